Background: an optimization exercise with open tools, aiming at small area, a short achievable clock period and few clock cycles per item. Do not read the settings as production practice.
At most, simulation tests tie the RTL to the original design; equivalence was not proved.
Runs are listed by start time; runs that overlapped did not see each other's results, and the first one shown may already differ from the original design.
Some runs may be left out. An edit can pass the tests and still lose a function that they never use.
Function not checked in runs 2 to 4 and 7 to 9: the RTL went through the layout flow alone.

==> config.mk <==
export PLATFORM = sky130hd
export DESIGN_NAME = aes_core
export DESIGN_NICKNAME = aes_core
export VERILOG_FILES = /design/flow/design.v
export SDC_FILE = /design/flow/constraint.sdc
export NUM_CORES = 4
export LEC_CHECK = 0
export CAP_MARGIN = 20
export CORE_MARGIN = 2
export CORE_UTILIZATION = 25
export SLEW_MARGIN = 20
==> constraint.sdc <==
create_clock -name core_clock -period 7.0 [get_ports {clk}]
set_input_delay 1.4000 -clock core_clock [delete_from_list [all_inputs] [get_ports {clk}]]
set_output_delay 1.4000 -clock core_clock [all_outputs]
set_load 0.01 [all_outputs]
==> design.v <==
module aes_sbox (
    input  wire [7:0] a,
    output wire [7:0] y
);
    wire T1, T2, T3, T4, T5, T6, T7, T8, T9, T10, T11, T12, T13, T14, T15, T16, T17, T18, T19, T20, T21, T22, T23, T24, T25, T26, T27, M1, M2, M3, M4, M5, M6, M7, M8, M9, M10, M11, M12, M13, M14, M15, M16, M17, M18, M19, M20, M21, M22, M23, M24, M25, M26, M27, M28, M29, M30, M31, M32, M33, M34, M35, M36, M37, M38, M39, M40, M41, M42, M43, M44, M45, M46, M47, M48, M49, M50, M51, M52, M53, M54, M55, M56, M57, M58, M59, M60, M61, M62, M63, L0, L1, L2, L3, L4, L5, L6, L7, L8, L9, L10, L11, L12, L13, L14, L15, L16, L17, L18, L19, L20, L21, L22, L23, L24, L25, L26, L27, L28, L29;
    wire U0, U1, U2, U3, U4, U5, U6, U7;
    assign U0 = a[7];
    assign U1 = a[6];
    assign U2 = a[5];
    assign U3 = a[4];
    assign U4 = a[3];
    assign U5 = a[2];
    assign U6 = a[1];
    assign U7 = a[0];
    assign T1 = U0 ^ U3;
    assign T2 = U0 ^ U5;
    assign T3 = U0 ^ U6;
    assign T4 = U3 ^ U5;
    assign T5 = U4 ^ U6;
    assign T6 = T1 ^ T5;
    assign T7 = U1 ^ U2;
    assign T8 = U7 ^ T6;
    assign T9 = U7 ^ T7;
    assign T10 = T6 ^ T7;
    assign T11 = U1 ^ U5;
    assign T12 = U2 ^ U5;
    assign T13 = T3 ^ T4;
    assign T14 = T6 ^ T11;
    assign T15 = T5 ^ T11;
    assign T16 = T5 ^ T12;
    assign T17 = T9 ^ T16;
    assign T18 = U3 ^ U7;
    assign T19 = T7 ^ T18;
    assign T20 = T1 ^ T19;
    assign T21 = U6 ^ U7;
    assign T22 = T7 ^ T21;
    assign T23 = T2 ^ T22;
    assign T24 = T2 ^ T10;
    assign T25 = T20 ^ T17;
    assign T26 = T3 ^ T16;
    assign T27 = T1 ^ T12;
    assign M1 = T13 & T6;
    assign M2 = T23 & T8;
    assign M3 = T14 ^ M1;
    assign M4 = T19 & U7;
    assign M5 = M4 ^ M1;
    assign M6 = T3 & T16;
    assign M7 = T22 & T9;
    assign M8 = T26 ^ M6;
    assign M9 = T20 & T17;
    assign M10 = M9 ^ M6;
    assign M11 = T1 & T15;
    assign M12 = T4 & T27;
    assign M13 = M12 ^ M11;
    assign M14 = T2 & T10;
    assign M15 = M14 ^ M11;
    assign M16 = M3 ^ M2;
    assign M17 = M5 ^ T24;
    assign M18 = M8 ^ M7;
    assign M19 = M10 ^ M15;
    assign M20 = M16 ^ M13;
    assign M21 = M17 ^ M15;
    assign M22 = M18 ^ M13;
    assign M23 = M19 ^ T25;
    assign M24 = M22 ^ M23;
    assign M25 = M22 & M20;
    assign M26 = M21 ^ M25;
    assign M27 = M20 ^ M21;
    assign M28 = M23 ^ M25;
    assign M29 = M28 & M27;
    assign M30 = M26 & M24;
    assign M31 = M20 & M23;
    assign M32 = M27 & M31;
    assign M33 = M27 ^ M25;
    assign M34 = M21 & M22;
    assign M35 = M24 & M34;
    assign M36 = M24 ^ M25;
    assign M37 = M21 ^ M29;
    assign M38 = M32 ^ M33;
    assign M39 = M23 ^ M30;
    assign M40 = M35 ^ M36;
    assign M41 = M38 ^ M40;
    assign M42 = M37 ^ M39;
    assign M43 = M37 ^ M38;
    assign M44 = M39 ^ M40;
    assign M45 = M42 ^ M41;
    assign M46 = M44 & T6;
    assign M47 = M40 & T8;
    assign M48 = M39 & U7;
    assign M49 = M43 & T16;
    assign M50 = M38 & T9;
    assign M51 = M37 & T17;
    assign M52 = M42 & T15;
    assign M53 = M45 & T27;
    assign M54 = M41 & T10;
    assign M55 = M44 & T13;
    assign M56 = M40 & T23;
    assign M57 = M39 & T19;
    assign M58 = M43 & T3;
    assign M59 = M38 & T22;
    assign M60 = M37 & T20;
    assign M61 = M42 & T1;
    assign M62 = M45 & T4;
    assign M63 = M41 & T2;
    assign L0 = M61 ^ M62;
    assign L1 = M50 ^ M56;
    assign L2 = M46 ^ M48;
    assign L3 = M47 ^ M55;
    assign L4 = M54 ^ M58;
    assign L5 = M49 ^ M61;
    assign L6 = M62 ^ L5;
    assign L7 = M46 ^ L3;
    assign L8 = M51 ^ M59;
    assign L9 = M52 ^ M53;
    assign L10 = M53 ^ L4;
    assign L11 = M60 ^ L2;
    assign L12 = M48 ^ M51;
    assign L13 = M50 ^ L0;
    assign L14 = M52 ^ M61;
    assign L15 = M55 ^ L1;
    assign L16 = M56 ^ L0;
    assign L17 = M57 ^ L1;
    assign L18 = M58 ^ L8;
    assign L19 = M63 ^ L4;
    assign L20 = L0 ^ L1;
    assign L21 = L1 ^ L7;
    assign L22 = L3 ^ L12;
    assign L23 = L18 ^ L2;
    assign L24 = L15 ^ L9;
    assign L25 = L6 ^ L10;
    assign L26 = L7 ^ L9;
    assign L27 = L8 ^ L10;
    assign L28 = L11 ^ L14;
    assign L29 = L11 ^ L17;
    assign y[7] = L6 ^ L24;
    assign y[6] = ~(L16 ^ L26);
    assign y[5] = ~(L19 ^ L28);
    assign y[4] = L6 ^ L21;
    assign y[3] = L20 ^ L22;
    assign y[2] = L25 ^ L29;
    assign y[1] = ~(L13 ^ L27);
    assign y[0] = ~(L6 ^ L23);
endmodule
module aes_core (
    input  wire         clk,
    input  wire         rst,       
    input  wire         start,     
    input  wire         key_256,   
    input  wire [255:0] key,
    input  wire [127:0] din,       
    output wire         ready,     
    output reg          done,      
    output reg  [127:0] dout
);
    reg [127:0] state;    
    reg [127:0] ka;       
    reg [127:0] kb;       
    reg [7:0]   rcon;
    reg [3:0]   rnd;      
    reg         busy;
    reg         is256;
    reg         free;     
    assign ready = free;
    wire [127:0] x = state ^ ka;
    wire [127:0] sb;
    genvar gi;
    generate
        for (gi = 0; gi < 16; gi = gi + 1) begin : g_sub
            aes_sbox u_sbox (.a(x[127-8*gi -: 8]), .y(sb[127-8*gi -: 8]));
        end
    endgenerate
    wire [127:0] sr;
    generate
        for (gi = 0; gi < 16; gi = gi + 1) begin : g_shift
            localparam integer R = gi % 4;
            localparam integer C = gi / 4;
            localparam integer SRC = 4 * ((C + R) % 4) + R;
            assign sr[127-8*gi -: 8] = sb[127-8*SRC -: 8];
        end
    endgenerate
    function [7:0] xtime;
        input [7:0] b;
        xtime = {b[6:0], 1'b0} ^ (b[7] ? 8'h1b : 8'h00);
    endfunction
    function [31:0] mix_column;
        input [31:0] c;
        reg [7:0] a0, a1, a2, a3;
        begin
            a0 = c[31:24]; a1 = c[23:16]; a2 = c[15:8]; a3 = c[7:0];
            mix_column[31:24] = xtime(a0 ^ a1) ^ a1 ^ a2 ^ a3;
            mix_column[23:16] = xtime(a1 ^ a2) ^ a0 ^ a2 ^ a3;
            mix_column[15:8]  = xtime(a2 ^ a3) ^ a0 ^ a1 ^ a3;
            mix_column[7:0]   = xtime(a3 ^ a0) ^ a0 ^ a1 ^ a2;
        end
    endfunction
    wire [127:0] mc = {mix_column(sr[127:96]), mix_column(sr[95:64]),
                       mix_column(sr[63:32]),  mix_column(sr[31:0])};
    wire        use_rot   = ~is256 | rnd[0];
    wire [31:0] last_word = is256 ? kb[31:0] : ka[31:0];
    wire [31:0] sw;
    generate
        for (gi = 0; gi < 4; gi = gi + 1) begin : g_ksub
            aes_sbox u_sbox (.a(last_word[31-8*gi -: 8]), .y(sw[31-8*gi -: 8]));
        end
    endgenerate
    wire [31:0] t  = use_rot ? ({sw[23:0], sw[31:24]} ^ {rcon, 24'h0}) : sw;
    wire [31:0] w0 = ka[127:96] ^ t;
    wire [31:0] w1 = ka[95:64]  ^ w0;
    wire [31:0] w2 = ka[63:32]  ^ w1;
    wire [31:0] w3 = ka[31:0]   ^ w2;
    wire [127:0] next_key = {w0, w1, w2, w3};
    wire [127:0] rk_out = is256 ? kb : next_key;
    wire last = (rnd == (is256 ? 4'd14 : 4'd10));
    always @(posedge clk) begin
        dout <= sr ^ rk_out;
        if (free) begin
            state <= din;
            ka    <= key[255:128];
            kb    <= key[127:0];
            is256 <= key_256;
            rnd   <= 4'd1;
            rcon  <= 8'h01;
        end else begin
            state <= mc;
            rnd   <= rnd + 4'd1;
            if (is256) begin
                ka <= kb;
                kb <= next_key;
            end else begin
                ka <= next_key;
            end
            if (use_rot)
                rcon <= xtime(rcon);
        end
    end
    always @(posedge clk) begin
        if (rst) begin
            busy <= 1'b0;
            done <= 1'b0;
            free <= 1'b1;
        end else begin
            done <= busy & last;
            if (free) begin
                busy <= start;
                free <= ~start;
            end else begin
                busy <= ~last;
                free <= last | (rnd == (is256 ? 4'd13 : 4'd9));
            end
        end
    end
endmodule
==> run.sh <==
#!/bin/bash
# synth_recipe.tcl (not shown) runs the flow's synth.tcl, then flattens the netlist and writes it again
# the make line also repeats each setting of config.mk as NAME=value (left out here)
make -C /OpenROAD-flow-scripts/flow DESIGN_CONFIG=/design/flow/config.mk WORK_HOME=/design/flow/orfs CLKGATE_MAP_FILE= SYNTH_SCRIPT=/design/flow/synth_recipe.tcl finish
==> results of run 1 <==
-- sequential cells by signal (all words and copies together), names as in the netlist --
register  flops
rcon          8
busy          1
free          1
rnd           4
done          1
dout        128
kb          128
ka          128
state       128
is256         1
-- critical path: stages (launching register included) --
cell and delay (ns):
edfxtp_1 0.49, inv_6 0.30, buf_4 0.20, mux2i_1 0.07
buf_4 0.20, xnor2_2 0.43, xnor2_1 0.17, ha_1 0.33
xor2_1 0.33, xor2_2 0.37, xnor2_1 0.19, nor2_1 0.14
a221o_1 0.38, a2111oi_4 0.45, xnor2_1 0.27, xnor3_1 0.54
mux2i_1 0.35, xnor2_1 0.16, buf_4 0.21, xnor2_1 0.16
mux2i_1 0.10, buf_4 0.19, xnor2_1 0.47, buf_4 0.20
-- cell families after synthesis --
kind of cell	Yosys count
xor gates and xnor gates	2289
AOI/OAI and AO/OA	1899
and+or+nand+nor	1886
DFF	528
buffers and inverters	461
muxes	331
adders and majority gates	47
-- through the flow --
stage	hold slack (ns)	util (%)
finish	0.459	32.0
global route	0.464	32.0
CTS	0.462	31.8
detailed placement	0.454	30.9
global placement	0.447	30.9
floorplan	0.429	-
-- repair_timing --
item	CTS	global route
hold endpoints to repair	0	0
endpoints found under the setup margin	5	95
setup buffers	0	5
pin swaps	0	3
cloned	0	0
gates resized for setup	1	41
-- cells in the mapped netlist (32+ instances only) --
library cell / count / area [um^2]
xnor2_1: 1355 / 11900
nand2_1: 772 / 2900
xor2_1: 578 / 5060
o21ai_0: 547 / 2740
nor2_1: 523 / 1960
a21oi_1: 420 / 2100
dfxtp_1: 399 / 7990
clkbuf_1: 233 / 875
mux2i_1: 166 / 1660
xnor2_2: 159 / 2590
nor3_1: 158 / 791
nand3_1: 157 / 786
mux2_2: 147 / 1660
edfxtp_1: 129 / 3870
o22ai_1: 103 / 644
buf_2: 102 / 510
o21ai_1: 101 / 505
a211oi_1: 83 / 623
xnor3_1: 79 / 1780
a31oi_1: 71 / 444
inv_1: 71 / 267
o211ai_1: 70 / 526
xor2_2: 59 / 960
nand4_1: 53 / 332
a22oi_1: 43 / 323
ha_1: 43 / 538
o221ai_1: 39 / 342
a221oi_1: 35 / 307
buf_1: 34 / 128
o21a_1: 32 / 240
or3_1: 32 / 200
-- final timing paths --
check / startpoint / cells after the start / to / slack, ns
hold / removal: busy / 1 / done / 0.46
setup / recovery: is256 / 23 / dout[33] / 0.20
hold reg to reg: busy / 1 / done / 0.46
setup reg to reg: is256 / 23 / dout[33] / 0.20
-- metal layers --
layer  vias up  wire length [um]  GRT usage (%)
met3       690             20400           3.39
met5         -               271              0
li1      28400                 -              -
met2      2872            141000           37.9
met1     30300            126000           29.7
met4        44             28600           18.8
-- layout make-up --
type                    count  area, um^2
fillers                 26000      169000
multi-input cells        6452       48800
flip-flops and latches    528       11900
repair buffers           1373       11800
well taps                3330        4170
clock buffers             102        2050
inverters                  73         279
clock inverters            32         277
diodes                     23        57.6
==> flow_metrics.tcl, run 1 <==
set metrics [dict create \
    status "complete, no violations" \
    num_vias 62300 \
    clk_pin_slew_worst_paths_ns 0.06 \
    synth_comb_area_leader "XOR/XNOR gates" \
    place_inst 11800 \
    gr-total-overflow 0 \
    place_hpwl_um 262000 \
    clk_latency_ns 0.72 \
    dpl_cell_area_mm2 0.0765 \
    ys_seq_elements 528 \
    cp_max_fo 22 \
    rsz0062_at_grt "yes" \
    fin_nets 8931 \
    cp-end-kind "register" \
    fin_worst_skew_ns 0.0460 \
    synthAdderAreaFrac_pct 0.929 \
    maxCapViolCount 0 \
    report.final.slew_viol_count 0 \
    clock_path_buffers 3 \
    rows 183 \
    synth_area_mm2 0.0622 \
    yosys.area_share.simple_pct 13.3 \
    grt_usage_pct 24.1 \
    viasPerCell 5.23 \
    synth_compound_area_share_pct 19.5 \
    core_area_mm2 0.248 \
    worst_pin_slew_ns 1.13 \
    synth_mux_area_share_pct 5.77 \
    start_util_pct 25.1 \
    hold_viol_final 0 \
    drtIter0Drc 6805 \
    cts_root_buffer "clkbuf_16" \
    final_cell_area_mm2 0.0793 \
    critical_path_class "reg -> reg" \
    min_path_type "reg -> reg" \
    ios 518 \
    cts_sinks 528 \
    synth_edf_count 129 \
    dieArea_mm2 0.253 \
    slew_headroom_pct 24.4 \
    cts_tree "done" \
    ant_nets 0 \
    dieHeight_um 503 \
    synth_xor_area_share_pct 38.2 \
    grt_max_degree 180 \
    cts_inserted_buffers 72 \
    syn_inst 7441 \
    setup_viol 0 \
    place_ws_ns -0.104 \
    drt-total-wl_um 317000 \
    place.gp.congestion 1.04 \
    layout_commonest_cell "xnor2_1" \
    drive_above_1_share_pct 17.9 \
    worstSetupStartpointType "register" \
    drcViolationCount 0 \
    async_flop_share_pct 0 \
    setup_ws_ns 0.203 \
    seq_area_frac_synth_pct 19.1 \
    max_freq_mhz 147 \
    htree_num_levels 3 \
    die_width_um 503 \
    routedWlPerCell_um 26.6 \
    port_buffers 517 \
    dominantRegCellSynth "dfxtp_1" \
    period_share_pct 97.1 \
    cp_data_required_time_ns 7.64 \
    finalNonFillerCells 11900 \
    dr.pass1.iters 8 \
    synth_nets 7872 \
    grt_pass1_wl_um 445000 \
    area_delta_synth_final_pct 27.4 \
    synth_cell_type_count 116 \
    worst_ep_arrival_time_ns 7.44 \
    postSynthAreaPerCell_um2 8.36 \
    layout_common_cells "xnor2_1, buf_4, nand2_1" \
    antenna_found_initial 56 \
    ys_warn_count 1 \
    postCtsHoldBufs 0 \
    first_global_vias 60300 \
    finalSetupTns_ns 0 \
    finalCriticalPeriod_ns 6.80 \
]
Testbench counts, summed over its fixed seeds: cycles 96,600, blocks 8,000.
Power of run 1 is not shown: default switching activity piles up to over one toggle a cycle in this logic, so the estimate is an artifact.
==> run 2, diff against run 1 <==
--- a/design.v
+++ b/design.v
@@ -141,6 +141,198 @@
     assign y[1] = ~(L13 ^ L27);
     assign y[0] = ~(L6 ^ L23);
 endmodule
+module aes_sbox_a (
+    input  wire [7:0] a,
+    output wire [7:0] m
+);
+    wire T1, T2, T3, T4, T5, T6, T7, T8, T9, T10, T11, T12, T13, T14, T15, T16, T17, T18, T19, T20, T21, T22, T23, T24, T25, T26, T27, M1, M2, M3, M4, M5, M6, M7, M8, M9, M10, M11, M12, M13, M14, M15, M16, M17, M18, M19, M20, M21, M22, M23, M24, M25, M26, M27, M28, M29, M30, M31, M32, M33, M34, M35, M36, M37, M38, M39, M40, M41, M42, M43, M44;
+    wire U0, U1, U2, U3, U4, U5, U6, U7;
+    assign U0 = a[7];
+    assign U1 = a[6];
+    assign U2 = a[5];
+    assign U3 = a[4];
+    assign U4 = a[3];
+    assign U5 = a[2];
+    assign U6 = a[1];
+    assign U7 = a[0];
+    assign T1 = U0 ^ U3;
+    assign T2 = U0 ^ U5;
+    assign T3 = U0 ^ U6;
+    assign T4 = U3 ^ U5;
+    assign T5 = U4 ^ U6;
+    assign T6 = T1 ^ T5;
+    assign T7 = U1 ^ U2;
+    assign T8 = U7 ^ T6;
+    assign T9 = U7 ^ T7;
+    assign T10 = T6 ^ T7;
+    assign T11 = U1 ^ U5;
+    assign T12 = U2 ^ U5;
+    assign T13 = T3 ^ T4;
+    assign T14 = T6 ^ T11;
+    assign T15 = T5 ^ T11;
+    assign T16 = T5 ^ T12;
+    assign T17 = T9 ^ T16;
+    assign T18 = U3 ^ U7;
+    assign T19 = T7 ^ T18;
+    assign T20 = T1 ^ T19;
+    assign T21 = U6 ^ U7;
+    assign T22 = T7 ^ T21;
+    assign T23 = T2 ^ T22;
+    assign T24 = T2 ^ T10;
+    assign T25 = T20 ^ T17;
+    assign T26 = T3 ^ T16;
+    assign T27 = T1 ^ T12;
+    assign M1 = T13 & T6;
+    assign M2 = T23 & T8;
+    assign M3 = T14 ^ M1;
+    assign M4 = T19 & U7;
+    assign M5 = M4 ^ M1;
+    assign M6 = T3 & T16;
+    assign M7 = T22 & T9;
+    assign M8 = T26 ^ M6;
+    assign M9 = T20 & T17;
+    assign M10 = M9 ^ M6;
+    assign M11 = T1 & T15;
+    assign M12 = T4 & T27;
+    assign M13 = M12 ^ M11;
+    assign M14 = T2 & T10;
+    assign M15 = M14 ^ M11;
+    assign M16 = M3 ^ M2;
+    assign M17 = M5 ^ T24;
+    assign M18 = M8 ^ M7;
+    assign M19 = M10 ^ M15;
+    assign M20 = M16 ^ M13;
+    assign M21 = M17 ^ M15;
+    assign M22 = M18 ^ M13;
+    assign M23 = M19 ^ T25;
+    assign M24 = M22 ^ M23;
+    assign M25 = M22 & M20;
+    assign M26 = M21 ^ M25;
+    assign M27 = M20 ^ M21;
+    assign M28 = M23 ^ M25;
+    assign M29 = M28 & M27;
+    assign M30 = M26 & M24;
+    assign M31 = M20 & M23;
+    assign M32 = M27 & M31;
+    assign M33 = M27 ^ M25;
+    assign M34 = M21 & M22;
+    assign M35 = M24 & M34;
+    assign M36 = M24 ^ M25;
+    assign M37 = M21 ^ M29;
+    assign M38 = M32 ^ M33;
+    assign M39 = M23 ^ M30;
+    assign M40 = M35 ^ M36;
+    assign M41 = M38 ^ M40;
+    assign M42 = M37 ^ M39;
+    assign M43 = M37 ^ M38;
+    assign M44 = M39 ^ M40;
+    assign m = {M37, M38, M39, M40, M41, M42, M43, M44};
+endmodule
+module aes_sbox_b (
+    input  wire [7:0] a,
+    input  wire [7:0] m,
+    output wire [7:0] y
+);
+    wire M37, M38, M39, M40, M41, M42, M43, M44;
+    assign M37 = m[7];
+    assign M38 = m[6];
+    assign M39 = m[5];
+    assign M40 = m[4];
+    assign M41 = m[3];
+    assign M42 = m[2];
+    assign M43 = m[1];
+    assign M44 = m[0];
+    wire T1, T2, T3, T4, T5, T6, T7, T8, T9, T10, T11, T12, T13, T15, T16, T17, T18, T19, T20, T21, T22, T23, T27, M45, M46, M47, M48, M49, M50, M51, M52, M53, M54, M55, M56, M57, M58, M59, M60, M61, M62, M63, L0, L1, L2, L3, L4, L5, L6, L7, L8, L9, L10, L11, L12, L13, L14, L15, L16, L17, L18, L19, L20, L21, L22, L23, L24, L25, L26, L27, L28, L29;
+    wire U0, U1, U2, U3, U4, U5, U6, U7;
+    assign U0 = a[7];
+    assign U1 = a[6];
+    assign U2 = a[5];
+    assign U3 = a[4];
+    assign U4 = a[3];
+    assign U5 = a[2];
+    assign U6 = a[1];
+    assign U7 = a[0];
+    assign T1 = U0 ^ U3;
+    assign T2 = U0 ^ U5;
+    assign T3 = U0 ^ U6;
+    assign T4 = U3 ^ U5;
+    assign T5 = U4 ^ U6;
+    assign T6 = T1 ^ T5;
+    assign T7 = U1 ^ U2;
+    assign T8 = U7 ^ T6;
+    assign T9 = U7 ^ T7;
+    assign T10 = T6 ^ T7;
+    assign T11 = U1 ^ U5;
+    assign T12 = U2 ^ U5;
+    assign T13 = T3 ^ T4;
+    assign T15 = T5 ^ T11;
+    assign T16 = T5 ^ T12;
+    assign T17 = T9 ^ T16;
+    assign T18 = U3 ^ U7;
+    assign T19 = T7 ^ T18;
+    assign T20 = T1 ^ T19;
+    assign T21 = U6 ^ U7;
+    assign T22 = T7 ^ T21;
+    assign T23 = T2 ^ T22;
+    assign T27 = T1 ^ T12;
+    assign M45 = M42 ^ M41;
+    assign M46 = M44 & T6;
+    assign M47 = M40 & T8;
+    assign M48 = M39 & U7;
+    assign M49 = M43 & T16;
+    assign M50 = M38 & T9;
+    assign M51 = M37 & T17;
+    assign M52 = M42 & T15;
+    assign M53 = M45 & T27;
+    assign M54 = M41 & T10;
+    assign M55 = M44 & T13;
+    assign M56 = M40 & T23;
+    assign M57 = M39 & T19;
+    assign M58 = M43 & T3;
+    assign M59 = M38 & T22;
+    assign M60 = M37 & T20;
+    assign M61 = M42 & T1;
+    assign M62 = M45 & T4;
+    assign M63 = M41 & T2;
+    assign L0 = M61 ^ M62;
+    assign L1 = M50 ^ M56;
+    assign L2 = M46 ^ M48;
+    assign L3 = M47 ^ M55;
+    assign L4 = M54 ^ M58;
+    assign L5 = M49 ^ M61;
+    assign L6 = M62 ^ L5;
+    assign L7 = M46 ^ L3;
+    assign L8 = M51 ^ M59;
+    assign L9 = M52 ^ M53;
+    assign L10 = M53 ^ L4;
+    assign L11 = M60 ^ L2;
+    assign L12 = M48 ^ M51;
+    assign L13 = M50 ^ L0;
+    assign L14 = M52 ^ M61;
+    assign L15 = M55 ^ L1;
+    assign L16 = M56 ^ L0;
+    assign L17 = M57 ^ L1;
+    assign L18 = M58 ^ L8;
+    assign L19 = M63 ^ L4;
+    assign L20 = L0 ^ L1;
+    assign L21 = L1 ^ L7;
+    assign L22 = L3 ^ L12;
+    assign L23 = L18 ^ L2;
+    assign L24 = L15 ^ L9;
+    assign L25 = L6 ^ L10;
+    assign L26 = L7 ^ L9;
+    assign L27 = L8 ^ L10;
+    assign L28 = L11 ^ L14;
+    assign L29 = L11 ^ L17;
+    assign y[7] = L6 ^ L24;
+    assign y[6] = ~(L16 ^ L26);
+    assign y[5] = ~(L19 ^ L28);
+    assign y[4] = L6 ^ L21;
+    assign y[3] = L20 ^ L22;
+    assign y[2] = L25 ^ L29;
+    assign y[1] = ~(L13 ^ L27);
+    assign y[0] = ~(L6 ^ L23);
+endmodule
 module aes_core (
     input  wire         clk,
     input  wire         rst,       
@@ -152,21 +344,41 @@
     output reg          done,      
     output reg  [127:0] dout
 );
-    reg [127:0] state;    
-    reg [127:0] ka;       
-    reg [127:0] kb;       
-    reg [7:0]   rcon;
-    reg [3:0]   rnd;      
-    reg         busy;
-    reg         is256;
-    reg         free;     
-    assign ready = free;
-    wire [127:0] x = state ^ ka;
-    wire [127:0] sb;
+    reg [127:0] st0;                     
+    reg [127:0] ka0, kb0;
+    reg         v0, is256_0;
+    reg [3:0]   rnd0;
+    reg [7:0]   rcon0;
+    reg [127:0] x1;                      
+    reg [127:0] m1;                      
+    reg [31:0]  kw1;                     
+    reg [31:0]  km1;                     
+    reg [127:0] ka1, kb1;
+    reg         v1, is256_1;
+    reg [3:0]   rnd1;
+    reg [7:0]   rcon1;
+    reg         rdy;                     
+    assign ready = rdy;
     genvar gi;
+    wire [127:0] xa = st0 ^ ka0;
+    wire [127:0] ma;
+    generate
+        for (gi = 0; gi < 16; gi = gi + 1) begin : g_sa
+            aes_sbox_a u_sa (.a(xa[127-8*gi -: 8]), .m(ma[127-8*gi -: 8]));
+        end
+    endgenerate
+    wire        rot0 = ~is256_0 | rnd0[0];
+    wire [31:0] kwa  = rot0 ? {kb0[23:0], kb0[31:24]} : kb0[31:0];
+    wire [31:0] kma;
+    generate
+        for (gi = 0; gi < 4; gi = gi + 1) begin : g_ksa
+            aes_sbox_a u_ksa (.a(kwa[31-8*gi -: 8]), .m(kma[31-8*gi -: 8]));
+        end
+    endgenerate
+    wire [127:0] sb;
     generate
-        for (gi = 0; gi < 16; gi = gi + 1) begin : g_sub
-            aes_sbox u_sbox (.a(x[127-8*gi -: 8]), .y(sb[127-8*gi -: 8]));
+        for (gi = 0; gi < 16; gi = gi + 1) begin : g_sb
+            aes_sbox_b u_sb (.a(x1[127-8*gi -: 8]), .m(m1[127-8*gi -: 8]), .y(sb[127-8*gi -: 8]));
         end
     endgenerate
     wire [127:0] sr;
@@ -195,58 +407,67 @@
     endfunction
     wire [127:0] mc = {mix_column(sr[127:96]), mix_column(sr[95:64]),
                        mix_column(sr[63:32]),  mix_column(sr[31:0])};
-    wire        use_rot   = ~is256 | rnd[0];
-    wire [31:0] last_word = is256 ? kb[31:0] : ka[31:0];
     wire [31:0] sw;
     generate
-        for (gi = 0; gi < 4; gi = gi + 1) begin : g_ksub
-            aes_sbox u_sbox (.a(last_word[31-8*gi -: 8]), .y(sw[31-8*gi -: 8]));
+        for (gi = 0; gi < 4; gi = gi + 1) begin : g_ksb
+            aes_sbox_b u_ksb (.a(kw1[31-8*gi -: 8]), .m(km1[31-8*gi -: 8]), .y(sw[31-8*gi -: 8]));
         end
     endgenerate
-    wire [31:0] t  = use_rot ? ({sw[23:0], sw[31:24]} ^ {rcon, 24'h0}) : sw;
-    wire [31:0] w0 = ka[127:96] ^ t;
-    wire [31:0] w1 = ka[95:64]  ^ w0;
-    wire [31:0] w2 = ka[63:32]  ^ w1;
-    wire [31:0] w3 = ka[31:0]   ^ w2;
-    wire [127:0] next_key = {w0, w1, w2, w3};
-    wire [127:0] rk_out = is256 ? kb : next_key;
-    wire last = (rnd == (is256 ? 4'd14 : 4'd10));
+    wire        rot1 = ~is256_1 | rnd1[0];
+    wire [7:0]  rc   = rot1 ? rcon1 : 8'h00;
+    wire [31:0] p0   = ka1[127:96] ^ {rc, 24'h0};
+    wire [31:0] p1   = p0 ^ ka1[95:64];
+    wire [31:0] p2   = p0 ^ (ka1[95:64] ^ ka1[63:32]);
+    wire [31:0] p3   = p0 ^ (ka1[95:64] ^ ka1[63:32] ^ ka1[31:0]);
+    wire [127:0] next_key = {p0, p1, p2, p3} ^ {4{sw}};   
+    wire [127:0] rk_base = is256_1 ? kb1 : {p0, p1, p2, p3};
+    wire [127:0] rk      = rk_base ^ ({4{sw}} & {128{~is256_1}});
+    wire fin0 = (rnd0 == (is256_0 ? 4'd14 : 4'd10));
+    wire fin1 = (rnd1 == (is256_1 ? 4'd14 : 4'd10));
     always @(posedge clk) begin
-        dout <= sr ^ rk_out;
-        if (free) begin
-            state <= din;
-            ka    <= key[255:128];
-            kb    <= key[127:0];
-            is256 <= key_256;
-            rnd   <= 4'd1;
-            rcon  <= 8'h01;
+        x1      <= xa;
+        m1      <= ma;
+        kw1     <= kwa;
+        km1     <= kma;
+        ka1     <= ka0;
+        kb1     <= kb0;
+        is256_1 <= is256_0;
+        rnd1    <= rnd0;
+        rcon1   <= rcon0;
+        dout <= sr ^ rk;
+        if (rdy) begin
+            st0     <= din;
+            ka0     <= key[255:128];
+            kb0     <= {key_256 ? key[127:32] : key[255:160],
+                        key_256 ? key[31:0]   : key[159:128]};
+            is256_0 <= key_256;
+            rnd0    <= 4'd1;
+            rcon0   <= 8'h01;
         end else begin
-            state <= mc;
-            rnd   <= rnd + 4'd1;
-            if (is256) begin
-                ka <= kb;
-                kb <= next_key;
-            end else begin
-                ka <= next_key;
-            end
-            if (use_rot)
-                rcon <= xtime(rcon);
+            st0     <= mc;
+            ka0     <= rk;
+            kb0     <= next_key;
+            is256_0 <= is256_1;
+            rnd0    <= rnd1 + 4'd1;
+            rcon0   <= rot1 ? xtime(rcon1) : rcon1;
         end
     end
+    wire       nv0    = rdy ? start : (v1 & ~fin1);
+    wire       n256_0 = rdy ? key_256 : is256_1;
+    wire       nlate0 = rdy ? 1'b1 : (rnd1 < 4'd4);   
+    wire       slot   = ~v0 | fin0;
+    wire       order  = ~nv0 | ~n256_0 | ~nlate0;
     always @(posedge clk) begin
         if (rst) begin
-            busy <= 1'b0;
+            v0   <= 1'b0;
+            v1   <= 1'b0;
             done <= 1'b0;
-            free <= 1'b1;
+            rdy  <= 1'b1;
         end else begin
-            done <= busy & last;
-            if (free) begin
-                busy <= start;
-                free <= ~start;
-            end else begin
-                busy <= ~last;
-                free <= last | (rnd == (is256 ? 4'd13 : 4'd9));
-            end
+            v1   <= v0;
+            v0   <= nv0;
+            done <= v1 & fin1;
+            rdy  <= slot & order;
         end
     end
 endmodule
--- a/config.mk
+++ b/config.mk
@@ -5,7 +5,10 @@
 export SDC_FILE = /design/flow/constraint.sdc
 export NUM_CORES = 4
 export LEC_CHECK = 0
+export ABC_CLOCK_PERIOD_IN_PS = 4400
 export CAP_MARGIN = 20
 export CORE_MARGIN = 2
-export CORE_UTILIZATION = 25
+export CORE_UTILIZATION = 40
+export SETUP_SLACK_MARGIN = 2.6
 export SLEW_MARGIN = 20
+export TNS_END_PERCENT = 5
==> run 2 against run 1 <==
Effect of this change:
- cell area rose by 0.35%
- global-route usage rose by 1.1 points
- synthesized cell count fell by 5.1%
- critical path type unchanged
==> flow_metrics.tcl, run 2 <==
set metrics [dict create \
    status "complete, no violations" \
    first_global_vias 49000 \
    port_buffers 517 \
    finalCriticalPeriod_ns 4.55 \
    rows 151 \
    viasPerCell 5.10 \
    drive_above_1_share_pct 7.75 \
    synth_edf_count 0 \
    clk_latency_ns 0.77 \
    area_delta_synth_final_pct 17.2 \
    synthTopCellsByArea "dfxtp_1, xnor2_1, xor2_1" \
    drtIter0Drc 3590 \
    antenna_found_initial 5 \
    postCtsHoldBufs 0 \
    synth_top_area_cell "dfxtp_1" \
    start_util_pct 40.2 \
    rsz0062_at_grt "yes" \
    dr.pass1.iters 5 \
    dieHeight_um 416 \
    synth_cell_type_count 96 \
    worst_ep_arrival_time_ns 5.18 \
    synth_area_mm2 0.0679 \
    clock_path_buffers 3 \
    grt_usage_pct 25.2 \
    cp_common_cell "xnor3_1" \
    cp_max_fo 8 \
    r2r-start "kw1[31]" \
    slew_headroom_pct 22.3 \
    routed-wl-met3_um 9870 \
    met2_length_um 105000 \
    cp_data_required_time_ns 7.63 \
    maxCapViolCount 0 \
    dieArea_mm2 0.173 \
    cp-end-kind "register" \
    core_area_mm2 0.169 \
    postSynthAreaPerCell_um2 9.61 \
    report.final.slew_viol_count 0 \
    nFillCells 15900 \
    yosysMostFrequentCell "xnor2_1" \
    grt_max_degree 145 \
    place.gp.congestion 0.957 \
    cts_root_buffer "clkbuf_16" \
    period_share_pct 65.0 \
    ant_nets 0 \
    crit_path_top_delay_cell "xnor2_1" \
    min_path_type "reg -> reg" \
    path_delay_family "XOR/XNOR gates" \
    grt_pass1_wl_um 324000 \
    max_freq_mhz 220 \
    routedWlPerCell_um 23.0 \
    cts_inserted_buffers 121 \
    ios 518 \
    clk_pin_slew_worst_paths_ns 0.06 \
    async_flop_share_pct 0 \
    hold_viol_final 0 \
    cts_tree "done" \
    layout_common_cells "xnor2_1, dfxtp_1, nand2_1" \
    ys_warn_count 1 \
    cts_resized 1 \
    place_hpwl_um 184000 \
    htree_num_levels 3 \
    setup_viol 0 \
    synth_top_area_share_pct 33.0 \
    worstSetupStartpoint "kw1[31]" \
    top_layer_used "met5" \
    cts_sinks 1118 \
    post-cts-setup-buffers 0 \
    die_width_um 416 \
    drcViolationCount 0 \
    gr-total-overflow 0 \
    fin_nets 7902 \
    num_vias 50000 \
    wirelength_met1_um 95300 \
    synth_nets 7495 \
    path_cells "xnor3_1 > xor2_1 > nor3_2 > xnor3_1 > xnor3_1 > xnor2_1 > o21ai_0 > mux2_2" \
    finalSetupTns_ns 0 \
    layout_commonest_cell "xnor2_1" \
    seq_area_frac_synth_pct 33.0 \
    worst_pin_slew_ns 1.16 \
    slowest_delay_ns 0.93 \
    dominantRegCellSynth "dfxtp_1" \
    synthTopCellsByCount "xnor2_1, dfxtp_1, nand2_1" \
    ys_seq_elements 1118 \
    fin_worst_skew_ns 0.0375 \
    worstSetupStartpointType "register" \
    cp_num_buf_inv 0 \
    syn_inst 7065 \
    critical_path_class "reg -> reg" \
    hp-start "kb0[62]" \
    drt-total-wl_um 226000 \
]
run 2: final timing paths:
path / end / slack, ns / cells past startpoint
max: ka0[57] / 2.45 / 8
min: kb1[62] / 0.29 / 0
max reg2reg: ka0[57] / 2.45 / 8
min reg2reg: kb1[62] / 0.29 / 0
run 2: cells by family after synthesis:
family	after synthesis	synth area share [%]
xor+xnor	2468	37.5
simple gates	1409	9.05
flops	1118	33.0
compound gates	1090	9.77
buf+inv	485	2.86
mux	450	7.04
fa+ha+maj	45	0.819
run 2: through the flow:
stage | hold slack, ns | setup WS, ns | instance area [um^2] | cells | util [%]
5_1_grt | 0.316 | 2.33 | 79500 | 9794 | 47.1
2_1_floorplan | 0.310 | 3.23 | 67900 | 7065 | -
4_1_cts | 0.306 | 2.48 | 79500 | 9794 | 47.1
3_3_place_gp | 0.310 | 2.46 | 75100 | 9567 | 44.5
6_report | 0.293 | 2.45 | 79500 | 9799 | 47.1
3_5_place_dp | 0.312 | 2.40 | 75100 | 9567 | 44.5
run 2: area by class of cell:
class	count	area, um^2	area share [%]
multi-input cells	5462	43600	54.8
flip-flops and latches	1118	22400	28.1
repair buffers	577	5670	7.12
clock buffers	156	3370	4.24
well taps	2218	2780	3.49
clock inverters	71	982	1.23
inverters	192	723	0.909
diodes	5	12.5	0.0157
run 2: routing by layer:
metal	track usage (%)	up-vias
met5	0	-
met4	15.6	2
met3	2.67	370
met2	41.7	1392
met1	31.6	23900
li1	-	24300
Power of run 2 is left out for the same reason.
==> run 3, diff against run 2 <==
==> config.mk (replaced) <==
export PLATFORM = sky130hd
export DESIGN_NAME = aes_core
export DESIGN_NICKNAME = aes_core
export VERILOG_FILES = /design/flow/design.v
export SDC_FILE = /design/flow/constraint.sdc
export NUM_CORES = 4
export LEC_CHECK = 0
export ABC_CLOCK_PERIOD_IN_PS = 3400
export CAP_MARGIN = 20
export CORE_MARGIN = 2
export CORE_UTILIZATION = 40
export SETUP_SLACK_MARGIN = 3.6
export SLEW_MARGIN = 20
export TNS_END_PERCENT = 0
==> run 3 against run 2 <==
Effect of this change:
- cell area grew 9.1%
- wire length grew 3.3%
- core utilization grew 4.3 points
- clock skew grew 0.012 ns
- synthesized cell count is the same
==> flow_metrics.tcl, run 3 <==
set metrics [dict create \
    status "complete, no violations" \
    worst_ep_arrival_time_ns 4.13 \
    finalSetupTns_ns 0 \
    place.gp.congestion 0.956 \
    antenna_found_initial 5 \
    dieArea_mm2 0.173 \
    async_flop_share_pct 0 \
    finalCriticalPeriod_ns 3.49 \
    cp_max_fo 5 \
    ant_nets 0 \
    hp-start "kb0[57]" \
    seq_area_frac_synth_pct 33.0 \
    clk_pin_slew_worst_paths_ns 0.07 \
    worst_pin_slew_ns 1.27 \
    setup_viol 0 \
    cts_inserted_buffers 121 \
    yosysMostFrequentCell "xnor2_1" \
    start_util_pct 40.2 \
    max_freq_mhz 286 \
    drcViolationCount 0 \
    grt_pass1_wl_um 329000 \
    rsz0062_at_grt "yes" \
    drt-total-wl_um 233000 \
    die_width_um 416 \
    synthTopCellsByCount "xnor2_1, dfxtp_1, nand2_1" \
    first_global_vias 49700 \
    endpoint "st0[81]" \
    dominantRegCellSynth "dfxtp_1" \
    fin_nets 8112 \
    synth_top_area_share_pct 33.0 \
    layout_common_cells "xnor2_1, dfxtp_1, nand2_1" \
    r2r-start "x1[49]" \
    core_area_mm2 0.169 \
    critical_path_class "reg -> reg" \
    ys_warn_count 1 \
    hold_viol_final 0 \
    syn_inst 7065 \
    routedWlPerCell_um 23.3 \
    layout_commonest_cell "xnor2_1" \
    cts_sinks 1118 \
    cp_data_required_time_ns 7.64 \
    report.final.slew_viol_count 0 \
    nFillCells 15100 \
    finish.utilization_pct 51.4 \
    fin_worst_skew_ns 0.0499 \
    worstSetupStartpoint "x1[49]" \
    cts_root_buffer "clkbuf_16" \
    area_delta_synth_final_pct 27.9 \
    worstSetupStartpointType "register" \
    clock_path_buffers 3 \
    viasPerCell 5.12 \
    synth_cell_type_count 96 \
    dr.pass1.iters 6 \
    synth_top_area_cell "dfxtp_1" \
    port_buffers 517 \
    num_vias 51200 \
    place_hpwl_um 183000 \
    synth_edf_count 0 \
    gr-total-overflow 0 \
    synth_area_mm2 0.0679 \
    slew_headroom_pct 14.5 \
    rows 151 \
    min_path_type "reg -> reg" \
    r2r_cells 10 \
    dieHeight_um 416 \
    holdWs_ns 0.325 \
    cp-end-kind "register" \
    synthTopCellsByArea "dfxtp_1, xnor2_1, xor2_1" \
    maxCapViolCount 0 \
    htree_num_levels 3 \
    grt_usage_pct 25.7 \
    clk_latency_ns 0.77 \
    grt_max_degree 175 \
    ios 518 \
    synth_nets 7495 \
    ys_seq_elements 1118 \
    postSynthAreaPerCell_um2 9.61 \
    period_share_pct 49.9 \
    drtIter0Drc 3900 \
    rr_endpoint "st0[81]" \
    cts_tree "done" \
    drive_above_1_share_pct 18.8 \
    regToRegSetupSlack_ns 3.51 \
]
-- run 3: layer usage --
metal | up-vias | part of all wire [%] | global-route usage [%]
met2 | 1474 | 47 | 42.8
met3 | 407 | 4.8 | 2.80
met1 | 24800 | 41 | 32.3
li1 | 24600 | - | -
met5 | - | 0 | 0
met4 | 0 | 6.4 | 15.1
-- run 3: cells by family (layout without fill, tap and decap cells) --
family / Yosys count / after routing / synth area share, %
adder cells (fa/ha/maj): 45 / 45 / 0.819
XOR/XNOR: 2468 / 2471 / 37.5
AND/OR/NAND/NOR: 1409 / 1410 / 9.05
multiplexers: 450 / 450 / 7.04
flip-flops: 1118 / 1118 / 33.0
other: 0 / 2 / 0
buffers and inverters: 485 / 1197 / 2.86
AO/OA/AOI/OAI: 1090 / 1090 / 9.77
-- run 3: how the worst min path moves through the flow --
| stage | end | slack [ns] | cells after the start |
|---|---|---|---|
| 2_1_floorplan | kb1[100] | 0.31 | 0 |
| 3_3_place_gp | kb1[110] | 0.31 | 0 |
| 3_5_place_dp | kb1[57] | 0.31 | 0 |
| 4_1_cts | kb1[88] | 0.32 | 0 |
| 5_1_grt | kb1[54] | 0.33 | 0 |
| 6_report | kb1[57] | 0.32 | 0 |
-- run 3: metrics by stage --
| step | cell area (um^2) | setup WS, ns | cells |
|---|---|---|---|
| 2_1_floorplan | 67900 | 3.60 | 7065 |
| 3_5_place_dp | 75100 | 2.40 | 9559 |
| 5_1_grt | 86800 | 3.31 | 10000 |
| 3_3_place_gp | 75100 | 2.44 | 9559 |
| 4_1_cts | 82900 | 3.41 | 9845 |
| 6_report | 86800 | 3.51 | 10000 |
-- run 3: layout make-up --
cell class / instances / area [um^2] / area share (%)
antenna: 2 / 5.00 / 0.00577
clock buffer: 159 / 3480 / 4.02
clock inverter: 63 / 928 / 1.07
inverter: 192 / 738 / 0.851
multi-input combinational: 5466 / 48900 / 56.3
sequential: 1118 / 22500 / 25.9
tap: 2218 / 2780 / 3.20
timing repair buffer: 783 / 7460 / 8.59
-- run 3: critical path, stage by stage (launching register included) --
cell	delay, ns
dfxtp_1	0.50
xor2_2	0.33
xnor2_1	0.27
a21o_1	0.20
nand2_1	0.07
xnor2_1	0.55
xnor2_1	0.33
xnor2_2	0.40
xnor3_1	0.30
xor2_1	0.15
o21ai_0	0.27
-- run 3: what timing repair did --
item                       in CTS  in global routing
resized for setup             430                409
hold buffers                    0                  0
setup endpoints to repair     547                475
setup buffers                  63                150
gates cloned                    1                  4
pin swaps                      47                 94
Power of run 3 is left out for the same reason.
==> run 4, diff against run 3 <==
--- a/config.mk
+++ b/config.mk
@@ -5,10 +5,10 @@
 export SDC_FILE = /design/flow/constraint.sdc
 export NUM_CORES = 4
 export LEC_CHECK = 0
-export ABC_CLOCK_PERIOD_IN_PS = 3400
+export ABC_CLOCK_PERIOD_IN_PS = 2700
 export CAP_MARGIN = 20
 export CORE_MARGIN = 2
 export CORE_UTILIZATION = 40
-export SETUP_SLACK_MARGIN = 3.6
+export SETUP_SLACK_MARGIN = 4.3
 export SLEW_MARGIN = 20
 export TNS_END_PERCENT = 0
==> run 4 against run 3 <==
Effect of this change:
- hold slack got worse by 0.0064 ns
- clock skew shrank 0.0091 ns
- register-to-register slack improved by 0.05 ns
- synthesized cell count stayed put
- wire length grew 3.5%
- cell count increased by 0.83%
- global-route usage up 1.3 points
- via count is 1.3% higher
- critical path depth stayed put
- core utilization increased by 1.5 points
- cell area increased by 2.9%
- die area unchanged
==> flow_metrics.tcl, run 4 <==
set metrics [dict create \
    status "complete, no violations" \
    period_share_pct 49.1 \
    synthTopCellsByArea "dfxtp_1, xnor2_1, xor2_1" \
    finalSetupTns_ns 0 \
    crit_path_top_delay_cell "xor3_2" \
    fin_worst_skew_ns 0.0408 \
    place_hpwl_um 189000 \
    core_area_mm2 0.169 \
    die_width_um 416 \
    grt_pass1_wl_um 344000 \
    drtIter0Drc 3586 \
    routedWlPerCell_um 23.9 \
    setup_ws_ns 3.56 \
    dieArea_mm2 0.173 \
    cp_common_cell "xor2_4" \
    synth_nets 7495 \
    ios 518 \
    cp_max_fo 3 \
    yosysMostFrequentCell "xnor2_1" \
    layout_common_cells "xnor2_1, dfxtp_1, nand2_1" \
    fin_nets 8192 \
    worst_ep_arrival_time_ns 4.08 \
    synth_area_mm2 0.0679 \
    start_util_pct 40.2 \
    area_delta_synth_final_pct 31.5 \
    num_vias 51900 \
    clk_latency_ns 0.80 \
    slew_headroom_pct 23.3 \
    syn_inst 7065 \
    path_cells "xnor3_2 > xnor2_4 > nand2_1 > xnor3_1 > xor3_2 > xor2_4 > xor2_4 > xor2_2 > mux2i_2 > xor2_1" \
    cp-end-kind "register" \
    drcViolationCount 0 \
    postSynthAreaPerCell_um2 9.61 \
    antenna_found_initial 6 \
    cp_data_required_time_ns 7.65 \
    ys_warn_count 1 \
    worstSetupStartpointType "register" \
    min_path_type "reg -> reg" \
    ant_nets 0 \
    drive_above_1_share_pct 21.4 \
    viasPerCell 5.15 \
    place.gp.congestion 0.949 \
    maxCapViolCount 0 \
    port_buffers 517 \
    cts_inserted_buffers 131 \
    synth_cell_type_count 96 \
    setup_viol 0 \
    worst_pin_slew_ns 1.15 \
    dr.pass1.iters 7 \
    first_global_vias 51200 \
    htree_num_levels 4 \
    place_ws_ns 2.47 \
    cts_root_buffer "clkbuf_16" \
    synth_edf_count 0 \
    dominantRegCellSynth "dfxtp_1" \
    drt-total-wl_um 241000 \
    synth_top_area_cell "dfxtp_1" \
    layout_commonest_cell "xnor2_1" \
    report.final.slew_viol_count 0 \
    slowest_delay_ns 0.53 \
    synthTopCellsByCount "xnor2_1, dfxtp_1, nand2_1" \
    critical_path_class "reg -> reg" \
    rsz0062_at_grt "yes" \
    synth_top_area_share_pct 33.0 \
    hold_viol_final 0 \
    rows 151 \
    cts_sinks 1118 \
    async_flop_share_pct 0 \
    clock_path_buffers 3 \
    grt_usage_pct 27.1 \
    seq_area_frac_synth_pct 33.0 \
    cts_tree "done" \
    gr-total-overflow 0 \
    finalCriticalPeriod_ns 3.44 \
    clk_pin_slew_worst_paths_ns 0.07 \
    dieHeight_um 416 \
    grt_max_degree 192 \
    max_freq_mhz 291 \
    nFillCells 14900 \
    ys_seq_elements 1118 \
]
[run 4: cell counts after synthesis]
Identical to the previous run, type by type.
[run 4: worst paths after layout]
check,start,endpoint,slack (ns),depth (start not counted)
hold reg to reg,kb0[108],kb1[108],0.32,0
hold / removal,kb0[108],kb1[108],0.32,0
setup reg to reg,kw1[27],dout[30],3.56,10
setup / recovery,kw1[27],dout[30],3.56,10
[run 4: cell families (layout without fill, tap and decap cells)]
family	count (synthesis)	in the layout	share of synthesized area (%)
flip-flops	1118	1118	33.0
adder cells (fa/ha/maj)	45	45	0.819
XOR/XNOR	2468	2468	37.5
AND/OR/NAND/NOR	1409	1411	9.05
multiplexers	450	450	7.04
AO/OA/AOI/OAI	1090	1090	9.77
buffers and inverters	485	1283	2.86
other	0	1	0
[run 4: final cells by class]
type,count,area [um^2],area share (%)
antenna,1,2.50,0.00280
clock buffer,183,3850,4.31
tap,2218,2780,3.11
inverter,192,734,0.823
multi-input combinational,5464,50400,56.4
timing repair buffer,855,8190,9.17
clock inverter,53,795,0.890
sequential,1118,22500,25.3
[run 4: timing repair]
| action | 4_1_cts | 5_1_grt |
|---|---|---|
| gates cloned | 3 | 0 |
| hold buffers | 0 | 0 |
| setup buffers | 181 | 111 |
| pin swaps | 138 | 92 |
| endpoints found under the setup margin | 799 | 791 |
| resized for setup | 751 | 254 |
[run 4: layer usage]
metal,GRT usage (%),vias up,routed length (um)
li1,-,24700,-
met1,33.4,25300,98600
met2,45.0,1454,114000
met3,3.16,432,10700
met4,17.0,2,17300
met5,0,-,13
[run 4: through the flow]
step	util [%]	area, um^2	hold WS, ns	instances
finish	52.8	89300	0.319	10100
global route	52.8	89300	0.327	10100
CTS	51.3	86700	0.317	9972
detailed placement	44.7	75500	0.312	9552
global placement	44.7	75500	0.310	9552
floorplan	-	68500	0.310	7065
[run 4: critical path: cells and delay by family (launching register included)]
kind             cells  cell delay (ns)
flip-flops           1             0.37
AND/OR/NAND/NOR      1             0.09
XOR/XNOR             8             2.70
multiplexers         1             0.12
Power of run 4 is left out for the same reason.
==> run 5, diff against run 4 <==
--- a/design.v
+++ b/design.v
@@ -141,11 +141,11 @@
     assign y[1] = ~(L13 ^ L27);
     assign y[0] = ~(L6 ^ L23);
 endmodule
-module aes_sbox_a (
+module aes_sbox_p1 (
     input  wire [7:0] a,
-    output wire [7:0] m
+    output wire [3:0] m
 );
-    wire T1, T2, T3, T4, T5, T6, T7, T8, T9, T10, T11, T12, T13, T14, T15, T16, T17, T18, T19, T20, T21, T22, T23, T24, T25, T26, T27, M1, M2, M3, M4, M5, M6, M7, M8, M9, M10, M11, M12, M13, M14, M15, M16, M17, M18, M19, M20, M21, M22, M23, M24, M25, M26, M27, M28, M29, M30, M31, M32, M33, M34, M35, M36, M37, M38, M39, M40, M41, M42, M43, M44;
+    wire T1, T2, T3, T4, T5, T6, T7, T8, T9, T10, T11, T12, T13, T14, T15, T16, T17, T18, T19, T20, T21, T22, T23, T24, T25, T26, T27, M1, M2, M3, M4, M5, M6, M7, M8, M9, M10, M11, M12, M13, M14, M15, M16, M17, M18, M19, M20, M21, M22, M23;
     wire U0, U1, U2, U3, U4, U5, U6, U7;
     assign U0 = a[7];
     assign U1 = a[6];
@@ -205,44 +205,19 @@
     assign M21 = M17 ^ M15;
     assign M22 = M18 ^ M13;
     assign M23 = M19 ^ T25;
-    assign M24 = M22 ^ M23;
-    assign M25 = M22 & M20;
-    assign M26 = M21 ^ M25;
-    assign M27 = M20 ^ M21;
-    assign M28 = M23 ^ M25;
-    assign M29 = M28 & M27;
-    assign M30 = M26 & M24;
-    assign M31 = M20 & M23;
-    assign M32 = M27 & M31;
-    assign M33 = M27 ^ M25;
-    assign M34 = M21 & M22;
-    assign M35 = M24 & M34;
-    assign M36 = M24 ^ M25;
-    assign M37 = M21 ^ M29;
-    assign M38 = M32 ^ M33;
-    assign M39 = M23 ^ M30;
-    assign M40 = M35 ^ M36;
-    assign M41 = M38 ^ M40;
-    assign M42 = M37 ^ M39;
-    assign M43 = M37 ^ M38;
-    assign M44 = M39 ^ M40;
-    assign m = {M37, M38, M39, M40, M41, M42, M43, M44};
+    assign m = {M20, M21, M22, M23};
 endmodule
-module aes_sbox_b (
+module aes_sbox_p2 (
     input  wire [7:0] a,
-    input  wire [7:0] m,
-    output wire [7:0] y
+    input  wire [3:0] m,
+    output wire [19:0] p
 );
-    wire M37, M38, M39, M40, M41, M42, M43, M44;
-    assign M37 = m[7];
-    assign M38 = m[6];
-    assign M39 = m[5];
-    assign M40 = m[4];
-    assign M41 = m[3];
-    assign M42 = m[2];
-    assign M43 = m[1];
-    assign M44 = m[0];
-    wire T1, T2, T3, T4, T5, T6, T7, T8, T9, T10, T11, T12, T13, T15, T16, T17, T18, T19, T20, T21, T22, T23, T27, M45, M46, M47, M48, M49, M50, M51, M52, M53, M54, M55, M56, M57, M58, M59, M60, M61, M62, M63, L0, L1, L2, L3, L4, L5, L6, L7, L8, L9, L10, L11, L12, L13, L14, L15, L16, L17, L18, L19, L20, L21, L22, L23, L24, L25, L26, L27, L28, L29;
+    wire M20, M21, M22, M23;
+    wire T1, T2, T3, T4, T5, T6, T7, T8, T9, T10, T11, T12, T13, T15, T16, T17, T18, T19, T20, T21, T22, T23, T27, M24, M25, M26, M27, M28, M29, M30, M31, M32, M33, M34, M35, M36, M37, M38, M39, M40, M41, M42, M43, M44, M45, M46, M47, M48, M49, M50, M51, M52, M53, M54, M55, M56, M57, M58, M59, M60, M61, M62, M63, L0, L1, L2, L3, L4, L5, L8, L9, L12, L14;
+    assign M20 = m[3];
+    assign M21 = m[2];
+    assign M22 = m[1];
+    assign M23 = m[0];
     wire U0, U1, U2, U3, U4, U5, U6, U7;
     assign U0 = a[7];
     assign U1 = a[6];
@@ -275,6 +250,27 @@
     assign T22 = T7 ^ T21;
     assign T23 = T2 ^ T22;
     assign T27 = T1 ^ T12;
+    assign M24 = M22 ^ M23;
+    assign M25 = M22 & M20;
+    assign M26 = M21 ^ M25;
+    assign M27 = M20 ^ M21;
+    assign M28 = M23 ^ M25;
+    assign M29 = M28 & M27;
+    assign M30 = M26 & M24;
+    assign M31 = M20 & M23;
+    assign M32 = M27 & M31;
+    assign M33 = M27 ^ M25;
+    assign M34 = M21 & M22;
+    assign M35 = M24 & M34;
+    assign M36 = M24 ^ M25;
+    assign M37 = M21 ^ M29;
+    assign M38 = M32 ^ M33;
+    assign M39 = M23 ^ M30;
+    assign M40 = M35 ^ M36;
+    assign M41 = M38 ^ M40;
+    assign M42 = M37 ^ M39;
+    assign M43 = M37 ^ M38;
+    assign M44 = M39 ^ M40;
     assign M45 = M42 ^ M41;
     assign M46 = M44 & T6;
     assign M47 = M40 & T8;
@@ -300,15 +296,43 @@
     assign L3 = M47 ^ M55;
     assign L4 = M54 ^ M58;
     assign L5 = M49 ^ M61;
-    assign L6 = M62 ^ L5;
-    assign L7 = M46 ^ L3;
     assign L8 = M51 ^ M59;
     assign L9 = M52 ^ M53;
+    assign L12 = M48 ^ M51;
+    assign L14 = M52 ^ M61;
+    assign p = {L0, L1, L12, L14, L2, L3, L4, L5, L8, L9, M46, M50, M53, M55, M56, M57, M58, M60, M62, M63};
+endmodule
+module aes_sbox_p3 (
+    input  wire [19:0] p,
+    output wire [7:0] y
+);
+    wire L0, L1, L12, L14, L2, L3, L4, L5, L8, L9, M46, M50, M53, M55, M56, M57, M58, M60, M62, M63;
+    wire L6, L7, L10, L11, L13, L15, L16, L17, L18, L19, L20, L21, L22, L23, L24, L25, L26, L27, L28, L29;
+    assign L0 = p[19];
+    assign L1 = p[18];
+    assign L12 = p[17];
+    assign L14 = p[16];
+    assign L2 = p[15];
+    assign L3 = p[14];
+    assign L4 = p[13];
+    assign L5 = p[12];
+    assign L8 = p[11];
+    assign L9 = p[10];
+    assign M46 = p[9];
+    assign M50 = p[8];
+    assign M53 = p[7];
+    assign M55 = p[6];
+    assign M56 = p[5];
+    assign M57 = p[4];
+    assign M58 = p[3];
+    assign M60 = p[2];
+    assign M62 = p[1];
+    assign M63 = p[0];
+    assign L6 = M62 ^ L5;
+    assign L7 = M46 ^ L3;
     assign L10 = M53 ^ L4;
     assign L11 = M60 ^ L2;
-    assign L12 = M48 ^ M51;
     assign L13 = M50 ^ L0;
-    assign L14 = M52 ^ M61;
     assign L15 = M55 ^ L1;
     assign L16 = M56 ^ L0;
     assign L17 = M57 ^ L1;
@@ -350,35 +374,53 @@
     reg [3:0]   rnd0;
     reg [7:0]   rcon0;
     reg [127:0] x1;                      
-    reg [127:0] m1;                      
+    reg [63:0]  m1;                      
     reg [31:0]  kw1;                     
-    reg [31:0]  km1;                     
+    reg [15:0]  km1;                     
     reg [127:0] ka1, kb1;
     reg         v1, is256_1;
     reg [3:0]   rnd1;
     reg [7:0]   rcon1;
+    reg [319:0] q2;                      
+    reg [79:0]  kq2;                     
+    reg [127:0] ka2, kb2;
+    reg         v2, is256_2;
+    reg [3:0]   rnd2;
+    reg [7:0]   rcon2;
     reg         rdy;                     
     assign ready = rdy;
     genvar gi;
     wire [127:0] xa = st0 ^ ka0;
-    wire [127:0] ma;
+    wire [63:0]  ma;
     generate
-        for (gi = 0; gi < 16; gi = gi + 1) begin : g_sa
-            aes_sbox_a u_sa (.a(xa[127-8*gi -: 8]), .m(ma[127-8*gi -: 8]));
+        for (gi = 0; gi < 16; gi = gi + 1) begin : g_s1
+            aes_sbox_p1 u_s1 (.a(xa[127-8*gi -: 8]), .m(ma[63-4*gi -: 4]));
         end
     endgenerate
     wire        rot0 = ~is256_0 | rnd0[0];
     wire [31:0] kwa  = rot0 ? {kb0[23:0], kb0[31:24]} : kb0[31:0];
-    wire [31:0] kma;
+    wire [15:0] kma;
+    generate
+        for (gi = 0; gi < 4; gi = gi + 1) begin : g_ks1
+            aes_sbox_p1 u_ks1 (.a(kwa[31-8*gi -: 8]), .m(kma[15-4*gi -: 4]));
+        end
+    endgenerate
+    wire [319:0] qa;
+    generate
+        for (gi = 0; gi < 16; gi = gi + 1) begin : g_s2
+            aes_sbox_p2 u_s2 (.a(x1[127-8*gi -: 8]), .m(m1[63-4*gi -: 4]), .p(qa[319-20*gi -: 20]));
+        end
+    endgenerate
+    wire [79:0] kqa;
     generate
-        for (gi = 0; gi < 4; gi = gi + 1) begin : g_ksa
-            aes_sbox_a u_ksa (.a(kwa[31-8*gi -: 8]), .m(kma[31-8*gi -: 8]));
+        for (gi = 0; gi < 4; gi = gi + 1) begin : g_ks2
+            aes_sbox_p2 u_ks2 (.a(kw1[31-8*gi -: 8]), .m(km1[15-4*gi -: 4]), .p(kqa[79-20*gi -: 20]));
         end
     endgenerate
     wire [127:0] sb;
     generate
-        for (gi = 0; gi < 16; gi = gi + 1) begin : g_sb
-            aes_sbox_b u_sb (.a(x1[127-8*gi -: 8]), .m(m1[127-8*gi -: 8]), .y(sb[127-8*gi -: 8]));
+        for (gi = 0; gi < 16; gi = gi + 1) begin : g_s3
+            aes_sbox_p3 u_s3 (.p(q2[319-20*gi -: 20]), .y(sb[127-8*gi -: 8]));
         end
     endgenerate
     wire [127:0] sr;
@@ -409,21 +451,21 @@
                        mix_column(sr[63:32]),  mix_column(sr[31:0])};
     wire [31:0] sw;
     generate
-        for (gi = 0; gi < 4; gi = gi + 1) begin : g_ksb
-            aes_sbox_b u_ksb (.a(kw1[31-8*gi -: 8]), .m(km1[31-8*gi -: 8]), .y(sw[31-8*gi -: 8]));
+        for (gi = 0; gi < 4; gi = gi + 1) begin : g_ks3
+            aes_sbox_p3 u_ks3 (.p(kq2[79-20*gi -: 20]), .y(sw[31-8*gi -: 8]));
         end
     endgenerate
-    wire        rot1 = ~is256_1 | rnd1[0];
-    wire [7:0]  rc   = rot1 ? rcon1 : 8'h00;
-    wire [31:0] p0   = ka1[127:96] ^ {rc, 24'h0};
-    wire [31:0] p1   = p0 ^ ka1[95:64];
-    wire [31:0] p2   = p0 ^ (ka1[95:64] ^ ka1[63:32]);
-    wire [31:0] p3   = p0 ^ (ka1[95:64] ^ ka1[63:32] ^ ka1[31:0]);
+    wire        rot2 = ~is256_2 | rnd2[0];
+    wire [7:0]  rc   = rot2 ? rcon2 : 8'h00;
+    wire [31:0] p0   = ka2[127:96] ^ {rc, 24'h0};
+    wire [31:0] p1   = p0 ^ ka2[95:64];
+    wire [31:0] p2   = p0 ^ (ka2[95:64] ^ ka2[63:32]);
+    wire [31:0] p3   = p0 ^ (ka2[95:64] ^ ka2[63:32] ^ ka2[31:0]);
     wire [127:0] next_key = {p0, p1, p2, p3} ^ {4{sw}};   
-    wire [127:0] rk_base = is256_1 ? kb1 : {p0, p1, p2, p3};
-    wire [127:0] rk      = rk_base ^ ({4{sw}} & {128{~is256_1}});
+    wire [127:0] rk = is256_2 ? kb2 : next_key;
     wire fin0 = (rnd0 == (is256_0 ? 4'd14 : 4'd10));
     wire fin1 = (rnd1 == (is256_1 ? 4'd14 : 4'd10));
+    wire fin2 = (rnd2 == (is256_2 ? 4'd14 : 4'd10));
     always @(posedge clk) begin
         x1      <= xa;
         m1      <= ma;
@@ -434,12 +476,18 @@
         is256_1 <= is256_0;
         rnd1    <= rnd0;
         rcon1   <= rcon0;
+        q2      <= qa;
+        kq2     <= kqa;
+        ka2     <= ka1;
+        kb2     <= kb1;
+        is256_2 <= is256_1;
+        rnd2    <= rnd1;
+        rcon2   <= rcon1;
         dout <= sr ^ rk;
         if (rdy) begin
             st0     <= din;
             ka0     <= key[255:128];
-            kb0     <= {key_256 ? key[127:32] : key[255:160],
-                        key_256 ? key[31:0]   : key[159:128]};
+            kb0     <= {key[127:32], key_256 ? key[31:0] : key[159:128]};
             is256_0 <= key_256;
             rnd0    <= 4'd1;
             rcon0   <= 8'h01;
@@ -447,27 +495,28 @@
             st0     <= mc;
             ka0     <= rk;
             kb0     <= next_key;
-            is256_0 <= is256_1;
-            rnd0    <= rnd1 + 4'd1;
-            rcon0   <= rot1 ? xtime(rcon1) : rcon1;
+            is256_0 <= is256_2;
+            rnd0    <= rnd2 + 4'd1;
+            rcon0   <= rot2 ? xtime(rcon2) : rcon2;
         end
     end
-    wire       nv0    = rdy ? start : (v1 & ~fin1);
-    wire       n256_0 = rdy ? key_256 : is256_1;
-    wire       nlate0 = rdy ? 1'b1 : (rnd1 < 4'd4);   
-    wire       slot   = ~v0 | fin0;
-    wire       order  = ~nv0 | ~n256_0 | ~nlate0;
+    wire late_p0 = rdy ? (start & key_256)                  
+                       : (v2 & ~fin2 & is256_2 & (rnd2 < 4'd4));
+    wire late_p1 = v0 & is256_0 & (rnd0 < 4'd5);            
+    wire slot    = ~v1 | fin1;                              
     always @(posedge clk) begin
         if (rst) begin
             v0   <= 1'b0;
             v1   <= 1'b0;
+            v2   <= 1'b0;
             done <= 1'b0;
             rdy  <= 1'b1;
         end else begin
+            v0   <= rdy ? start : (v2 & ~fin2);
             v1   <= v0;
-            v0   <= nv0;
-            done <= v1 & fin1;
-            rdy  <= slot & order;
+            v2   <= v1;
+            done <= v2 & fin2;
+            rdy  <= slot & ~late_p0 & ~late_p1;
         end
     end
 endmodule
==> config.mk (replaced) <==
export PLATFORM = sky130hd
export DESIGN_NAME = aes_core
export DESIGN_NICKNAME = aes_core
export VERILOG_FILES = /design/flow/design.v
export SDC_FILE = /design/flow/constraint.sdc
export NUM_CORES = 4
export LEC_CHECK = 0
export ABC_CLOCK_PERIOD_IN_PS = 2400
export CAP_MARGIN = 20
export CORE_MARGIN = 2
export CORE_UTILIZATION = 55
export CTS_CLUSTER_DIAMETER = 120
export CTS_CLUSTER_SIZE = 30
export SETUP_SLACK_MARGIN = 4.6
export SLEW_MARGIN = 20
export TNS_END_PERCENT = 0
==> run 5 against run 4 <==
Effect of this change:
- worst setup slack improved by 0.77 ns
- critical endpoint is now dout[89]
- still clean
- fmax increased by 29%
- largest cell class unchanged
- highest routed layer unchanged
- critical path depth decreased by 9
- hold slack improved by 0.0018 ns
- cell area increased by 2.0%
==> flow_metrics.tcl, run 5 <==
set metrics [dict create \
    status "complete, no violations" \
    postCtsHoldBufs 0 \
    cp.depth 1 \
    rsz0062_at_grt "yes" \
    die_width_um 383 \
    synth_nets 8376 \
    grt_max_degree 149 \
    port_buffers 517 \
    hold_viol_final 0 \
    ios 518 \
    regMostFlops "q2" \
    cp_data_required_time_ns 5.60 \
    finalCriticalPeriod_ns 2.66 \
    ys_warn_count 1 \
    grt_usage_pct 32.1 \
    postSynthAreaPerCell_um2 9.97 \
    slew_headroom_pct 26.5 \
    fin_nets 8736 \
    place_hpwl_um 193000 \
    cp_num_buf_inv 1 \
    synth_xor_area_share_pct 31.5 \
    synth_top_area_cell "dfxtp_1" \
    syn_inst 7946 \
    crit_path_top_delay_cell "dfxtp_4" \
    drcViolationCount 0 \
    synth_comb_area_leader "XOR/XNOR gates" \
    core_area_mm2 0.143 \
    synthAdderAreaFrac_pct 0.728 \
    htree_num_levels 3 \
    yosysMostFrequentCell "xnor2_1" \
    antenna_found_initial 16 \
    routedWlPerCell_um 23.8 \
    dieHeight_um 383 \
    worst_ep_arrival_time_ns 1.26 \
    ys_seq_elements 1708 \
    seq_area_frac_synth_pct 43.2 \
    r2r-start "rdy" \
    worst_pin_slew_ns 1.10 \
    min_path_type "reg -> reg" \
    dieArea_mm2 0.147 \
    drive_above_1_share_pct 12.7 \
    area_delta_synth_final_pct 15.0 \
    clk_pin_slew_worst_paths_ns 0.11 \
    maxCapViolCount 0 \
    yosys.area_share.simple_pct 8.29 \
    synth_compound_area_share_pct 9.17 \
    rr_endpoint "kb0[98]" \
    synth_top_area_share_pct 43.2 \
    clk_latency_ns 0.72 \
    path_cells "buf_6" \
    place.gp.congestion 0.972 \
    layout_commonest_cell "dfxtp_1" \
    r2r_cells 5 \
    regToRegSetupSlack_ns 4.34 \
    async_flop_share_pct 0 \
    clock_path_buffers 3 \
    synth_mux_area_share_pct 4.82 \
    synth_cell_type_count 72 \
    num_vias 55500 \
    path_delay_family "flip-flops" \
    synthTopCellsByArea "dfxtp_1, xnor2_1, xor2_1" \
    setup_viol 0 \
    cts_root_buffer "clkbuf_16" \
    cts_inserted_buffers 67 \
    cp-end-kind "output pin" \
    layout_common_cells "dfxtp_1, xnor2_1, nand2_1" \
    rows 139 \
    period_share_pct 38.1 \
    drt-total-wl_um 244000 \
    ant_nets 0 \
    gr-total-overflow 0 \
    largest_reg_flops 320 \
    fin_worst_skew_ns 0.0348 \
    cts_sinks 1708 \
    viasPerCell 5.43 \
    synth_area_mm2 0.0792 \
    max_freq_mhz 375 \
    drtIter0Drc 4476 \
    endpoint "dout[89]" \
    critical_path_class "reg -> out" \
    slowest_delay_ns 0.43 \
    cts_tree "done" \
    worstSetupStartpointType "register" \
    worstSetupStartpoint "dout[89]" \
    first_global_vias 53000 \
    synthTopCellsByCount "xnor2_1, dfxtp_1, nand2_1" \
    report.final.slew_viol_count 0 \
    start_util_pct 55.3 \
    dr.pass1.iters 6 \
    dominantRegCellSynth "dfxtp_1" \
    synth_edf_count 0 \
    grt_pass1_wl_um 348000 \
    cp_max_fo 1 \
    finalSetupTns_ns 0 \
]
[run 5: cell types whose count changed after synthesis, sizes merged, moves of 62 or more]
cell	change
dfxtp	+590
mux2i	-69
xnor3	-149
a21oi	+64
clkbuf	+111
buf	-62
nor2	+137
xnor2	+269
[run 5: cell families after synthesis]
group,count (synthesis)
xor+xnor,2592
flops,1708
simple gates,1543
compound gates,1206
buf+inv,495
mux,355
fa+ha+maj,47
[run 5: timing repair]
item | CTS | global route
pin swaps | 4 | 28
setup endpoints to repair | 665 | 648
gates resized for setup | 766 | 251
gates cloned | 2 | 1
setup buffers | 14 | 43
[run 5: how the worst min path moves through the flow]
| stage | from | end | cells past startpoint |
|---|---|---|---|
| after global placement | kb0[65] | kb1[65] | 0 |
| after CTS | kb1[44] | kb2[44] | 0 |
| final | kb1[44] | kb2[44] | 0 |
| after floorplan | ka1[0] | ka2[0] | 0 |
| after detailed placement | ka1[107] | ka2[107] | 0 |
| after global routing | kb1[44] | kb2[44] | 0 |
[run 5: metrics by stage]
stage	instance area [um^2]	hold WS, ns	worst slack (ns)	cells	util, %
global route	91000	0.323	4.28	10200	63.5
finish	91100	0.320	4.34	10200	63.5
global placement	86000	0.310	3.44	10100	60.0
floorplan	79300	0.310	4.53	7946	-
detailed placement	86100	0.312	3.43	10100	60.1
CTS	89300	0.319	4.29	10200	62.3
[run 5: layer usage]
layer,track usage (%),vias to the layer above,part of all wire (%)
met5,0,-,0.024
met4,14.5,8,5.0
met3,3.58,385,5.8
met2,50.9,1934,45
met1,44.1,26500,44
li1,-,26700,-
[run 5: layout make-up]
cell class	count	area (um^2)
fill	11900	52200
multi-input combinational	5743	46100
timing repair buffer	633	5770
sequential	1708	34400
antenna	6	15.0
tap	1903	2380
clock buffer	70	1730
inverter	153	574
clock inverter	9	100
Testbench counts for the RTL of run 5, summed over its fixed seeds: cycles 97,597, blocks 8,000.
Power of run 5 is left out for the same reason.
==> run 6, diff against run 5 <==
--- a/config.mk
+++ b/config.mk
@@ -8,9 +8,7 @@
 export ABC_CLOCK_PERIOD_IN_PS = 2400
 export CAP_MARGIN = 20
 export CORE_MARGIN = 2
-export CORE_UTILIZATION = 55
-export CTS_CLUSTER_DIAMETER = 120
-export CTS_CLUSTER_SIZE = 30
+export CORE_UTILIZATION = 40
 export SETUP_SLACK_MARGIN = 4.6
 export SLEW_MARGIN = 20
 export TNS_END_PERCENT = 0
==> run 6 against run 5 <==
Effect of this change:
- still clean on timing, DRC and antenna
- synthesized cell count unchanged
- critical path depth up 5
- sequential cell count stayed put
- synthesized area is the same
- via count rose by 1.6%
- clock-buffer cell count grew 166
- sequential share of layout area shrank 1.6 points
==> flow_metrics.tcl, run 6 <==
set metrics [dict create \
    dr.pass1.iters 6 \
    regMostFlops "q2" \
    path_cells "xnor3_1 > xnor2_2 > xnor2_1 > xnor2_2 > o21ai_0 > mux2_2" \
    nFillCells 18200 \
    drcViolationCount 0 \
    grt_usage_pct 24.9 \
    syn_inst 7946 \
    start_util_pct 40.2 \
    ys_seq_elements 1708 \
    critical_path_class "reg -> reg" \
    synthTopCellsByCount "xnor2_1, dfxtp_1, nand2_1" \
    ios 518 \
    slew_headroom_pct 21.5 \
    seq_area_frac_synth_pct 43.2 \
    period_share_pct 40.9 \
    rows 163 \
    cts_sinks 1708 \
    synth_top_area_share_pct 43.2 \
    routedWlPerCell_um 23.2 \
    report.final.slew_viol_count 0 \
    postCtsHoldBufs 0 \
    postSynthAreaPerCell_um2 9.97 \
    place_inst 10800 \
    layout_common_cells "dfxtp_1, xnor2_1, nand2_1" \
    yosysMostFrequentCell "xnor2_1" \
    finalNonFillerCells 11200 \
    dieArea_mm2 0.202 \
    dominantRegCellSynth "dfxtp_1" \
    core_area_mm2 0.197 \
    ys_warn_count 1 \
    regToRegSetupSlack_ns 4.14 \
    synth_nets 8376 \
    cp_max_fo 4 \
    clk_latency_ns 0.84 \
    slowest_delay_ns 0.68 \
    clk_pin_slew_worst_paths_ns 0.06 \
    async_flop_share_pct 0 \
    cts_root_buffer "clkbuf_16" \
    hold_viol_final 0 \
    area_delta_synth_final_pct 20.0 \
    finalCriticalPeriod_ns 2.86 \
    status "complete, no violations" \
    min_path_type "reg -> reg" \
    drive_above_1_share_pct 13.2 \
    layout_commonest_cell "dfxtp_1" \
    worst_ep_arrival_time_ns 3.62 \
    place.gp.congestion 0.956 \
    num_vias 56400 \
    largest_reg_flops 320 \
    synth_top_area_cell "dfxtp_1" \
    viasPerCell 5.05 \
    worst_pin_slew_ns 1.17 \
    holdWs_ns 0.297 \
    setup_viol 0 \
    worstSetupStartpointType "register" \
    cp_data_required_time_ns 7.76 \
    die_width_um 449 \
    finalSetupTns_ns 0 \
    cp_common_cell "xnor2_2" \
    htree_num_levels 4 \
    clock_path_buffers 3 \
    place_hpwl_um 207000 \
    drtIter0Drc 4328 \
    maxCapViolCount 0 \
    rsz0062_at_grt "yes" \
    synth_area_mm2 0.0792 \
    max_freq_mhz 349 \
    ant_nets 0 \
    synth_cell_type_count 72 \
    gr-total-overflow 0 \
    grt_pass1_wl_um 371000 \
    cts_tree "done" \
    crit_path_top_delay_cell "o21ai_0" \
    port_buffers 517 \
    fin_worst_skew_ns 0.0521 \
    cp-end-kind "register" \
    fin_nets 8812 \
    grt_max_degree 169 \
    synthTopCellsByArea "dfxtp_1, xnor2_1, xor2_1" \
    first_global_vias 55200 \
    synth_edf_count 0 \
    dieHeight_um 449 \
    drt-total-wl_um 260000 \
    cts_inserted_buffers 180 \
    antenna_found_initial 24 \
]
## run 6: area by class of cell
class	instances	area, um^2	share of cell area (%)
timing repair buffer	596	5320	5.59
inverter	153	574	0.604
tap	2640	3300	3.48
sequential	1708	34300	36.1
clock inverter	100	1500	1.58
multi-input combinational	5743	44900	47.3
antenna	6	15.0	0.0158
clock buffer	236	5050	5.31
## run 6: path summary, 6_finish.rpt
path | start | cells after the start | endpoint
min reg2reg | kb0[89] | 0 | kb1[89]
min | kb0[89] | 0 | kb1[89]
max | kq2[58] | 6 | ka0[51]
max reg2reg | kq2[58] | 6 | ka0[51]
## run 6: logic make-up (layout without fill, tap and decap cells)
kind of cell	Yosys count	count (layout)	share of synthesized area, %
AO/OA/AOI/OAI	1206	1206	9.17
XOR/XNOR	2592	2592	31.5
adder cells (fa/ha/maj)	47	47	0.728
buffers and inverters	495	1085	2.37
flip-flops	1708	1708	43.2
multiplexers	355	355	4.82
other	0	6	0
AND/OR/NAND/NOR	1543	1543	8.29
## run 6: through the flow
stage / cell area (um^2) / utilization (%) / worst slack [ns]
final: 95000 / 48.2 / 4.14
after global routing: 95000 / 48.2 / 4.20
after CTS: 93900 / 47.7 / 4.16
after detailed placement: 86900 / 44.1 / 3.77
after global placement: 86900 / 44.1 / 3.86
after floorplan: 79300 / - / 4.53
## run 6: worst max-delay path, delay by kind of cell (launching register included)
family,cells,cell delay [ns]
AO/OA/AOI/OAI,1,0.68
XOR/XNOR,4,1.44
multiplexers,1,0.28
flip-flops,1,0.39
## run 6: per-layer routing
metal / wire, um / track usage (%)
met1: 109000 / 31.3
met2: 123000 / 41.2
met3: 11600 / 2.88
met4: 16200 / 14.3
met5: 33 / 0
## run 6: what timing repair did
action / 4_1_cts / 5_1_grt
endpoints found under the setup margin: 672 / 706
resized for setup: 609 / 211
cloned: 0 / 3
pin swaps: 2 / 7
setup buffers: 5 / 18
Power of run 6 is left out for the same reason.
==> run 7, diff against run 6 <==
--- a/design.v
+++ b/design.v
@@ -210,10 +210,10 @@
 module aes_sbox_p2 (
     input  wire [7:0] a,
     input  wire [3:0] m,
-    output wire [19:0] p
+    output wire [16:0] p
 );
     wire M20, M21, M22, M23;
-    wire T1, T2, T3, T4, T5, T6, T7, T8, T9, T10, T11, T12, T13, T15, T16, T17, T18, T19, T20, T21, T22, T23, T27, M24, M25, M26, M27, M28, M29, M30, M31, M32, M33, M34, M35, M36, M37, M38, M39, M40, M41, M42, M43, M44, M45, M46, M47, M48, M49, M50, M51, M52, M53, M54, M55, M56, M57, M58, M59, M60, M61, M62, M63, L0, L1, L2, L3, L4, L5, L8, L9, L12, L14;
+    wire T1, T2, T3, T4, T5, T6, T7, T8, T9, T10, T11, T12, T13, T15, T16, T17, T18, T19, T20, T21, T22, T23, T27, M24, M25, M26, M27, M28, M29, M30, M31, M32, M33, M34, M35, M36, M37, M38, M39, M40, M41, M42, M43, M44, M45, M46, M47, M48, M49, M50, M51, M52, M53, M54, M55, M56, M57, M58, M59, M60, M61, M62, M63, L0, L1, L2, L3, L4, L5, L6, L7, L8, L9, L10, L11, L12, L13, L14, L15, L16, L17, L18, L19, L20, L22;
     assign M20 = m[3];
     assign M21 = m[2];
     assign M22 = m[1];
@@ -296,51 +296,48 @@
     assign L3 = M47 ^ M55;
     assign L4 = M54 ^ M58;
     assign L5 = M49 ^ M61;
-    assign L8 = M51 ^ M59;
-    assign L9 = M52 ^ M53;
-    assign L12 = M48 ^ M51;
-    assign L14 = M52 ^ M61;
-    assign p = {L0, L1, L12, L14, L2, L3, L4, L5, L8, L9, M46, M50, M53, M55, M56, M57, M58, M60, M62, M63};
-endmodule
-module aes_sbox_p3 (
-    input  wire [19:0] p,
-    output wire [7:0] y
-);
-    wire L0, L1, L12, L14, L2, L3, L4, L5, L8, L9, M46, M50, M53, M55, M56, M57, M58, M60, M62, M63;
-    wire L6, L7, L10, L11, L13, L15, L16, L17, L18, L19, L20, L21, L22, L23, L24, L25, L26, L27, L28, L29;
-    assign L0 = p[19];
-    assign L1 = p[18];
-    assign L12 = p[17];
-    assign L14 = p[16];
-    assign L2 = p[15];
-    assign L3 = p[14];
-    assign L4 = p[13];
-    assign L5 = p[12];
-    assign L8 = p[11];
-    assign L9 = p[10];
-    assign M46 = p[9];
-    assign M50 = p[8];
-    assign M53 = p[7];
-    assign M55 = p[6];
-    assign M56 = p[5];
-    assign M57 = p[4];
-    assign M58 = p[3];
-    assign M60 = p[2];
-    assign M62 = p[1];
-    assign M63 = p[0];
     assign L6 = M62 ^ L5;
     assign L7 = M46 ^ L3;
+    assign L8 = M51 ^ M59;
+    assign L9 = M52 ^ M53;
     assign L10 = M53 ^ L4;
     assign L11 = M60 ^ L2;
+    assign L12 = M48 ^ M51;
     assign L13 = M50 ^ L0;
+    assign L14 = M52 ^ M61;
     assign L15 = M55 ^ L1;
     assign L16 = M56 ^ L0;
     assign L17 = M57 ^ L1;
     assign L18 = M58 ^ L8;
     assign L19 = M63 ^ L4;
     assign L20 = L0 ^ L1;
-    assign L21 = L1 ^ L7;
     assign L22 = L3 ^ L12;
+    assign p = {L1, L2, L6, L7, L8, L9, L10, L11, L13, L14, L15, L16, L17, L18, L19, L20, L22};
+endmodule
+module aes_sbox_p3 (
+    input  wire [16:0] p,
+    output wire [7:0] y
+);
+    wire L1, L2, L6, L7, L8, L9, L10, L11, L13, L14, L15, L16, L17, L18, L19, L20, L22;
+    wire L21, L23, L24, L25, L26, L27, L28, L29;
+    assign L1 = p[16];
+    assign L2 = p[15];
+    assign L6 = p[14];
+    assign L7 = p[13];
+    assign L8 = p[12];
+    assign L9 = p[11];
+    assign L10 = p[10];
+    assign L11 = p[9];
+    assign L13 = p[8];
+    assign L14 = p[7];
+    assign L15 = p[6];
+    assign L16 = p[5];
+    assign L17 = p[4];
+    assign L18 = p[3];
+    assign L19 = p[2];
+    assign L20 = p[1];
+    assign L22 = p[0];
+    assign L21 = L1 ^ L7;
     assign L23 = L18 ^ L2;
     assign L24 = L15 ^ L9;
     assign L25 = L6 ^ L10;
@@ -381,8 +378,8 @@
     reg         v1, is256_1;
     reg [3:0]   rnd1;
     reg [7:0]   rcon1;
-    reg [319:0] q2;                      
-    reg [79:0]  kq2;                     
+    reg [271:0] q2;                      
+    reg [67:0]  kq2;                     
     reg [127:0] ka2, kb2;
     reg         v2, is256_2;
     reg [3:0]   rnd2;
@@ -405,22 +402,22 @@
             aes_sbox_p1 u_ks1 (.a(kwa[31-8*gi -: 8]), .m(kma[15-4*gi -: 4]));
         end
     endgenerate
-    wire [319:0] qa;
+    wire [271:0] qa;
     generate
         for (gi = 0; gi < 16; gi = gi + 1) begin : g_s2
-            aes_sbox_p2 u_s2 (.a(x1[127-8*gi -: 8]), .m(m1[63-4*gi -: 4]), .p(qa[319-20*gi -: 20]));
+            aes_sbox_p2 u_s2 (.a(x1[127-8*gi -: 8]), .m(m1[63-4*gi -: 4]), .p(qa[271-17*gi -: 17]));
         end
     endgenerate
-    wire [79:0] kqa;
+    wire [67:0] kqa;
     generate
         for (gi = 0; gi < 4; gi = gi + 1) begin : g_ks2
-            aes_sbox_p2 u_ks2 (.a(kw1[31-8*gi -: 8]), .m(km1[15-4*gi -: 4]), .p(kqa[79-20*gi -: 20]));
+            aes_sbox_p2 u_ks2 (.a(kw1[31-8*gi -: 8]), .m(km1[15-4*gi -: 4]), .p(kqa[67-17*gi -: 17]));
         end
     endgenerate
     wire [127:0] sb;
     generate
         for (gi = 0; gi < 16; gi = gi + 1) begin : g_s3
-            aes_sbox_p3 u_s3 (.p(q2[319-20*gi -: 20]), .y(sb[127-8*gi -: 8]));
+            aes_sbox_p3 u_s3 (.p(q2[271-17*gi -: 17]), .y(sb[127-8*gi -: 8]));
         end
     endgenerate
     wire [127:0] sr;
@@ -452,7 +449,7 @@
     wire [31:0] sw;
     generate
         for (gi = 0; gi < 4; gi = gi + 1) begin : g_ks3
-            aes_sbox_p3 u_ks3 (.p(kq2[79-20*gi -: 20]), .y(sw[31-8*gi -: 8]));
+            aes_sbox_p3 u_ks3 (.p(kq2[67-17*gi -: 17]), .y(sw[31-8*gi -: 8]));
         end
     endgenerate
     wire        rot2 = ~is256_2 | rnd2[0];
@@ -461,8 +458,13 @@
     wire [31:0] p1   = p0 ^ ka2[95:64];
     wire [31:0] p2   = p0 ^ (ka2[95:64] ^ ka2[63:32]);
     wire [31:0] p3   = p0 ^ (ka2[95:64] ^ ka2[63:32] ^ ka2[31:0]);
-    wire [127:0] next_key = {p0, p1, p2, p3} ^ {4{sw}};   
-    wire [127:0] rk = is256_2 ? kb2 : next_key;
+    wire [127:0] pfx  = {p0, p1, p2, p3};
+    wire [127:0] rk_early = is256_2 ? kb2 : pfx;
+    wire [31:0]  sw_rk    = sw & {32{~is256_2}};
+    wire [31:0]  sw_ka    = sw & {32{~is256_2 & ~rdy}};
+    wire [31:0]  sw_kb    = sw & {32{~rdy}};
+    wire [127:0] ka_early = rdy ? key[255:128] : rk_early;
+    wire [127:0] kb_early = rdy ? {key[127:32], key_256 ? key[31:0] : key[159:128]} : pfx;
     wire fin0 = (rnd0 == (is256_0 ? 4'd14 : 4'd10));
     wire fin1 = (rnd1 == (is256_1 ? 4'd14 : 4'd10));
     wire fin2 = (rnd2 == (is256_2 ? 4'd14 : 4'd10));
@@ -483,18 +485,16 @@
         is256_2 <= is256_1;
         rnd2    <= rnd1;
         rcon2   <= rcon1;
-        dout <= sr ^ rk;
+        dout <= sr ^ rk_early ^ {4{sw_rk}};
+        ka0  <= ka_early ^ {4{sw_ka}};
+        kb0  <= kb_early ^ {4{sw_kb}};
         if (rdy) begin
             st0     <= din;
-            ka0     <= key[255:128];
-            kb0     <= {key[127:32], key_256 ? key[31:0] : key[159:128]};
             is256_0 <= key_256;
             rnd0    <= 4'd1;
             rcon0   <= 8'h01;
         end else begin
             st0     <= mc;
-            ka0     <= rk;
-            kb0     <= next_key;
             is256_0 <= is256_2;
             rnd0    <= rnd2 + 4'd1;
             rcon0   <= rot2 ? xtime(rcon2) : rcon2;
--- a/config.mk
+++ b/config.mk
@@ -8,7 +8,9 @@
 export ABC_CLOCK_PERIOD_IN_PS = 2400
 export CAP_MARGIN = 20
 export CORE_MARGIN = 2
-export CORE_UTILIZATION = 40
+export CORE_UTILIZATION = 55
+export CTS_CLUSTER_DIAMETER = 100
+export CTS_CLUSTER_SIZE = 24
 export SETUP_SLACK_MARGIN = 4.6
 export SLEW_MARGIN = 20
 export TNS_END_PERCENT = 0
==> run 7 against run 6 <==
Effect of this change:
- worst setup slack improved by 0.21 ns
- critical path type is now reg -> out
- hold slack improved by 0.014 ns
- register-to-register slack improved by 0.22 ns
- highest routed layer unchanged
- wire length fell by 7.6%
- clock skew fell by 0.010 ns
- still clean
- sequential share of layout area rose by 0.95 points
- cell count fell by 8.3%
- via count fell by 1.2%
==> flow_metrics.tcl, run 7 <==
set metrics [dict create \
    finalCriticalPeriod_ns 2.65 \
    grt_pass1_wl_um 347000 \
    synth_area_mm2 0.0782 \
    gr-total-overflow 0 \
    hp-start "ka1[102]" \
    path_delay_family "flip-flops" \
    dominantRegCellSynth "dfxtp_1" \
    r2r_cells 6 \
    seq_area_frac_synth_pct 42.2 \
    fin_nets 8765 \
    dr.pass1.iters 6 \
    ant_nets 0 \
    worstSetupStartpoint "dout[61]" \
    ys_warn_count 1 \
    cp_data_required_time_ns 5.60 \
    wirelength_met1_um 108000 \
    slew_headroom_pct 17.7 \
    finalNonFillerCells 10200 \
    num_vias 55800 \
    place.gp.congestion 0.946 \
    synthTopCellsByArea "dfxtp_1, xnor2_1, xor2_1" \
    rr_endpoint "ka0[53]" \
    yosysMostFrequentCell "xnor2_1" \
    drive_above_1_share_pct 13.7 \
    layout_commonest_cell "xnor2_1" \
    port_buffers 517 \
    maxCapViolCount 0 \
    grt_max_degree 163 \
    clock_path_buffers 3 \
    synth_edf_count 0 \
    synth_top_area_cell "dfxtp_1" \
    rows 138 \
    status "complete, no violations" \
    met2_length_um 109000 \
    ios 518 \
    critical_path_class "reg -> out" \
    period_share_pct 37.9 \
    viasPerCell 5.44 \
    regToRegSetupSlack_ns 4.36 \
    first_global_vias 52800 \
    path_cells "buf_6" \
    cts_tree "done" \
    min_path_type "reg -> reg" \
    cp-end-kind "output pin" \
    max_freq_mhz 377 \
    largest_reg_flops 272 \
    synthTopCellsByCount "xnor2_1, dfxtp_1, xor2_1" \
    htree_num_levels 3 \
    regMostFlops "q2" \
    cts_root_buffer "clkbuf_16" \
    finalSetupTns_ns 0 \
    ys_seq_elements 1648 \
    cp_num_buf_inv 1 \
    cp.depth 1 \
    fin_worst_skew_ns 0.0417 \
    clk_pin_slew_worst_paths_ns 0.11 \
    cts_inserted_buffers 80 \
    area_delta_synth_final_pct 14.6 \
    routed-wl-met3_um 13400 \
    drt-total-wl_um 240000 \
    core_area_mm2 0.141 \
    crit_path_top_delay_cell "dfxtp_4" \
    synth_cell_type_count 77 \
    grt_usage_pct 32.0 \
    layout_common_cells "xnor2_1, dfxtp_1, xor2_1" \
    die_width_um 381 \
    worst_pin_slew_ns 1.23 \
    endpoint "dout[61]" \
    start_util_pct 55.3 \
    place_inst 10100 \
    synth_top_area_share_pct 42.2 \
    antenna_found_initial 21 \
    drtIter0Drc 4461 \
    worstSetupStartpointType "register" \
    slowest_delay_ns 0.42 \
    routedWlPerCell_um 23.4 \
    clk_latency_ns 0.72 \
    cp_max_fo 1 \
    place_hpwl_um 189000 \
    dieHeight_um 381 \
    rsz0062_at_grt "yes" \
    report.final.slew_viol_count 0 \
    synth_nets 8348 \
    dieArea_mm2 0.145 \
    setup_viol 0 \
    syn_inst 7918 \
    top_layer_used "met5" \
    hold_viol_final 0 \
    worst_ep_arrival_time_ns 1.25 \
    r2r-start "kq2[43]" \
    postSynthAreaPerCell_um2 9.87 \
    cts_sinks 1648 \
    drcViolationCount 0 \
    async_flop_share_pct 0 \
]
-- run 7: changes by cell type in the layout (fill, tap and decap cells not counted), moves of 80 or more --
| cell | delta |
|---|---|
| xnor2_1 | -90 |
| o21ai_0 | +109 |
| mux2_2 | +91 |
| xor2_1 | +167 |
| dfxtp_1 | -129 |
| clkbuf_16 | -99 |
| o21ai_1 | -80 |
| nor2_1 | -116 |
-- run 7: worst register-to-register path, delay by kind of cell (launching register included) --
kind / cells / cell delay [ns]
multiplexers: 1 / 0.32
XOR/XNOR: 4 / 1.63
AO/OA/AOI/OAI: 1 / 0.25
flip-flops: 1 / 0.34
-- run 7: kinds of logic after synthesis --
family / after synthesis / share of synthesized area (%)
AO/OA/AOI/OAI: 1163 / 9.61
buffers and inverters: 463 / 2.35
flip-flops: 1648 / 42.2
adder cells (fa/ha/maj): 42 / 0.672
AND/OR/NAND/NOR: 1590 / 8.91
multiplexers: 398 / 5.53
XOR/XNOR: 2614 / 30.7
-- run 7: worst min-delay path by stage --
stage | cells after the start | end | slack [ns]
2_1_floorplan | 0 | ka2[0] | 0.31
3_3_place_gp | 0 | kb1[127] | 0.31
3_5_place_dp | 0 | ka2[1] | 0.31
4_1_cts | 0 | ka2[102] | 0.32
5_1_grt | 0 | kb2[103] | 0.33
6_report | 0 | ka2[102] | 0.31
-- run 7: metrics by stage --
step	hold WS (ns)	area (um^2)	util [%]	setup WS [ns]
final	0.311	89600	63.5	4.35
after global routing	0.329	89600	63.4	4.30
after CTS	0.323	88200	62.4	4.31
after detailed placement	0.312	85200	60.3	3.51
after global placement	0.310	85200	60.3	3.56
after floorplan	0.310	78200	-	4.54
-- run 7: cell type report --
type	count	area [um^2]
fillers	11900	51600
multi-input cells	5808	45400
flip-flops and latches	1648	33200
repair buffers	648	5800
well taps	1890	2360
clock buffers	87	2110
inverters	149	559
clock inverters	9	93.8
diodes	10	25.0
-- run 7: what timing repair did --
item / CTS / global route
gates resized for setup: 751 / 212
gates cloned: 2 / 2
pin swaps: 6 / 16
setup buffers: 13 / 32
hold buffers: 0 / 0
setup endpoints to repair: 694 / 725
-- run 7: per-layer routing --
metal,vias up,GRT usage [%]
met5,-,0
met4,10,11.9
met3,322,3.33
met2,1819,51.0
met1,26800,44.7
li1,26800,-
Power of run 7 is left out for the same reason.
==> run 8, diff against run 7 <==
--- a/config.mk
+++ b/config.mk
@@ -8,9 +8,10 @@
 export ABC_CLOCK_PERIOD_IN_PS = 2400
 export CAP_MARGIN = 20
 export CORE_MARGIN = 2
-export CORE_UTILIZATION = 55
+export CORE_UTILIZATION = 65
 export CTS_CLUSTER_DIAMETER = 100
 export CTS_CLUSTER_SIZE = 24
+export PLACE_DENSITY = 0.75
 export SETUP_SLACK_MARGIN = 4.6
 export SLEW_MARGIN = 20
 export TNS_END_PERCENT = 0
==> run 8 against run 7 <==
Effect of this change:
- sequential cell count unchanged
- critical path type is now reg -> reg
- largest cell class unchanged
- core utilization up 11 points
- first-iteration DRC count up 26%
- still clean on timing, DRC and antenna
==> flow_metrics.tcl, run 8 <==
set metrics [dict create \
    status "complete, no violations" \
    synth_nets 8348 \
    finalCriticalPeriod_ns 2.74 \
    drcViolationCount 0 \
    num_vias 56700 \
    path_delay_family "XOR/XNOR gates" \
    ios 518 \
    synth_area_mm2 0.0782 \
    regToRegSetupSlack_ns 4.26 \
    cts_tree "done" \
    antenna_found_initial 17 \
    final_cell_area_mm2 0.0887 \
    ys_seq_elements 1648 \
    fin_nets 8730 \
    synth_cell_type_count 77 \
    clk_latency_ns 0.71 \
    core_area_mm2 0.120 \
    finalSetupTns_ns 0 \
    postSynthAreaPerCell_um2 9.87 \
    drive_above_1_share_pct 11.7 \
    rows 127 \
    synth_top_area_share_pct 42.2 \
    regMostFlops "q2" \
    period_share_pct 39.1 \
    gr-total-overflow 0 \
    drtIter0Drc 5605 \
    clk_pin_slew_worst_paths_ns 0.10 \
    dpl_cell_area_mm2 0.0847 \
    grt_max_degree 175 \
    dieHeight_um 351 \
    slew_headroom_pct 23.4 \
    place.gp.congestion 0.988 \
    min_path_type "reg -> reg" \
    worst_ep_arrival_time_ns 3.34 \
    htree_num_levels 3 \
    max_freq_mhz 365 \
    hold-path-cell-count 0 \
    die_width_um 351 \
    setup_viol 0 \
    cts_sinks 1648 \
    routedWlPerCell_um 23.3 \
    worstSetupStartpointType "register" \
    drt-total-wl_um 232000 \
    start_util_pct 65.3 \
    yosysMostFrequentCell "xnor2_1" \
    slowest_delay_ns 0.52 \
    fin_worst_skew_ns 0.0302 \
    ys_warn_count 1 \
    clock_path_buffers 3 \
    dominantRegCellSynth "dfxtp_1" \
    dieArea_mm2 0.123 \
    rsz0062_at_grt "yes" \
    maxCapViolCount 0 \
    cp_num_buf_inv 0 \
    grt_pass1_wl_um 334000 \
    place_hpwl_um 180000 \
    synth_edf_count 0 \
    dr.pass1.iters 8 \
    report.final.slew_viol_count 0 \
    ant_nets 0 \
    viasPerCell 5.71 \
    cts_inserted_buffers 79 \
    area_delta_synth_final_pct 13.5 \
    layout_common_cells "xnor2_1, dfxtp_1, xor2_1" \
    finish.utilization_pct 74.1 \
    largest_reg_flops 272 \
    synth_top_area_cell "dfxtp_1" \
    synthTopCellsByCount "xnor2_1, dfxtp_1, xor2_1" \
    worst_pin_slew_ns 1.14 \
    layout_commonest_cell "xnor2_1" \
    cts_root_buffer "clkbuf_16" \
    syn_inst 7918 \
    grt_usage_pct 36.3 \
    hold_end "kb2[119]" \
    path_cells "xnor3_1 > xnor2_4 > xnor2_2 > xnor2_2 > o21ai_0 > mux2_2" \
    cp-end-kind "register" \
    r2r_cells 6 \
    cp_max_fo 4 \
    critical_path_class "reg -> reg" \
    cp_common_cell "xnor2_2" \
    seq_area_frac_synth_pct 42.2 \
    first_global_vias 52800 \
    hold_viol_final 0 \
    rr_endpoint "ka0[50]" \
    r2r-start "kq2[48]" \
    cp_data_required_time_ns 7.60 \
    hp-start "kb1[119]" \
    crit_path_top_delay_cell "xnor3_1" \
    port_buffers 517 \
    synthTopCellsByArea "dfxtp_1, xnor2_1, xor2_1" \
    async_flop_share_pct 0 \
]
## run 8: cell count changes in the layout (fill, tap and decap cells not counted), moves of 4 or more
cell / previous run / this run
buf_4: 121 / 86
clkbuf_16: 86 / 82
clkbuf_2: 0 / 6
dfxtp_1: 1515 / 1563
dfxtp_2: 102 / 64
xnor2_1: 1543 / 1574
buf_6: 11 / 3
dlygate4sd2_1: 0 / 24
buf_2: 113 / 39
clkdlybuf4s15_1: 0 / 29
clkdlybuf4s15_2: 3 / 30
xnor2_2: 196 / 171
xnor2_4: 25 / 19
dfxtp_4: 31 / 21
## run 8: cells by family (layout without fill, tap and decap cells)
family          count (synthesis)  in the layout  share of synthesized area [%]
fa+ha+maj                      42             42                          0.672
simple gates                 1590           1590                           8.91
flops                        1648           1648                           42.2
buf+inv                       463            859                           2.35
compound gates               1163           1163                           9.61
mux                           398            398                           5.53
xor+xnor                     2614           2614                           30.7
other cells                     0              8                              0
## run 8: per-stage QoR
stage          instances  hold WS [ns]  setup slack [ns]
5_1_grt             9926         0.329              4.25
6_report            9934         0.315              4.26
3_3_place_gp        9805         0.309              3.71
3_5_place_dp        9805         0.312              3.67
2_1_floorplan       7918         0.310              4.54
4_1_cts             9905         0.318              4.29
## run 8: repair_timing
item | 4_1_cts | 5_1_grt
hold buffers | 0 | 0
pin swaps | 2 | 11
setup endpoints to repair | 616 | 701
gates cloned | 0 | 3
gates resized for setup | 512 | 169
setup buffers | 5 | 18
## run 8: how the worst max path moves through the flow
stage / startpoint / end / slack [ns] / cells past startpoint
final: kq2[48] / ka0[50] / 4.26 / 6
after global routing: kq2[30] / ka0[14] / 4.25 / 7
after CTS: dout[74] / dout[74] / 4.29 / 1
after detailed placement: kq2[14] / ka0[34] / 3.67 / 6
after global placement: kq2[14] / ka0[34] / 3.71 / 6
after floorplan: rnd0[0] / km1[14] / 4.54 / 11
## run 8: metal layers
layer  part of all wire (%)  wire [um]  up-vias  global-route usage, %
li1                       -          -    26700                      -
met1                     42      96700    27200                   49.2
met2                     45     105000     2292                   57.9
met3                    8.2      18900      406                   5.00
met4                    4.8      11200       12                   16.2
met5                  0.035         82        -                      0
## run 8: area by class of cell
| type | count | area [um^2] |
|---|---|---|
| antenna | 8 | 20.0 |
| timing repair buffer | 615 | 5860 |
| clock buffer | 82 | 2000 |
| clock inverter | 13 | 130 |
| tap | 1612 | 2020 |
| inverter | 149 | 559 |
| fill | 8710 | 30900 |
| multi-input combinational | 5807 | 45000 |
| sequential | 1648 | 33200 |
Power of run 8 is left out for the same reason.
==> run 9, diff against run 8 <==
==> config.mk (replaced) <==
export PLATFORM = sky130hd
export DESIGN_NAME = aes_core
export DESIGN_NICKNAME = aes_core
export VERILOG_FILES = /design/flow/design.v
export SDC_FILE = /design/flow/constraint.sdc
export NUM_CORES = 4
export LEC_CHECK = 0
export ABC_CLOCK_PERIOD_IN_PS = 2650
export CAP_MARGIN = 10
export CORE_MARGIN = 2
export CORE_UTILIZATION = 60
export CTS_CLUSTER_DIAMETER = 100
export CTS_CLUSTER_SIZE = 24
export PLACE_DENSITY = 0.7
export SETUP_SLACK_MARGIN = 4.35
export SLEW_MARGIN = 10
export TNS_END_PERCENT = 0
==> run 9 against run 8 <==
Effect of this change:
- still clean
- non-clock buffer count decreased by 19
- hold slack improved by 0.0095 ns
- core utilization decreased by 6.5 points
- critical path depth decreased by 1
- sequential share of layout area increased by 0.36 points
- wire length increased by 0.32%
- critical endpoint is now dout[77]
- largest cell class unchanged
- highest routed layer unchanged
==> flow_metrics.tcl, run 9 <==
set metrics [dict create \
    endpoint "dout[77]" \
    finalCriticalPeriod_ns 3.05 \
    maxCapViolCount 0 \
    dominantRegCellSynth "dfxtp_1" \
    cp_data_required_time_ns 7.55 \
    drcViolationCount 0 \
    path_delay_family "XOR/XNOR gates" \
    dieArea_mm2 0.133 \
    final_cell_area_mm2 0.0876 \
    cp-end-kind "register" \
    synth_top_area_cell "dfxtp_1" \
    yosys.area_share.simple_pct 8.91 \
    rr_endpoint "dout[77]" \
    period_share_pct 43.6 \
    slowest_delay_ns 0.85 \
    hold_viol_final 0 \
    cts_root_buffer "clkbuf_16" \
    layout_commonest_cell "xnor2_1" \
    synth_xor_area_share_pct 30.7 \
    cp_common_cell "xnor2_1" \
    clk_pin_slew_worst_paths_ns 0.10 \
    grt_max_degree 164 \
    synth_area_mm2 0.0782 \
    viasPerCell 5.54 \
    slew_headroom_pct 12.3 \
    antenna_found_initial 29 \
    synth_compound_area_share_pct 9.61 \
    nFillCells 10500 \
    worst_pin_slew_ns 1.31 \
    cp.depth 5 \
    clock_path_buffers 3 \
    postSynthAreaPerCell_um2 9.87 \
    cts_tree "done" \
    regToRegSetupSlack_ns 3.95 \
    die_width_um 365 \
    cts_inserted_buffers 80 \
    synth_mux_area_share_pct 5.53 \
    setup_viol 0 \
    max_freq_mhz 328 \
    regMostFlops "q2" \
    grt_pass1_wl_um 334000 \
    place_hpwl_um 185000 \
    layout_common_cells "xnor2_1, dfxtp_1, xor2_1" \
    ys_warn_count 1 \
    critical_path_class "reg -> reg" \
    place.gp.congestion 0.988 \
    drtIter0Drc 5243 \
    worst_ep_arrival_time_ns 3.60 \
    ios 518 \
    report.final.slew_viol_count 0 \
    synthAdderAreaFrac_pct 0.672 \
    postCtsHoldBufs 0 \
    first_global_vias 52000 \
    r2r_cells 5 \
    ys_seq_elements 1648 \
    clk_latency_ns 0.74 \
    finalSetupTns_ns 0 \
    num_vias 55700 \
    cts_sinks 1648 \
    synth_cell_type_count 77 \
    syn_inst 7918 \
    rows 132 \
    ant_nets 0 \
    status "complete, no violations" \
    drive_above_1_share_pct 8.64 \
    cp_num_buf_inv 0 \
    port_buffers 517 \
    cp_max_fo 3 \
    worstSetupStartpoint "kq2[26]" \
    synthTopCellsByArea "dfxtp_1, xnor2_1, xor2_1" \
    yosysMostFrequentCell "xnor2_1" \
    crit_path_top_delay_cell "xnor2_1" \
    synth_nets 8348 \
    rsz0062_at_grt "yes" \
    largest_reg_flops 272 \
    start_util_pct 60.4 \
    fin_nets 8712 \
    min_path_type "reg -> reg" \
    area_delta_synth_final_pct 12.1 \
    dr.pass1.iters 6 \
    hp-start "kb0[107]" \
    seq_area_frac_synth_pct 42.2 \
    htree_num_levels 3 \
    worstSetupStartpointType "register" \
    routedWlPerCell_um 23.1 \
    async_flop_share_pct 0 \
    drt-total-wl_um 232000 \
    path_cells "xor2_1 > xnor2_1 > xnor2_1 > mux2i_1 > xnor2_1" \
    core_area_mm2 0.129 \
    dpl_cell_area_mm2 0.0849 \
    synth_edf_count 0 \
    synth_comb_area_leader "XOR/XNOR gates" \
    r2r-start "kq2[26]" \
    grt_usage_pct 34.0 \
    gr-total-overflow 0 \
    fin_worst_skew_ns 0.0254 \
    synthTopCellsByCount "xnor2_1, dfxtp_1, xor2_1" \
    dieHeight_um 365 \
    synth_top_area_share_pct 42.2 \
]
-- run 9: cell count changes in the layout (fill, tap and decap cells not counted), moves of 30 or more --
cell	previous run	this run
dlygate4sd2_1	24	130
xnor2_1	1574	1645
xnor2_2	171	114
dfxtp_1	1563	1615
buf_2	39	1
dfxtp_2	64	27
xor2_1	761	794
clkdlybuf4s15_2	30	0
xor2_2	57	27
-- run 9: through the flow --
stage | hold slack [ns] | setup slack (ns) | utilization, % | cells
6_report | 0.324 | 3.95 | 67.7 | 10000
4_1_cts | 0.321 | 4.07 | 67.4 | 10000
3_3_place_gp | 0.310 | 3.76 | 65.6 | 9937
3_5_place_dp | 0.312 | 3.68 | 65.6 | 9937
2_1_floorplan | 0.310 | 4.42 | - | 7918
5_1_grt | 0.328 | 4.04 | 67.7 | 10000
-- run 9: cell type report --
class / instances / area (um^2) / area share, %
Inverter: 149 / 559 / 0.638
Timing Repair Buffer: 596 / 5650 / 6.45
Sequential cell: 1648 / 33000 / 37.7
Multi-Input combinational cell: 5807 / 43900 / 50.1
Clock inverter: 11 / 93.8 / 0.107
Tap cell: 1742 / 2180 / 2.49
Clock buffer: 86 / 2130 / 2.43
Antenna cell: 5 / 12.5 / 0.0143
-- run 9: worst min path at each step --
stage | to | slack [ns] | cells past startpoint
after floorplan | ka2[0] | 0.31 | 0
after global placement | rcon1[7] | 0.31 | 0
after detailed placement | ka2[124] | 0.31 | 0
after CTS | kb2[16] | 0.32 | 0
after global routing | kb1[97] | 0.33 | 0
final | kb1[107] | 0.32 | 0
-- run 9: timing repair --
action | CTS | global route
pin swaps | 0 | 1
setup buffers | 3 | 1
gates resized for setup | 190 | 60
endpoints found under the setup margin | 425 | 530
-- run 9: metal layers --
layer | GRT usage (%) | vias to the layer above | wire, um
li1 | - | 26700 | -
met1 | 46.8 | 26600 | 102000
met2 | 53.4 | 1957 | 103000
met3 | 5.05 | 397 | 16000
met4 | 14.3 | 16 | 11100
met5 | 0 | - | 92
-- run 9: logic make-up (layout without fill, tap and decap cells) --
logic type,after synthesis,after routing
buffers and inverters,463,842
AO/OA/AOI/OAI,1163,1163
XOR/XNOR,2614,2614
AND/OR/NAND/NOR,1590,1590
adder cells (fa/ha/maj),42,42
multiplexers,398,398
other,0,5
flip-flops,1648,1648
Power of run 9 is left out for the same reason.
==> run 10, diff against run 9 <==
--- a/design.v
+++ b/design.v
@@ -369,7 +369,6 @@
     reg [127:0] ka0, kb0;
     reg         v0, is256_0;
     reg [3:0]   rnd0;
-    reg [7:0]   rcon0;
     reg [127:0] x1;                      
     reg [63:0]  m1;                      
     reg [31:0]  kw1;                     
@@ -377,13 +376,11 @@
     reg [127:0] ka1, kb1;
     reg         v1, is256_1;
     reg [3:0]   rnd1;
-    reg [7:0]   rcon1;
     reg [271:0] q2;                      
     reg [67:0]  kq2;                     
     reg [127:0] ka2, kb2;
     reg         v2, is256_2;
     reg [3:0]   rnd2;
-    reg [7:0]   rcon2;
     reg         rdy;                     
     assign ready = rdy;
     genvar gi;
@@ -452,8 +449,29 @@
             aes_sbox_p3 u_ks3 (.p(kq2[67-17*gi -: 17]), .y(sw[31-8*gi -: 8]));
         end
     endgenerate
-    wire        rot2 = ~is256_2 | rnd2[0];
-    wire [7:0]  rc   = rot2 ? rcon2 : 8'h00;
+    reg  [7:0]  rc;
+    always @(*) begin
+        case ({is256_2, rnd2})
+            5'h01: rc = 8'h01;
+            5'h02: rc = 8'h02;
+            5'h03: rc = 8'h04;
+            5'h04: rc = 8'h08;
+            5'h05: rc = 8'h10;
+            5'h06: rc = 8'h20;
+            5'h07: rc = 8'h40;
+            5'h08: rc = 8'h80;
+            5'h09: rc = 8'h1b;
+            5'h0a: rc = 8'h36;
+            5'h11: rc = 8'h01;
+            5'h13: rc = 8'h02;
+            5'h15: rc = 8'h04;
+            5'h17: rc = 8'h08;
+            5'h19: rc = 8'h10;
+            5'h1b: rc = 8'h20;
+            5'h1d: rc = 8'h40;
+            default: rc = 8'h00;
+        endcase
+    end
     wire [31:0] p0   = ka2[127:96] ^ {rc, 24'h0};
     wire [31:0] p1   = p0 ^ ka2[95:64];
     wire [31:0] p2   = p0 ^ (ka2[95:64] ^ ka2[63:32]);
@@ -477,14 +495,12 @@
         kb1     <= kb0;
         is256_1 <= is256_0;
         rnd1    <= rnd0;
-        rcon1   <= rcon0;
         q2      <= qa;
         kq2     <= kqa;
         ka2     <= ka1;
         kb2     <= kb1;
         is256_2 <= is256_1;
         rnd2    <= rnd1;
-        rcon2   <= rcon1;
         dout <= sr ^ rk_early ^ {4{sw_rk}};
         ka0  <= ka_early ^ {4{sw_ka}};
         kb0  <= kb_early ^ {4{sw_kb}};
@@ -492,12 +508,10 @@
             st0     <= din;
             is256_0 <= key_256;
             rnd0    <= 4'd1;
-            rcon0   <= 8'h01;
         end else begin
             st0     <= mc;
             is256_0 <= is256_2;
             rnd0    <= rnd2 + 4'd1;
-            rcon0   <= rot2 ? xtime(rcon2) : rcon2;
         end
     end
     wire late_p0 = rdy ? (start & key_256)                  
==> config.mk (replaced) <==
export PLATFORM = sky130hd
export DESIGN_NAME = aes_core
export DESIGN_NICKNAME = aes_core
export VERILOG_FILES = /design/flow/design.v
export SDC_FILE = /design/flow/constraint.sdc
export NUM_CORES = 4
export LEC_CHECK = 0
export ABC_CLOCK_PERIOD_IN_PS = 2400
export CAP_MARGIN = 20
export CORE_MARGIN = 2
export CORE_UTILIZATION = 55
export CTS_CLUSTER_DIAMETER = 100
export CTS_CLUSTER_SIZE = 24
export SETUP_SLACK_MARGIN = 4.6
export SLEW_MARGIN = 20
export TNS_END_PERCENT = 0
==> run 10 against run 9 <==
Effect of this change:
- cell area up 1.8%
- fmax increased by 15%
- clock skew increased by 0.0057 ns
- clock-buffer cell count decreased by 1
- critical path type unchanged
- critical endpoint is now ka0[25]
==> flow_metrics.tcl, run 10 <==
set metrics [dict create \
    cts_inserted_buffers 78 \
    htree_num_levels 3 \
    dieArea_mm2 0.144 \
    synth_edf_count 0 \
    crit_path_top_delay_cell "xnor2_2" \
    dr.pass1.iters 6 \
    antenna_found_initial 9 \
    worstSetupStartpoint "kq2[61]" \
    worstSetupStartpointType "register" \
    start_util_pct 55.5 \
    grt_max_degree 134 \
    top_usage_layer "met2" \
    place_hpwl_um 187000 \
    clock_path_buffers 3 \
    status "complete, no violations" \
    setup_viol 0 \
    die_width_um 380 \
    yosysMostFrequentCell "xnor2_1" \
    worst_pin_slew_ns 1.09 \
    synth_cell_type_count 78 \
    rr_endpoint "ka0[25]" \
    seq_area_frac_synth_pct 42.1 \
    use_met1_pct 43.7 \
    cp_max_fo 3 \
    ant_nets 0 \
    place.gp.congestion 0.941 \
    first_global_vias 51400 \
    ys_seq_elements 1632 \
    ys_warn_count 1 \
    rsz0062_at_grt "yes" \
    core_area_mm2 0.140 \
    r2r_cells 7 \
    grtUsageMet3_pct 4.38 \
    gr-total-overflow 0 \
    cp_common_cell "xnor2_2" \
    fin_worst_skew_ns 0.0310 \
    cts_tree "done" \
    place_ws_ns 3.50 \
    synth_area_mm2 0.0777 \
    cts_sinks 1632 \
    max_freq_mhz 377 \
    regMostFlops "q2" \
    drive_above_1_share_pct 13.2 \
    fin_nets 8743 \
    setup_ws_ns 4.35 \
    cts_root_buffer "clkbuf_16" \
    hold_viol_final 0 \
    path_delay_family "XOR/XNOR gates" \
    report.final.slew_viol_count 0 \
    cp_num_buf_inv 0 \
    grt_pass1_wl_um 343000 \
    slew_headroom_pct 26.3 \
    grt_usage_pct 31.7 \
    clk_latency_ns 0.72 \
    synthTopCellsByArea "dfxtp_1, xnor2_1, xor2_1" \
    ios 518 \
    finalCriticalPeriod_ns 2.65 \
    port_buffers 517 \
    maxCapViolCount 0 \
    dominantRegCellSynth "dfxtp_1" \
    area_delta_synth_final_pct 14.9 \
    rows 137 \
    largest_reg_flops 272 \
    layout_common_cells "xnor2_1, dfxtp_1, xor2_1" \
    drtIter0Drc 4202 \
    synth_top_area_share_pct 42.1 \
    endpoint "ka0[25]" \
    routedWlPerCell_um 23.2 \
    regToRegSetupSlack_ns 4.35 \
    cp.depth 7 \
    worst_ep_arrival_time_ns 3.26 \
    postSynthAreaPerCell_um2 9.84 \
    drt-total-wl_um 237000 \
    clk_pin_slew_worst_paths_ns 0.10 \
    synthTopCellsByCount "xnor2_1, dfxtp_1, xor2_1" \
    period_share_pct 37.8 \
    syn_inst 7898 \
    postCtsHoldBufs 0 \
    met2_usage_pct 50.4 \
    num_vias 55000 \
    path_cells "xnor3_1 > xnor2_2 > xnor2_2 > xnor2_2 > xnor2_1 > o21ai_1 > mux2_2" \
    cp-end-kind "register" \
    viasPerCell 5.39 \
    slowest_delay_ns 0.61 \
    drcViolationCount 0 \
    async_flop_share_pct 0 \
    r2r-start "kq2[61]" \
    synth_nets 8332 \
    layout_commonest_cell "xnor2_1" \
    finalSetupTns_ns 0 \
    cp_data_required_time_ns 7.61 \
    min_path_type "reg -> reg" \
    critical_path_class "reg -> reg" \
    dieHeight_um 380 \
    synth_top_area_cell "dfxtp_1" \
]
-- run 10: what timing repair did --
item,4_1_cts,5_1_grt
cloned,3,1
gates resized for setup,809,169
pin swaps,5,14
endpoints found under the setup margin,720,700
setup buffers,14,39
-- run 10: final cells by class --
class	instances	area [um^2]
fillers	11600	50600
multi-input cells	5791	45400
flip-flops and latches	1632	32900
repair buffers	658	5970
well taps	1876	2350
clock buffers	85	2040
inverters	148	556
clock inverters	7	90.1
diodes	2	5.00
-- run 10: worst min-delay path by stage --
stage | from | endpoint | slack [ns] | cells after the start
floorplan | ka1[0] | ka2[0] | 0.31 | 0
global route | kb1[102] | kb2[102] | 0.33 | 0
global placement | kb0[106] | kb1[106] | 0.31 | 0
finish | kb1[102] | kb2[102] | 0.32 | 0
CTS | kb1[102] | kb2[102] | 0.32 | 0
detailed placement | ka1[14] | ka2[14] | 0.31 | 0
-- run 10: per-stage QoR --
step / hold WS (ns) / std cells / util (%) / instance area [um^2]
global route: 0.331 / 10200 / 63.8 / 89200
finish: 0.325 / 10200 / 63.8 / 89200
floorplan: 0.310 / 7898 / - / 77700
global placement: 0.310 / 10000 / 60.5 / 84600
detailed placement: 0.312 / 10000 / 60.5 / 84600
CTS: 0.319 / 10200 / 62.8 / 87800
-- run 10: per-layer routing --
layer  vias up  routed length, um  share of wire [%]
met5         -                  0                  0
met4         0              10400                4.4
met3       326              13300                5.6
met2      1718             108000                 45
met1     26300             105000                 45
li1      26700                  -                  -
-- run 10: cell families after synthesis --
logic type / share of synthesized area (%)
AO/OA/AOI/OAI: 9.49
XOR/XNOR: 30.5
adder cells (fa/ha/maj): 0.741
buffers and inverters: 2.40
flip-flops: 42.1
multiplexers: 5.94
AND/OR/NAND/NOR: 8.88
Testbench counts for the RTL of run 10, summed over its fixed seeds: cycles 97,597, blocks 8,000.
Power of run 10 is left out for the same reason.
==> run 11, diff against run 10 <==
==> flow/run.sh (new file) <==
#!/bin/bash
# The standard layout (standard.sh: the standard flow's synthesis and ORFS flow with config.mk's settings),
# with one change: the buffers ORFS puts on every input and output port are the platform's
# smallest buffer, sky130_fd_sc_hd__buf_1, instead of its default pick; timing repair still
# resizes them where a path needs it. The make output goes to standard.log; each ORFS step
# writes its own log under orfs/logs/.
set -euo pipefail
export BUFFER_PORTS_ARGS="-buffer_cell sky130_fd_sc_hd__buf_1"
bash standard.sh > standard.log 2>&1
==> standard.sh (new file) <==
#!/bin/bash
# synth_recipe.tcl (not shown) runs the flow's synth.tcl, then flattens the netlist and writes it again
# the make line also repeats each setting of config.mk as NAME=value (left out here)
make -C /OpenROAD-flow-scripts/flow DESIGN_CONFIG=/design/flow/config.mk WORK_HOME=/design/flow/orfs CLKGATE_MAP_FILE= SYNTH_SCRIPT=/design/flow/synth_recipe.tcl "${@:-finish}"
removed: run.sh
==> run 11 against run 10 <==
Effect of this change:
- now fails the layout checks on antenna rules
- sequential cell count stayed put
- highest routed layer is now met5
- fmax is 2.7% lower
- clock skew rose by 0.012 ns
- die area unchanged
- register-to-register slack worse by 0.07 ns
- first-iteration DRC count is 0.57% lower
- cell count down 0.11%
==> flow_metrics.tcl, run 11 <==
set metrics [dict create \
    synth_top_area_share_pct 42.1 \
    slowest_delay_ns 0.91 \
    fin_nets 8721 \
    ios 518 \
    finalSetupTns_ns 0 \
    synthTopCellsByArea "dfxtp_1, xnor2_1, xor2_1" \
    so_faults "antenna rules" \
    cts_root_buffer "clkbuf_16" \
    layout_common_cells "xnor2_1, dfxtp_1, xor2_1" \
    drt-total-wl_um 234000 \
    layout_commonest_cell "xnor2_1" \
    clk_latency_ns 0.75 \
    place.gp.congestion 0.941 \
    rows 137 \
    num_vias 55000 \
    ys_seq_elements 1632 \
    report.final.slew_viol_count 0 \
    gr-total-overflow 0 \
    cp_common_cell "xnor2_1" \
    status "complete, but fails checks" \
    synth_edf_count 0 \
    path_delay_family "XOR/XNOR gates" \
    synth_nets 8332 \
    cp_max_fo 4 \
    synth_top_area_cell "dfxtp_1" \
    cts_tree "done" \
    die_width_um 380 \
    drcViolationCount 0 \
    antenna_found_initial 22 \
    drtIter0Drc 4178 \
    yosysMostFrequentCell "xnor2_1" \
    core_area_mm2 0.140 \
    cp_data_required_time_ns 7.61 \
    synth_cell_type_count 78 \
    synth_area_mm2 0.0777 \
    critical_path_class "reg -> reg" \
    cp-end-kind "register" \
    grt_max_degree 184 \
    regMostFlops "q2" \
    max_freq_mhz 367 \
    dr.pass1.iters 5 \
    seqCellArea_mm2 0.0328 \
    dieHeight_um 380 \
    worstSetupStartpointType "register" \
    postSynthAreaPerCell_um2 9.84 \
    maxCapViolCount 0 \
    crit_path_top_delay_cell "xnor2_1" \
    synthTopCellsByCount "xnor2_1, dfxtp_1, xor2_1" \
    cp_num_buf_inv 0 \
    grt_usage_pct 31.5 \
    cts_sinks 1632 \
    start_util_pct 55.5 \
    setup_viol 0 \
    grt_pass1_wl_um 341000 \
    finalCriticalPeriod_ns 2.72 \
    ant_nets 1 \
    async_flop_share_pct 0 \
    worst_pin_slew_ns 1.16 \
    multiInputGateArea_mm2 0.0448 \
    min_path_type "reg -> reg" \
    first_global_vias 52100 \
    path_cells "xor2_1 > xnor2_1 > xnor2_1 > xnor2_1 > xnor2_1 > mux2_2" \
    rsz0062_at_grt "yes" \
    hold_viol_final 0 \
    fin_worst_skew_ns 0.0428 \
    slew_headroom_pct 21.7 \
    worst_ep_arrival_time_ns 3.33 \
    area_delta_synth_final_pct 10.2 \
    postCtsHoldBufs 0 \
    routedWlPerCell_um 23.0 \
    ys_warn_count 1 \
    dieArea_mm2 0.144 \
    syn_inst 7898 \
    clk_pin_slew_worst_paths_ns 0.09 \
    place_hpwl_um 187000 \
    seq_area_frac_synth_pct 42.1 \
    nFillCells 12100 \
    htree_num_levels 3 \
    clock_path_buffers 3 \
    port_buffers 517 \
    largest_reg_flops 272 \
    drive_above_1_share_pct 10.6 \
    viasPerCell 5.40 \
    cts_inserted_buffers 79 \
    period_share_pct 38.9 \
    dominantRegCellSynth "dfxtp_1" \
]
[run 11: cell type report]
| type | count | share of cell area (%) |
|---|---|---|
| clock buffers | 84 | 2.34 |
| flip-flops and latches | 1632 | 38.3 |
| well taps | 1876 | 2.74 |
| repair buffers | 635 | 3.47 |
| inverters | 148 | 0.649 |
| multi-input cells | 5791 | 52.3 |
| diodes | 10 | 0.0292 |
| clock inverters | 12 | 0.219 |
[run 11: stage by stage]
step	instances	worst slack [ns]	area (um^2)	hold WS (ns)	utilization (%)
floorplan	7898	4.56	77700	0.310	-
global placement	10100	3.42	81400	0.310	58.2
detailed placement	10100	3.40	81400	0.312	58.2
CTS	10200	4.27	84600	0.306	60.5
global route	10200	4.25	85600	0.302	61.2
finish	10200	4.28	85600	0.296	61.2
[run 11: path summary, 6_finish.rpt]
path	to	slack, ns	start	cells past startpoint
setup reg to reg	st0[33]	4.28	q2[133]	6
setup / recovery	st0[33]	4.28	q2[133]	6
hold reg to reg	kb2[101]	0.30	kb1[101]	0
hold / removal	kb2[101]	0.30	kb1[101]	0
[run 11: kinds of logic after synthesis]
family,after synthesis,share of synthesized area [%]
xor+xnor,2601,30.5
flops,1632,42.1
simple gates,1565,8.88
compound gates,1153,9.49
buf+inv,476,2.40
mux,425,5.94
fa+ha+maj,46,0.741
[run 11: worst reg2reg max path, stage by stage, from the launching register on]
cell and delay [ns]:
dfxtp_1 0.37, xor2_1 0.22, xnor2_1 0.91, xnor2_1 0.41
xnor2_1 0.26, xnor2_1 0.15, mux2_2 0.30
[run 11: what timing repair did]
action,in CTS,in global routing
endpoints found under the setup margin,650,715
resized for setup,196,118
gates cloned,1,1
pin swaps,2,8
setup buffers,9,21
[run 11: layer usage]
layer / track usage, % / vias up / share of wire (%)
met5: 0 / - / 0.023
li1: - / 26700 / -
met1: 43.7 / 26300 / 45
met2: 50.1 / 1671 / 45
met4: 12.3 / 8 / 4.5
met3: 3.49 / 330 / 5.2
Power of run 11 is left out for the same reason.
==> run 12, diff against run 11 <==
--- a/config.mk
+++ b/config.mk
@@ -13,4 +13,4 @@
 export CTS_CLUSTER_SIZE = 24
 export SETUP_SLACK_MARGIN = 4.6
 export SLEW_MARGIN = 20
-export TNS_END_PERCENT = 0
+export TNS_END_PERCENT = 10
==> run 12 against run 11 <==
Effect of this change:
- now clean on timing, DRC and antenna
- sequential share of layout area fell by 1.1 points
- synthesized area did not move
- die area did not move
- wire length rose by 1.4%
- register-to-register slack got worse by 0.02 ns
- cell count rose by 0.73%
- synthesized cell count did not move
- via count rose by 0.51%
- non-clock buffer count rose by 76
- clock skew fell by 0.014 ns
- largest cell class unchanged
- highest routed layer unchanged
==> flow_metrics.tcl, run 12 <==
set metrics [dict create \
    status "complete, no violations" \
    synth_xor_area_share_pct 30.5 \
    die_width_um 380 \
    postSynthAreaPerCell_um2 9.84 \
    hold_viol_final 0 \
    ios 518 \
    worst_ep_arrival_time_ns 3.32 \
    cts_inserted_buffers 79 \
    worstSetupStartpointType "register" \
    dieArea_mm2 0.144 \
    synth_top_area_cell "dfxtp_1" \
    dominantRegCellSynth "dfxtp_1" \
    yosysMostFrequentCell "xnor2_1" \
    drtIter0Drc 4309 \
    start_util_pct 55.5 \
    maxCapViolCount 0 \
    async_flop_share_pct 0 \
    cp_max_fo 4 \
    rows 137 \
    slew_headroom_pct 22.1 \
    grt_max_degree 146 \
    finalCriticalPeriod_ns 2.74 \
    finish.utilization_pct 63.1 \
    fin_worst_skew_ns 0.0287 \
    drcViolationCount 0 \
    cts_tree "done" \
    period_share_pct 39.2 \
    ys_warn_count 1 \
    synthAdderAreaFrac_pct 0.741 \
    synth_nets 8332 \
    drt-total-wl_um 238000 \
    largest_reg_flops 272 \
    finalSetupTns_ns 0 \
    drive_above_1_share_pct 13.8 \
    place.gp.congestion 0.957 \
    cts_sinks 1632 \
    regMostFlops "q2" \
    seq_area_frac_synth_pct 42.1 \
    critical_path_class "reg -> reg" \
    synthTopCellsByCount "xnor2_1, dfxtp_1, xor2_1" \
    synth_area_mm2 0.0777 \
    multiInputGateArea_mm2 0.0465 \
    routedWlPerCell_um 23.2 \
    dr.pass1.iters 9 \
    report.final.slew_viol_count 0 \
    synth_comb_area_leader "XOR/XNOR gates" \
    synthTopCellsByArea "dfxtp_1, xnor2_1, xor2_1" \
    synth_top_area_share_pct 42.1 \
    synth_cell_type_count 78 \
    dpl_cell_area_mm2 0.0814 \
    synth_mux_area_share_pct 5.94 \
    seqCellArea_mm2 0.0328 \
    layout_commonest_cell "dfxtp_1" \
    cts_root_buffer "clkbuf_16" \
    core_area_mm2 0.140 \
    syn_inst 7898 \
    grt_pass1_wl_um 342000 \
    viasPerCell 5.39 \
    cp_data_required_time_ns 7.57 \
    min_path_type "reg -> reg" \
    synth_edf_count 0 \
    clk_pin_slew_worst_paths_ns 0.10 \
    ys_seq_elements 1632 \
    ant_nets 0 \
    postCtsHoldBufs 0 \
    synth_compound_area_share_pct 9.49 \
    htree_num_levels 3 \
    gr-total-overflow 0 \
    grt_usage_pct 31.7 \
    worst_pin_slew_ns 1.16 \
    max_freq_mhz 364 \
    fin_nets 8799 \
    num_vias 55300 \
    first_global_vias 51800 \
    final_cell_area_mm2 0.0883 \
    rsz0062_at_grt "yes" \
    place_hpwl_um 187000 \
    layout_common_cells "dfxtp_1, xnor2_1, xor2_1" \
    dieHeight_um 380 \
    setup_viol 0 \
    yosys.area_share.simple_pct 8.88 \
    port_buffers 517 \
    cp-end-kind "register" \
    clock_path_buffers 3 \
    nFillCells 11800 \
    area_delta_synth_final_pct 13.7 \
    antenna_found_initial 10 \
    clk_latency_ns 0.74 \
]
run 12: cell counts after synthesis:
Identical to the previous run, type by type.
run 12: per-layer routing:
metal,vias up,share of wire [%],GRT usage (%)
met5,-,0.0080,0
met2,1710,46,50.5
li1,26800,-,-
met3,355,5.5,3.88
met1,26400,44,43.7
met4,4,4.4,12.9
run 12: final cells by class:
cell class | instances | area share [%]
Tap cell | 1876 | 2.66
Antenna cell | 5 | 0.0142
Sequential cell | 1632 | 37.2
Clock buffer | 85 | 2.31
Clock inverter | 12 | 0.188
Inverter | 148 | 0.655
Multi-Input combinational cell | 5793 | 52.6
Timing Repair Buffer | 711 | 4.33
run 12: worst max-delay path, stage by stage, from the launching register on:
cell and delay [ns]:
dfxtp_1 0.32, xnor2_1 0.79, xor2_1 0.42, xnor2_1 0.15, xnor2_1 0.16, xnor2_1 0.16, o21ai_0 0.56
run 12: through the flow:
stage | hold WS, ns | setup slack (ns) | instances
global route | 0.322 | 4.27 | 10300
detailed placement | 0.312 | 3.44 | 10100
CTS | 0.324 | 4.24 | 10200
global placement | 0.309 | 3.46 | 10100
floorplan | 0.310 | 4.56 | 7898
finish | 0.323 | 4.26 | 10300
run 12: timing repair:
action / in CTS / in global routing
endpoints found under the hold margin: 0 / 0
gates resized for setup: 218 / 413
setup buffers: 39 / 65
pin swaps: 23 / 43
cloned: 4 / 1
endpoints found under the setup margin: 691 / 661
run 12: cells by family (layout without fill, tap and decap cells):
| group | count (synthesis) | after routing |
|---|---|---|
| AND/OR/NAND/NOR | 1565 | 1567 |
| buffers and inverters | 476 | 956 |
| adder cells (fa/ha/maj) | 46 | 46 |
| flip-flops | 1632 | 1632 |
| AO/OA/AOI/OAI | 1153 | 1153 |
| XOR/XNOR | 2601 | 2602 |
| other | 0 | 5 |
| multiplexers | 425 | 425 |
run 12: path summary, 6_finish.rpt:
path / startpoint / end / slack (ns) / cells past startpoint
worst max register to register: q2[85] / st0[116] / 4.26 / 6
worst max-delay path: q2[85] / st0[116] / 4.26 / 6
worst min-delay path: ka1[33] / ka2[33] / 0.32 / 0
worst min register to register: ka1[33] / ka2[33] / 0.32 / 0
Power of run 12 is left out for the same reason.
==> run 13, diff against run 12 <==
==> flow/run.sh (replaced) <==
#!/bin/bash
# The standard layout (standard.sh: the standard flow's synthesis and ORFS flow with config.mk's settings),
# with two changes: the buffers ORFS puts on every input and output port are the platform's
# smallest buffer, sky130_fd_sc_hd__buf_1, instead of its default pick; timing repair still
# resizes them where a path needs it; and up to 10 rounds of antenna repair after detailed
# routing. The make output goes to standard.log; each ORFS step
# writes its own log under orfs/logs/.
set -euo pipefail
export BUFFER_PORTS_ARGS="-buffer_cell sky130_fd_sc_hd__buf_1"
# More rounds of diode insertion after detailed routing than the default 5.
export MAX_REPAIR_ANTENNAS_ITER_DRT=10
bash standard.sh > standard.log 2>&1
--- a/config.mk
+++ b/config.mk
@@ -8,9 +8,9 @@
 export ABC_CLOCK_PERIOD_IN_PS = 2400
 export CAP_MARGIN = 20
 export CORE_MARGIN = 2
-export CORE_UTILIZATION = 55
+export CORE_UTILIZATION = 50
 export CTS_CLUSTER_DIAMETER = 100
 export CTS_CLUSTER_SIZE = 24
 export SETUP_SLACK_MARGIN = 4.6
 export SLEW_MARGIN = 20
-export TNS_END_PERCENT = 10
+export TNS_END_PERCENT = 0
==> run 13 against run 12 <==
Effect of this change:
- sequential share of layout area rose by 0.59 points
- cell count grew 1.0%
- cell area is 1.7% lower
- non-clock buffer count down 69
- register-to-register slack improved by 0.03 ns
- clock-buffer cell count is 1 lower
- first-iteration DRC count increased by 1.2%
- sequential cell count did not move
- worst setup slack gained 0.025 ns
- wire length rose by 1.0%
- global-route usage fell by 2.5 points
- fmax increased by 0.93%
- largest cell class unchanged
- highest routed layer unchanged
==> flow_metrics.tcl, run 13 <==
set metrics [dict create \
    status "complete, no violations" \
    place_hpwl_um 192000 \
    grt_pass1_wl_um 343000 \
    clk_latency_ns 0.74 \
    ios 518 \
    hold-path-cell-count 0 \
    viasPerCell 5.35 \
    rr_endpoint "st0[11]" \
    routedWlPerCell_um 23.2 \
    layout_commonest_cell "dfxtp_1" \
    fin_worst_skew_ns 0.0407 \
    regMostFlops "q2" \
    dieHeight_um 398 \
    worst_pin_slew_ns 1.12 \
    cts_tree "done" \
    report.final.slew_viol_count 0 \
    drt-total-wl_um 240000 \
    slew_headroom_pct 25.0 \
    r2r_cells 6 \
    ant_nets 0 \
    dominantRegCellSynth "dfxtp_1" \
    nFillCells 13800 \
    setup_viol 0 \
    ys_warn_count 1 \
    start_util_pct 50.4 \
    num_vias 55400 \
    synth_edf_count 0 \
    worst_ep_arrival_time_ns 3.29 \
    syn_inst 7898 \
    port_buffers 517 \
    hold_viol_final 0 \
    dr.pass1.iters 8 \
    clock_path_buffers 3 \
    seq_area_frac_synth_pct 42.1 \
    synth_nets 8332 \
    synth_area_mm2 0.0777 \
    synth_top_area_cell "dfxtp_1" \
    synthTopCellsByCount "xnor2_1, dfxtp_1, xor2_1" \
    synth_cell_type_count 78 \
    cp_max_fo 5 \
    cts_root_buffer "clkbuf_16" \
    layout_common_cells "dfxtp_1, xnor2_1, xor2_1" \
    core_area_mm2 0.154 \
    postSynthAreaPerCell_um2 9.84 \
    drtIter0Drc 4360 \
    postCtsHoldBufs 0 \
    place.gp.congestion 0.941 \
    finalCriticalPeriod_ns 2.72 \
    synthTopCellsByArea "dfxtp_1, xnor2_1, xor2_1" \
    critical_path_class "reg -> reg" \
    async_flop_share_pct 0 \
    hold_end "ka2[3]" \
    largest_reg_flops 272 \
    cp_data_required_time_ns 7.57 \
    cts_inserted_buffers 81 \
    first_global_vias 51700 \
    regToRegSetupSlack_ns 4.28 \
    fin_nets 8730 \
    holdWs_ns 0.314 \
    worstSetupStartpointType "register" \
    die_width_um 398 \
    grt_max_degree 148 \
    antenna_found_initial 20 \
    gr-total-overflow 0 \
    area_delta_synth_final_pct 11.7 \
    maxCapViolCount 0 \
    rsz0062_at_grt "yes" \
    grt_usage_pct 29.2 \
    synth_top_area_share_pct 42.1 \
    r2r-start "q2[82]" \
    max_freq_mhz 368 \
    hp-start "ka1[3]" \
    finalSetupTns_ns 0 \
    rows 144 \
    clk_pin_slew_worst_paths_ns 0.09 \
    ys_seq_elements 1632 \
    cts_sinks 1632 \
    cp-end-kind "register" \
    dieArea_mm2 0.159 \
    drive_above_1_share_pct 11.8 \
    htree_num_levels 3 \
    yosysMostFrequentCell "xnor2_1" \
    min_path_type "reg -> reg" \
    drcViolationCount 0 \
    period_share_pct 38.8 \
]
## run 13: cell counts after synthesis
No cell type changed its count.
## run 13: layer usage
layer	wire, um	GRT usage (%)	vias up
met5	36	0	-
met2	108000	46.4	1767
met3	13500	3.39	350
li1	-	-	26700
met1	108000	40.5	26600
met4	10700	11.5	6
## run 13: kinds of logic (layout without fill, tap and decap cells)
family | count (synthesis) | in the layout | share of synthesized area [%]
AOI/OAI and AO/OA | 1153 | 1153 | 9.49
xor gates and xnor gates | 2601 | 2601 | 30.5
adders and majority gates | 46 | 46 | 0.741
buffers and inverters | 476 | 891 | 2.40
DFF | 1632 | 1632 | 42.1
muxes | 425 | 425 | 5.94
other | 0 | 8 | 0
and+or+nand+nor | 1565 | 1566 | 8.88
## run 13: how the worst max path moves through the flow
stage / end / startpoint / cells after the start
after floorplan: km1[4] / rnd0[0] / 11
after global placement: km1[0] / rnd0[0] / 9
after detailed placement: km1[0] / rnd0[0] / 9
after CTS: dout[42] / dout[42] / 1
after global routing: km1[0] / kb0[30] / 9
final: st0[11] / q2[82] / 6
## run 13: worst max-delay path, stage by stage, from the launching register on
cell and delay, ns:
dfxtp_1 0.44, xor2_1 0.15, xnor2_1 0.72, xnor2_1 0.45, xnor2_1 0.25, xnor2_1 0.16, o21ai_0 0.39
## run 13: per-stage QoR
stage | std cells | setup WS (ns) | instance area, um^2 | util [%]
floorplan | 7898 | 4.56 | 77700 | -
global placement | 10200 | 3.44 | 81600 | 52.9
detailed placement | 10200 | 3.47 | 81600 | 52.9
CTS | 10300 | 4.30 | 85300 | 55.3
global route | 10400 | 4.28 | 86800 | 56.3
finish | 10400 | 4.28 | 86800 | 56.3
## run 13: timing repair
item                                    CTS  global route
pin swaps                                 4            13
endpoints found under the hold margin     0             0
cloned                                    1             2
gates resized for setup                 279           167
endpoints found under the setup margin  664           722
setup buffers                            10            29
## run 13: cell type report
class                           count  area (um^2)  area share, %
Antenna cell                        8         20.0         0.0231
Clock buffer                       84         2060           2.37
Clock inverter                     17          233          0.268
Inverter                          148          556          0.640
Multi-Input combinational cell   5791        45400           52.3
Sequential cell                  1632        32800           37.8
Tap cell                         2044         2560           2.95
Timing Repair Buffer              642         3140           3.62
Power of run 13 is left out for the same reason.

==> static timing again, ports no longer ideal <==
The flow's constraints put no driver on any port. The routed layouts listed below were extracted and timed again, unchanged, in two steps.
Step 1 assumes that a clkbuf_16 drives the clock port and a buf_2 every other input.
Step 2 times the ports against the registers' clock, not the clock port: input delays grow and output delays shrink by t, the midpoint of the rising clock arrivals with the driver on.
a / b / c = no drivers / after step 1 / after step 2; a / b = the first two.
run	shift t [ns]	slack for setup (ns)	hold WS [ns]
run 1	0.782	0.203 / 0.203 / 0.203	0.459 / 0.459 / 0.459
run 2	0.845	2.450 / 2.450 / 2.450	0.293 / 0.293 / 0.293
run 3	0.839	3.508 / 3.508 / 3.277	0.325 / 0.325 / 0.325
run 4	0.865	3.563 / 3.563 / 3.206	0.319 / 0.319 / 0.319
run 5	0.786	4.336 / 4.255 / 4.304	0.320 / 0.320 / 0.320
run 6	0.907	4.137 / 4.127 / 4.137	0.297 / 0.297 / 0.297
run 7	0.784	4.348 / 4.261 / 4.289	0.311 / 0.311 / 0.311
run 8	0.782	4.264 / 4.205 / 4.264	0.315 / 0.315 / 0.315
run 9	0.809	3.949 / 3.949 / 3.898	0.324 / 0.324 / 0.324
run 10	0.785	4.351 / 4.291 / 4.142	0.325 / 0.325 / 0.325
run 11	0.814	4.276 / 4.198 / 4.142	0.296 / 0.296 / 0.296
run 12	0.814	4.256 / 4.249 / 4.175	0.323 / 0.323 / 0.323
run 13	0.810	4.281 / 4.246 / 4.076	0.314 / 0.314 / 0.314
The setup slack of run 4, which loses most, moves by 0.000 ns with the drivers and by -0.357 ns with both steps.
